Source: an optimization exercise on an open RTL-to-GDS flow (aim: small area, a short achievable clock period and few clock cycles per item). Production flows keep margins and buffers that such runs may drop. RTL that was checked went through simulation tests only; none was proved equivalent to the original. The runs stand in the order in which they began. Some may have run side by side, so a run need not build on the results above it, and the first need not be the original design. The series may have gaps, and a smaller design here may also do less where the tests do not look. No functional check of the RTL was part of run 2. Power figures rest on the tool's default switching activity, not on a simulated workload.

**run.sh**
```bash
#!/bin/bash
# synth_recipe.tcl (not shown) runs the flow's synth.tcl, then flattens the netlist and writes it again
# the make line also repeats each setting of config.mk as NAME=value (left out here)
make -C /OpenROAD-flow-scripts/flow DESIGN_CONFIG=/design/flow/config.mk WORK_HOME=/design/flow/orfs CLKGATE_MAP_FILE= SYNTH_SCRIPT=/design/flow/synth_recipe.tcl finish
```
**config.mk**
```make
export PLATFORM = sky130hd
export DESIGN_NAME = loop_engine
export DESIGN_NICKNAME = loop_engine
export VERILOG_FILES = /design/flow/design.v
export SDC_FILE = /design/flow/constraint.sdc
export NUM_CORES = 4
export LEC_CHECK = 0
export CAP_MARGIN = 20
export CORE_MARGIN = 2
export CORE_UTILIZATION = 40
export PLACE_DENSITY = 0.6
export SLEW_MARGIN = 20
```
**constraint.sdc**
```tcl
create_clock -name core_clock -period 18.0 [get_ports {clk}]
set_input_delay 3.6000 -clock core_clock [delete_from_list [all_inputs] [get_ports {clk}]]
set_output_delay 3.6000 -clock core_clock [all_outputs]
set_load 0.01 [all_outputs]
```
**design.v**
```verilog
module loop_div #(
    parameter integer C = 125,
    parameter integer W = 7         
) (
    input  wire [W+3:0] x,
    output reg  [3:0]   q,
    output reg  [W-1:0] r
);
    integer j;
    reg [W+3:0] m;
    always @(*) begin
        q = 4'd0;
        for (j = 1; j < 16; j = j + 1)
            if (x >= j * C) q = j[3:0];
        m = q * C;
        r = x - m;
    end
endmodule
module loop_engine (
    input  wire               clk,
    input  wire               rst,
    input  wire               start,
    output wire               ready,
    input  wire               preset,
    input  wire        [1:0]  mode,
    input  wire               ff_en,
    input  wire               fb_ok,
    input  wire signed [31:0] sp_r,
    input  wire signed [31:0] fb,
    input  wire signed [31:0] u0,
    input  wire        [23:0] kp,
    input  wire        [26:0] ki,
    input  wire        [20:0] lim_chg,
    input  wire        [20:0] lim_dis,
    input  wire        [31:0] ocv_sum,
    input  wire               ocv_ok,
    input  wire        [23:0] rs_sum,
    input  wire        [31:0] v_last,
    input  wire               vlast_ok,
    output reg                done,
    output reg  signed [31:0] u,
    output reg  signed [31:0] ig,
    output reg  signed [31:0] p,
    output reg  signed [31:0] ff,
    output reg                limhi,
    output reg                limlo,
    output reg                fflost
);
    localparam [31:0] KA = 32'd10000000;     
    localparam [31:0] KB = 32'd655360000;    
    localparam [1:0] ST_IDLE = 2'd0, ST_PREP = 2'd1, ST_RUN = 2'd2;
    reg [1:0] st;
    assign ready = (st == ST_IDLE);
    reg               r_preset, r_ffen, r_fbok, r_ocvok, r_vlok;
    reg        [1:0]  r_mode;
    reg signed [31:0] r_sp, r_fb, r_u0;
    reg        [31:0] r_v0;
    reg        [20:0] r_hi, r_lo;
    reg        [26:0] r_ki;
    wire cls   = (r_mode == 2'd1);
    wire neg_s = r_mode[1];
    wire ffm0  = r_ffen && (r_mode == 2'd0);
    reg signed [41:0] iq;      
    reg        [29:0] irr;     
    reg               itag;    
    reg [1:0] pph;  reg [3:0] pcnt;    
    reg [1:0] vph;  reg [3:0] vcnt;    
    reg [1:0] iph;  reg [3:0] icnt;    
    reg [1:0] ipass;                   
    reg [3:0] ncnt;                    
    reg [1:0] dph;  reg [3:0] dcnt;    
    reg       p_ok, i_ok, f_ok, s_ok;
    reg       sg_e, sg_u, sg_sp, sg_c;
    wire signed [32:0] d1 = {r_sp[31], r_sp} - {r_fb[31], r_fb};
    wire signed [32:0] d2 = {r_fb[31], r_fb} - {r_sp[31], r_sp};
    wire        [31:0] eabs = d1[32] ? d2[31:0] : d1[31:0];
    wire signed [31:0] uprev = r_preset ? r_u0 : u;
    wire        [31:0] uabs  = uprev[31] ? -uprev : uprev;
    wire        [31:0] spabs = r_sp[31] ? -r_sp : r_sp;
    wire        [41:0] qabs  = iq[41] ? -iq : iq;
    wire conv = !r_preset && r_fbok && (cls != itag);
    reg  [31:0] pA;
    reg  [31:0] pH;
    reg  [23:0] pL;
    reg  [6:0]  prem;
    wire [55:0] pr    = {pH, pL};
    wire [35:0] psum  = {4'd0, pH} + pL[3:0] * pA;
    wire [3:0]  pq;
    wire [6:0]  pr_n;
    loop_div #(.C(125), .W(7)) u_pdiv (
        .x({(pph == 2'd2 && pcnt == 4'd8) ? pr[41:35] : prem, pr[34:31]}), .q(pq), .r(pr_n));
    wire        p_neg  = sg_e ^ neg_s;
    wire        p_sat  = cls ? (|pr[55:47]) : ((pr[55:35] >= 21'd125) | pr[34]);
    wire [30:0] p_mag  = cls ? pr[46:16] : pr[33:3];
    wire [31:0] p_val  = p_sat ? (p_neg ? 32'h80000000 : 32'h7fffffff)
                               : (p_neg ? -{1'b0, p_mag} : {1'b0, p_mag});
    reg  [31:0] vA;
    reg  [31:0] vH;
    reg  [23:0] vL;
    reg  [6:0]  vrem;
    wire [55:0] vr    = {vH, vL};
    wire [35:0] vsum  = {4'd0, vH} + vL[3:0] * vA;
    wire [3:0]  vq;
    wire [6:0]  vr_n;
    loop_div #(.C(125), .W(7)) u_vdiv (
        .x({(vph == 2'd2 && vcnt == 4'd12) ? {2'b00, vr[55:51]} : vrem, vr[50:47]}), .q(vq), .r(vr_n));
    wire signed [48:0] vsig = sg_u ? ({17'd0, r_v0} - {1'b0, vr[50:3]})
                                   : ({17'd0, r_v0} + {1'b0, vr[50:3]});
    reg  [51:0] nR;            
    reg  [45:0] vd;            
    reg  [45:0] drem;
    reg         dov;
    wire [47:0] dt1 = {1'b0, drem, nR[31]} - {2'b00, vd};
    wire [45:0] dr1 = dt1[47] ? {drem[44:0], nR[31]} : dt1[45:0];
    wire [47:0] dt2 = {1'b0, dr1, nR[30]} - {2'b00, vd};
    wire [45:0] dr2 = dt2[47] ? {dr1[44:0], nR[30]} : dt2[45:0];
    wire        f_sat = dov | nR[31];
    wire [31:0] f_val = f_sat ? (sg_sp ? 32'h80000000 : 32'h7fffffff)
                              : (sg_sp ? -{1'b0, nR[30:0]} : {1'b0, nR[30:0]});
    reg  [33:0] iA;
    reg  [33:0] iH;
    reg  [31:0] iL;
    reg  [16:0] irem;
    wire [65:0] ir    = {iH, iL};
    wire [37:0] isum  = {4'd0, iH} + iL[3:0] * iA;
    wire        ifirst = (iph == 2'd2 && icnt == 4'd10);
    wire [3:0]  iqa, iqb;
    wire [16:0] ira_n;
    wire [9:0]  irb_n;
    loop_div #(.C(78125), .W(17)) u_ida (
        .x({ifirst ? ir[63:47] : irem, ir[46:43]}), .q(iqa), .r(ira_n));
    loop_div #(.C(625), .W(10)) u_idb (
        .x({ifirst ? {6'd0, ir[63:60]} : irem[9:0], ir[59:56]}), .q(iqb), .r(irb_n));
    wire [39:0] qx = ir[39:0];
    wire [29:0] rx = cls ? {irem[9:0], ir[59:40]} : {6'd0, irem[16:0], ir[46:40]};
    wire        sx = (ipass == 2'd2) ? (sg_e ^ neg_s) : (ipass == 2'd0) ? sg_c : 1'b0;
    wire [29:0] kk = cls ? KB[29:0] : KA[29:0];
    wire signed [41:0] qb = (ipass == 2'd0) ? 42'sd0 : iq;
    wire        [29:0] rb = (ipass == 2'd0) ? 30'd0 : irr;
    wire [30:0] ras  = {1'b0, rb} + {1'b0, rx};
    wire        rcy  = ras >= {1'b0, kk};
    wire [30:0] rds  = {1'b0, rb} - {1'b0, rx};
    wire        rbw  = rds[30];
    wire [29:0] r_acc = sx ? (rbw ? rds[29:0] + kk : rds[29:0])
                           : (rcy ? ras[29:0] - kk : ras[29:0]);
    wire signed [41:0] q_acc = sx ? (qb - $signed({2'b00, qx}) - rbw)
                                  : (qb + $signed({2'b00, qx}) + rcy);
    reg  signed [32:0] sS;     
    wire signed [41:0] hi42 = {21'd0, r_hi};
    wire signed [41:0] lo42 = -$signed({21'd0, r_lo});
    wire signed [41:0] s42  = {{9{sS[32]}}, sS};
    wire signed [41:0] u042 = {{10{r_u0[31]}}, r_u0};
    wire               rnz  = !r_preset && (irr != 30'd0);
    wire               inc  = rnz && iq[41];
    wire signed [41:0] wc   = r_preset ? u042 : iq + s42;
    wire signed [41:0] bhi  = hi42 - s42;
    wire signed [41:0] blo  = lo42 - s42;
    wire               hiC  = (wc > hi42) || (wc == hi42 && rnz);
    wire               loC  = wc < lo42;
    wire signed [41:0] wu   = wc + inc;
    wire signed [41:0] iun  = r_preset ? (u042 - s42) : (iq + inc);
    wire signed [41:0] igm  = hiC ? bhi : loC ? blo : iun;
    wire signed [31:0] unew = hiC ? $signed({11'd0, r_hi}) : loC ? -$signed({11'd0, r_lo}) : wu[31:0];
    wire signed [31:0] igs  = (igm > 42'sd2147483647) ? 32'sh7fffffff :
                              (igm < -42'sd2147483648) ? 32'sh80000000 : igm[31:0];
    wire all_ok = p_ok && i_ok && s_ok;
    always @(posedge clk) begin
        if (rst) begin
            st    <= ST_IDLE;
            done  <= 1'b0;
            u     <= 32'sd0;
            ig    <= 32'sd0;
            p     <= 32'sd0;
            ff    <= 32'sd0;
            limhi <= 1'b0;
            limlo <= 1'b0;
            fflost <= 1'b0;
            iq    <= 42'sd0;
            irr   <= 30'd0;
            itag  <= 1'b0;
            pph   <= 2'd0;
            vph   <= 2'd0;
            iph   <= 2'd0;
            dph   <= 2'd0;
            ncnt  <= 4'd0;
        end else begin
            done <= 1'b0;
            case (st)
                ST_IDLE: if (start) st <= ST_PREP;
                ST_PREP: begin
                    if (!r_preset && !r_fbok) begin
                        limhi <= (u == $signed({11'd0, r_hi}));
                        limlo <= (u == -$signed({11'd0, r_lo}));
                        done  <= 1'b1;
                        st    <= ST_IDLE;
                    end else begin
                        st <= ST_RUN;
                        fflost <= ffm0 && !r_ocvok;
                        if (r_preset) p <= 32'sd0;
                        if (ffm0 && r_ocvok) begin
                            vph <= 2'd1;
                            ncnt <= 4'd9;
                            dph <= 2'd1;
                        end else if (ffm0 && r_vlok) begin
                            ncnt <= 4'd9;
                            dph <= 2'd1;
                        end else begin
                            ff <= (r_ffen && r_mode == 2'd1) ? r_sp : 32'sd0;
                        end
                        if (!r_preset) begin
                            pph <= 2'd1;
                            iph <= 2'd1;
                        end
                    end
                end
                ST_RUN: begin
                    if (all_ok) begin
                        u     <= unew;
                        ig    <= igs;
                        limhi <= (unew == $signed({11'd0, r_hi}));
                        limlo <= (unew == -$signed({11'd0, r_lo}));
                        iq    <= (hiC || loC || r_preset) ? igm : iq;
                        irr   <= (hiC || loC || r_preset) ? 30'd0 : irr;
                        itag  <= cls;
                        done  <= 1'b1;
                        st    <= ST_IDLE;
                    end
                end
                default: st <= ST_IDLE;
            endcase
            case (pph)
                2'd1: if (pcnt == 4'd1) pph <= cls ? 2'd3 : 2'd2;
                2'd2: if (pcnt == 4'd1) pph <= 2'd3;
                2'd3: begin p <= p_val; pph <= 2'd0; end
                default: ;
            endcase
            case (vph)
                2'd1: if (vcnt == 4'd1) vph <= 2'd2;
                2'd2: if (vcnt == 4'd1) vph <= 2'd3;
                2'd3: vph <= 2'd0;
                default: ;
            endcase
            case (dph)
                2'd1: if (ncnt == 4'd0 && ((vph == 2'd0 && !r_ocvok) || vph == 2'd3)) begin
                          if ((!r_ocvok && r_v0 == 32'd0) || (r_ocvok && vsig <= 49'sd0)) begin
                              ff  <= 32'sd0;
                              dph <= 2'd0;
                          end else begin
                              dph <= 2'd2;
                          end
                      end
                2'd2: if (dcnt == 4'd0) dph <= 2'd3;
                2'd3: begin ff <= f_val; dph <= 2'd0; end
                default: ;
            endcase
            if (ncnt != 4'd0) ncnt <= ncnt - 4'd1;
            case (iph)
                2'd1: if (icnt == 4'd1) iph <= 2'd2;
                2'd2: if (icnt == 4'd1) iph <= 2'd3;
                2'd3: begin
                    iq  <= q_acc;
                    irr <= r_acc;
                    iph <= (ipass == 2'd2) ? 2'd0 : 2'd1;
                end
                default: ;
            endcase
        end
    end
    always @(posedge clk) begin
        if (st == ST_IDLE) begin
            r_preset <= preset;
            r_mode   <= mode;
            r_ffen   <= ff_en;
            r_fbok   <= fb_ok;
            r_ocvok  <= ocv_ok;
            r_vlok   <= vlast_ok;
            r_sp     <= sp_r;
            r_fb     <= fb;
            r_u0     <= u0;
            r_v0     <= ocv_ok ? ocv_sum : v_last;
            r_hi     <= lim_chg;
            r_lo     <= lim_dis;
            r_ki     <= ki;
            pL       <= kp;
            vL       <= rs_sum;
        end
        if (st == ST_PREP) begin
            p_ok  <= r_preset;
            i_ok  <= r_preset;
            f_ok  <= !(ffm0 && (r_ocvok || r_vlok));
            s_ok  <= 1'b0;
            sg_e  <= d1[32];
            sg_u  <= uprev[31];
            sg_sp <= r_sp[31];
            sg_c  <= iq[41];
            pA    <= eabs;
            pH    <= 32'd0;
            pcnt  <= 4'd6;
            vA    <= uabs;
            vH    <= 32'd0;
            vcnt  <= 4'd6;
            nR    <= {20'd0, spabs};
            iH    <= 34'd0;
            icnt  <= 4'd8;
            if (conv) begin
                ipass <= 2'd0;
                iA    <= qabs[33:0];
                iL    <= cls ? KA : KB;
            end else begin
                ipass <= 2'd2;
                iA    <= {2'b00, eabs};
                iL    <= {5'd0, r_ki};
            end
        end else begin
            if (pph == 2'd3) p_ok <= 1'b1;
            if (iph == 2'd3 && ipass == 2'd2) i_ok <= 1'b1;
            if ((dph == 2'd3) ||
                (dph == 2'd1 && ncnt == 4'd0 && ((vph == 2'd0 && !r_ocvok) || vph == 2'd3) &&
                 ((!r_ocvok && r_v0 == 32'd0) || (r_ocvok && vsig <= 49'sd0))))
                f_ok <= 1'b1;
            if (st == ST_RUN && p_ok && f_ok) s_ok <= 1'b1;
            if (st == ST_RUN && p_ok && f_ok && !s_ok) sS <= {ff[31], ff} + {p[31], p};
        end
        case (pph)
            2'd1: begin
                pH <= psum[35:4];
                pL <= {psum[3:0], pL[23:4]};
                pcnt <= (pcnt == 4'd1) ? 4'd8 : pcnt - 4'd1;
            end
            2'd2: begin
                prem <= pr_n;
                {pH[10:0], pL[23:3]} <= {pH[6:0], pL[23:3], pq};
                pcnt <= pcnt - 4'd1;
            end
            default: ;
        endcase
        case (vph)
            2'd1: begin
                vH <= vsum[35:4];
                vL <= {vsum[3:0], vL[23:4]};
                vcnt <= (vcnt == 4'd1) ? 4'd12 : vcnt - 4'd1;
            end
            2'd2: begin
                vrem <= vr_n;
                {vH[26:0], vL[23:3]} <= {vH[22:0], vL[23:3], vq};
                vcnt <= vcnt - 4'd1;
            end
            2'd3: begin
                vd <= vsig[45:0];
            end
            default: ;
        endcase
        if (ncnt != 4'd0) nR <= nR + {nR[49:0], 2'b00};
        case (dph)
            2'd1: if (ncnt == 4'd0 && ((vph == 2'd0 && !r_ocvok) || vph == 2'd3)) begin
                      if (!r_ocvok) vd <= {14'd0, r_v0};
                      else          vd <= vsig[45:0];
                      drem <= {17'd0, nR[51:23]};
                      dov  <= {17'd0, nR[51:23]} >= (r_ocvok ? vsig[45:0] : {14'd0, r_v0});
                      nR[31:0] <= {nR[22:0], 9'd0};
                      dcnt <= 4'd15;
                  end
            2'd2: begin
                drem <= dr2;
                nR[31:0] <= {nR[29:0], ~dt1[47], ~dt2[47]};
                dcnt <= dcnt - 4'd1;
            end
            default: ;
        endcase
        case (iph)
            2'd1: begin
                iH <= isum[37:4];
                iL <= {isum[3:0], iL[31:4]};
                icnt <= (icnt == 4'd1) ? 4'd10 : icnt - 4'd1;
            end
            2'd2: begin
                irem <= cls ? {7'd0, irb_n} : ira_n;
                {iH, iL} <= {iH[29:0], iL, (cls ? iqb : iqa)};
                icnt <= icnt - 4'd1;
                if (ipass == 2'd0) iA <= {4'd0, irr};
            end
            2'd3: begin
                icnt <= 4'd8;
                iH   <= 34'd0;
                if (ipass == 2'd0) begin
                    ipass <= 2'd1;
                    iL    <= 32'd1;
                end else begin
                    ipass <= 2'd2;
                    iA    <= {2'b00, pA};
                    iL    <= {5'd0, r_ki};
                end
            end
            default: ;
        endcase
    end
endmodule
```
==> notes.md, run 1 <==
- Mapped Cells: roughly 13000
- CTS Buf Count: ~120
- Count of final setup violators: 0
- Pre-antenna DRT Iters: 13
- Post-DP HPWL: 335000 microns
- Routability cong.: approximately 1
- Max rail drop VDD: ~0.000096 V
- Later-pin clock latency in the skew report: a little over 800 ps
- Layout area overhead: 11.3%
- Total negative slack: 0 ps
- Initial antenna violation count: 18
- Crit end category: register
- DR WL/cell: 26.0 microns
- Die H: roughly 510 microns
- Global-route wire length before repair: roughly 600000 microns
- Critical path class: register to register
- CP Data Required Time: 18660 ps
- Postcts setup bufs: 0
- CTS H-tree lvls: 3
- Initial core utilization: 0.402
- Slew Viols, Final: 0
- I/O Buffers: between 400 and 500
- DR DRC count: 0
- Top post-synthesis cells by area: edfxtp_1, ha_1, dfxtp_1, fa_1, xnor2_1
- Final worst slack: approximately 6400 ps
- Slowest cell on crit path: o21ai_4
- Crit path DAT: approximately 12000 ps
- Yosys warning count: 4
- Worst Max-Slew Pin Slew: between 1000 and 1500 ps
- RR Startpoint: nR[31]
- Nets@finish: roughly 14000
- Vias in the first global route: between 90000 and 100k
- Largest net degree at the start of global routing: about 130
- Reg2reg end: drem[42]
- Place WS: around 6900 ps
- ANT nets after route: 0
- Highest-count cells in the layout ignoring fill and taps: nand2_1, a21oi_1, nor2_1, inv_1, ha_1
- Mapped Area: around 100000 sq um
- Slew margin rel.: 0.0858
- Clock Sinks: roughly 930
- Clock root cell: clkbuf_16
- Total Wirelength: 418000 microns
- Buf/Inv on CP: 4
- Post-Syn Area per Cell: ~8.2 sq um
- Synth area leader: edfxtp_1
- Post-cts resize count: 0
- RSZ-0062 raised after global routing: false
- Post-synth EDFFs: about 600
- Final Critical Period: 11590 ps
- FF+latch count, synth: between 900 and 1000
- R2R setup slack: 6410 ps
- Outcome: no timing/DRC/antenna violations
- Hold Crit Class: register to register
- MaxCap Viol Count: 0
- Maximum fanout along the worst path: 29
- Commonest non-fill, non-tap cell in the layout: nand2_1
- Tcrit/Tclk final: 0.644
- CTS tree: built
- Leak Pwr: between 0.04 and 0.05 uW
- Clock skew: between 70 and 80 ps
- Die ar.: between 200000 and 300000 sq um
- Total grt overflow: 0
- Register area share after synthesis: 0.242
- CP top delay family: compound AO/OA/AOI/OAI gates
- Largest buffer count on any clock path: 3
- Distinct cells, synth: ~110
- Syn nets: between 10000 and 15000
- FFs w/ async S/R, synth: 0
- Hold Path Depth: 2
- Routed vias: between 90000 and 100k
- Total core area: 254000 sq um
- Num ports: 420
- Startpoint Class: register
- Dominant synthesized flop cell: edfxtp_1
- Hold wc startpoint: itag
- Hold_buf cts: 0
- Hold endpoint: itag
- Most used cell, CP: a21oi_1
- FF-to-FF path depth: 33
- Die width: 510 microns
- Fin. Hold Viols: 0
- DRT iter0 DRCs: approximately 10000
- Fmax: roughly 86 MHz
- Vias/cell: 6.10
- Clock transition at path regs: about 60 ps
- Worst path max stage delay: roughly 800 ps
- GRT Overall Usage: 0.310
- PD cells: between 100 and 150 nW/um^2
- Share of layout cells above drive strength 1: 0.0492
- Post-synth top area share: 0.177
- # rows: roughly 190
==> cell usage after synthesis (all sizes together), types with 247 or more instances <==
cell type  count
nand3        276
xor2         247
nand2       1178
edfxtp       602
nor3         297
fa           327
a21o         299
inv          951
dfxtp        332
ha           949
o21ai        698
and2         254
xnor2        633
a21oi       1043
clkbuf       507
nor2        1019
==> logic make-up after synthesis <==
logic type / synth area share
compound gates: 0.230
xor+xnor: 0.0756
fa+ha+maj: 0.180
buf+inv: 0.0581
flops: 0.242
mux: 0.0279
simple gates: 0.186
==> area by class of cell <==
| type | instances | area [sq um] |
|---|---|---|
| diodes | 5 | 12.5 |
| clock buffers | 151 | 3280 |
| well taps | 3366 | 4210 |
| flip-flops and latches | 934 | 24700 |
| fillers | 25134 | 140000 |
| clock inverters | 74 | 800 |
| repair buffers | 563 | 5300 |
| multi-input cells | 10014 | 71800 |
| inverters | 962 | 3610 |
==> per-stage QoR <==
step	std cells	utilization	area [sq um]	total power (uW)	hold WS (ps)
after floorplan	12510	-	102000	9920	406
after global placement	15837	0.431	110000	12400	445
after detailed placement	15837	0.431	110000	12500	455
after CTS	16062	0.447	114000	15100	469
after global routing	16065	0.448	114000	16300	489
final	16069	0.448	114000	15200	471
==> worst max path at each step <==
stage | from | endpoint | cells after the start
global route | nR[31] | drem[42] | 33
global placement | nR[31] | drem[33] | 32
CTS | nR[31] | drem[42] | 33
floorplan | r_mode[1] | iq[40] | 45
detailed placement | nR[31] | drem[42] | 33
finish | nR[31] | drem[42] | 33
==> state kept, by name, summed over array words and instances (netlist names), 24 cells and up <==
signal,cells
nR,52
drem,46
vd,46
iq,42
iA,34
iH,34
sS,33
ff,32
iL,32
ig,32
pA,32
pH,32
p,32
r_fb,32
r_sp,32
r_u0,32
r_v0,32
u,32
vA,32
vH,32
irr,30
r_ki,27
pL,24
vL,24
==> layer usage <==
metal  part of all wire  GRT usage  routed length (microns)
met1               0.44      0.431                   183000
met2               0.43      0.475                   180000
met3              0.079     0.0464                    33000
met4              0.053      0.140                    22000
met5           0.000086          0                       36
==> power breakdown <==
part           internal, uW  switching [uW]  leakage, uW
clock network          1450            1090      0.00198
logic                  3850            5540       0.0372
registers              2650             586      0.00854
==> worst min-delay path: stages, from the launching register on <==
cell,delay (ps)
dfxtp_1,320
nand2_1,60
a21oi_1,50
Testbench counts, summed over its fixed seeds: cycles 81,781, items 3,200.
==> run 2: changes to the inputs <==
==> design.v (replaced) <==
module loop_div #(
    parameter integer C = 125,
    parameter integer W = 7         
) (
    input  wire [W+3:0] x,
    output reg  [3:0]   q,
    output reg  [W-1:0] r
);
    integer j;
    reg [W+3:0] m;
    always @(*) begin
        q = 4'd0;
        for (j = 1; j < 16; j = j + 1)
            if (x >= j * C) q = j[3:0];
        m = q * C;
        r = x - m;
    end
endmodule
module loop_engine (
    input  wire               clk,
    input  wire               rst,
    input  wire               start,
    output reg                ready,
    input  wire               preset,
    input  wire        [1:0]  mode,
    input  wire               ff_en,
    input  wire               fb_ok,
    input  wire signed [31:0] sp_r,
    input  wire signed [31:0] fb,
    input  wire signed [31:0] u0,
    input  wire        [23:0] kp,
    input  wire        [26:0] ki,
    input  wire        [20:0] lim_chg,
    input  wire        [20:0] lim_dis,
    input  wire        [31:0] ocv_sum,
    input  wire               ocv_ok,
    input  wire        [23:0] rs_sum,
    input  wire        [31:0] v_last,
    input  wire               vlast_ok,
    output reg                done,
    output reg  signed [31:0] u,
    output reg  signed [31:0] ig,
    output reg  signed [31:0] p,
    output reg  signed [31:0] ff,
    output reg                limhi,
    output reg                limlo,
    output reg                fflost
);
    localparam [31:0] KA = 32'd10000000;     
    localparam [31:0] KB = 32'd655360000;    
    localparam [1:0] ST_IDLE = 2'd0, ST_PREP = 2'd1, ST_RUN = 2'd2, ST_FIN = 2'd3;
    reg [1:0] st;
    reg       busy;                    
    wire      idle = !busy;
    reg               r_preset, r_ffen, r_fbok, r_ocvok, r_vlok;
    reg               r_cls, r_neg, r_m0;
    reg signed [31:0] r_sp, r_fb, r_u0;
    reg        [20:0] r_hi, r_lo;
    reg        [26:0] r_ki;
    wire cls   = r_cls;                  
    wire neg_s = r_neg;                  
    wire ffm0  = r_ffen && r_m0;         
    reg signed [41:0] iq;      
    reg        [29:0] irr;     
    reg               itag;    
    reg [1:0] pph;  reg [3:0] pcnt;    
    reg [1:0] vph;  reg [3:0] vcnt;    
    reg [2:0] iph;  reg [3:0] icnt;    
    reg [1:0] ipass;                   
    reg [3:0] ncnt;                    
    reg [1:0] dph;  reg [4:0] dcnt;    
    reg       p_ok, i_ok, s_ok;
    reg       sg_e, sg_sp, sg_c, sg_u;
    reg       rfix;                    
    wire signed [32:0] d1    = {r_sp[31], r_sp} - {r_fb[31], r_fb};
    wire               ng_e  = d1[32];
    wire        [31:0] ex    = d1[31:0] ^ {32{ng_e}};        
    wire signed [31:0] uprev = r_preset ? r_u0 : u;
    wire               ng_u  = uprev[31];
    wire        [31:0] spabs = r_sp[31] ? -r_sp : r_sp;
    wire conv = !r_preset && r_fbok && (cls != itag);
    reg  [33:0] pA;
    reg  [31:0] pH;
    reg  [23:0] pL;
    reg  [6:0]  prem;
    wire [55:0] pr    = {pH, pL};
    wire [35:0] psum  = {4'd0, pH} + pL[3:0] * pA[31:0];
    wire [3:0]  pq;
    wire [6:0]  pr_n;
    wire [6:0]  p_rin  = (pph == 2'd2 && pcnt == 4'd8) ? pr[41:35] : prem;
    loop_div #(.C(125), .W(7)) u_pdiv (.x({p_rin, pr[34:31]}), .q(pq), .r(pr_n));
    wire [14:0] p_x8   = {p_rin, pr[34:27]};
    wire        p_skm  = (pL[7:0] == 8'd0) && (pcnt >= 4'd2);
    wire        p_skd  = (p_x8 < 15'd125) && (pcnt >= 4'd2);
    wire        p_lastm = (pcnt == 4'd1) || (p_skm && pcnt == 4'd2);
    wire        p_lastd = (pcnt == 4'd1) || (p_skd && pcnt == 4'd2);
    wire        p_neg  = sg_e ^ neg_s;
    wire        p_sat  = cls ? (|pr[55:47]) : ((pr[55:35] >= 21'd125) | pr[34]);
    wire [30:0] p_mag  = cls ? pr[46:16] : pr[33:3];
    wire [31:0] p_val  = p_sat ? (p_neg ? 32'h80000000 : 32'h7fffffff)
                               : (p_neg ? -{1'b0, p_mag} : {1'b0, p_mag});
    reg  [31:0] vA;
    reg  [31:0] vH;
    reg  [23:0] vL;
    reg  [6:0]  vrem;
    wire [55:0] vr    = {vH, vL};
    wire [35:0] vsum  = {4'd0, vH} + vL[3:0] * vA;
    wire [3:0]  vq;
    wire [6:0]  vr_n;
    loop_div #(.C(125), .W(7)) u_vdiv (
        .x({(vph == 2'd2 && vcnt == 4'd12) ? {2'b00, vr[55:51]} : vrem, vr[50:47]}), .q(vq), .r(vr_n));
    wire [47:0] q1    = r_ocvok ? vr[50:3] : 48'd0;
    wire [48:0] q1x   = {1'b0, q1} ^ {49{sg_u}};
    wire signed [48:0] vsig  = {17'd0, vd[31:0]} + q1x + sg_u;
    reg  [51:0] nR;            
    reg  [47:0] vd;            
    reg  [47:0] drem;
    wire [49:0] dx  = {drem, nR[31:30]};
    wire [50:0] ds1 = {1'b0, dx} - {3'b000, vd};
    wire [50:0] ds2 = {1'b0, dx} - {2'b00, vd, 1'b0};
    wire [50:0] ds3 = {1'b0, dx} - {3'b000, vd} - {2'b00, vd, 1'b0};
    wire [1:0]  dq  = !ds3[50] ? 2'd3 : !ds2[50] ? 2'd2 : !ds1[50] ? 2'd1 : 2'd0;
    wire [47:0] dr  = !ds3[50] ? ds3[47:0] : !ds2[50] ? ds2[47:0] : !ds1[50] ? ds1[47:0] : dx[47:0];
    wire        f_sat = nR[31];
    wire [31:0] f_x   = f_sat ? (sg_sp ? 32'h80000000 : 32'h7fffffff) : ({1'b0, nR[30:0]} ^ {32{sg_sp}});
    wire        f_c   = !f_sat && sg_sp;
    wire [31:0] f_val = f_sat ? (sg_sp ? 32'h80000000 : 32'h7fffffff)
                              : (sg_sp ? -{1'b0, nR[30:0]} : {1'b0, nR[30:0]});
    wire        v_rdy = (ncnt == 4'd0) && ((vph == 2'd0 && !r_ocvok) || vph == 2'd3);
    wire [55:0] d_x8  = {drem, nR[31:24]};
    wire        d_sk  = (dcnt >= 5'd4) && (d_x8 < {8'd0, vd});
    wire        d_last = (dcnt == 5'd1) || (d_sk && dcnt == 5'd4);
    reg  [33:0] iH;
    reg  [31:0] iL;
    reg  [16:0] irem;
    wire [65:0] ir    = {iH, iL};
    wire [37:0] isum  = {4'd0, iH} + iL[3:0] * pA;
    wire        ifirst = (iph == 3'd2 && icnt == ((ipass == 2'd2) ? 4'd9 : 4'd10));
    wire [3:0]  iqa, iqb;
    wire [16:0] ira_n;
    wire [9:0]  irb_n;
    wire [16:0] ia_rin = ifirst ? ir[63:47] : irem;
    wire [9:0]  ib_rin = ifirst ? {6'd0, ir[63:60]} : irem[9:0];
    loop_div #(.C(78125), .W(17)) u_ida (.x({ia_rin, ir[46:43]}), .q(iqa), .r(ira_n));
    loop_div #(.C(625), .W(10)) u_idb (.x({ib_rin, ir[59:56]}), .q(iqb), .r(irb_n));
    wire [32:0] ia_x16 = {ia_rin, ir[46:31]};
    wire [24:0] ia_x8  = {ia_rin, ir[46:39]};
    wire [25:0] ib_x16 = {ib_rin, ir[59:44]};
    wire [17:0] ib_x8  = {ib_rin, ir[59:52]};
    wire        i_skm  = (iL[7:0] == 8'd0) && (icnt >= 4'd2);
    wire        i_sk4  = (icnt >= 4'd4) && (cls ? (ib_x16 < 26'd625) : (ia_x16 < 33'd78125));
    wire        i_sk2  = (icnt >= 4'd2) && (cls ? (ib_x8 < 18'd625) : (ia_x8 < 25'd78125));
    wire        i_lastm = (icnt == 4'd1) || (i_skm && icnt == 4'd2);
    wire        i_lastd = (icnt == 4'd1) || (i_sk4 && icnt == 4'd4) || (!i_sk4 && i_sk2 && icnt == 4'd2);
    wire [39:0] qx = ir[39:0];
    wire [29:0] rx = cls ? {irem[9:0], ir[59:40]} : {6'd0, irem[16:0], ir[46:40]};
    wire        sx = (ipass == 2'd2) ? (sg_e ^ neg_s) : (ipass == 2'd0) ? sg_c : 1'b0;
    wire [29:0] kk = cls ? KB[29:0] : KA[29:0];
    wire signed [41:0] qb = (ipass == 2'd0) ? 42'sd0 : iq;
    wire        [29:0] rb = (ipass == 2'd0) ? 30'd0 : irr;
    wire [31:0] rsm  = {2'b00, rb} + ({2'b00, rx} ^ {32{sx}}) + sx;
    wire [31:0] radj = {2'b00, rb} + ({2'b00, rx} ^ {32{sx}}) + (sx ? {2'b00, kk} + 32'd1 : -{2'b00, kk});
    wire        rfx  = sx ? rsm[31] : !radj[31];
    wire        cq   = sx ? !rfix : rfix;
    wire [41:0] qxs  = {2'b00, qx} ^ {42{sx}};
    wire signed [41:0] q_acc = qb + qxs + cq;
    reg  signed [32:0] sS;     
    reg  signed [41:0] wr;     
    wire signed [41:0] s42  = {{9{sS[32]}}, sS};
    wire signed [41:0] w_acc = qb + qxs + s42 + cq;
    wire               rnz  = !r_preset && (irr != 30'd0);
    wire               inc  = rnz && iq[41];
    wire        w_big  = |wr[40:21];
    wire        w_nbig = ~&wr[40:21];
    wire [21:0] wlo_s  = {1'b0, wr[20:0]} + {1'b0, r_lo};
    wire        w_gt_hi = !wr[41] && (w_big || wr[20:0] > r_hi);
    wire        w_eq_hi = !wr[41] && !w_big && wr[20:0] == r_hi;
    wire        w_lt_lo = wr[41] && (w_nbig || !wlo_s[21]);
    wire        hiC  = w_gt_hi || (w_eq_hi && rnz);
    wire        loC  = w_lt_lo;
    wire signed [41:0] hi42 = {21'd0, r_hi};
    wire signed [41:0] lo42 = -$signed({21'd0, r_lo});
    wire signed [41:0] wu   = wr + inc;
    wire signed [41:0] un42 = hiC ? hi42 : loC ? lo42 : wu;
    wire signed [41:0] g_hi = hi42 - s42;
    wire signed [41:0] g_lo = lo42 - s42;
    wire signed [41:0] g_md = r_preset ? {{10{r_u0[31]}}, r_u0} - s42 : iq + inc;
    wire signed [41:0] igm  = hiC ? g_hi : loC ? g_lo : g_md;
    wire signed [31:0] unew = un42[31:0];
    wire signed [31:0] igs  = (!igm[41] && (|igm[40:31])) ? 32'sh7fffffff :
                              (igm[41] && !(&igm[40:31])) ? 32'sh80000000 : igm[31:0];
    always @(posedge clk) begin
        if (rst) begin
            st    <= ST_IDLE;
            ready <= 1'b1;
            busy  <= 1'b0;
            done  <= 1'b0;
            u     <= 32'sd0;
            ig    <= 32'sd0;
            p     <= 32'sd0;
            ff    <= 32'sd0;
            limhi <= 1'b0;
            limlo <= 1'b0;
            fflost <= 1'b0;
            iq    <= 42'sd0;
            irr   <= 30'd0;
            itag  <= 1'b0;
            pph   <= 2'd0;
            vph   <= 2'd0;
            iph   <= 3'd0;
            dph   <= 2'd0;
            ncnt  <= 4'd0;
        end else begin
            done <= 1'b0;
            case (st)
                ST_IDLE: if (start) begin
                    if (!preset && !fb_ok) begin
                        limhi <= (u == $signed({11'd0, lim_chg}));
                        limlo <= (u == -$signed({11'd0, lim_dis}));
                        done  <= 1'b1;
                    end else begin
                        st    <= ST_PREP;
                        ready <= 1'b0;
                        busy  <= 1'b1;
                    end
                end
                ST_PREP: begin
                    if (!r_preset && !r_fbok) begin
                        limhi <= (u == $signed({11'd0, r_hi}));
                        limlo <= (u == -$signed({11'd0, r_lo}));
                        done  <= 1'b1;
                        ready <= 1'b1;
                        busy  <= 1'b0;
                        st    <= ST_IDLE;
                    end else begin
                        st <= ST_RUN;
                        fflost <= ffm0 && !r_ocvok;
                        if (r_preset) p <= 32'sd0;
                        if (ffm0 && (r_ocvok || r_vlok)) begin
                            vph  <= r_ocvok ? 2'd1 : 2'd0;
                            ncnt <= 4'd10;
                            dph  <= 2'd1;
                        end else begin
                            ff <= (r_ffen && cls) ? r_sp : 32'sd0;
                        end
                        if (!r_preset) begin
                            pph <= conv ? 2'd0 : 2'd1;
                            iph <= 3'd1;
                        end
                    end
                end
                ST_RUN: begin
                    if (i_ok && s_ok) begin
                        if (!r_preset) iq <= q_acc;
                        st    <= ST_FIN;
                        ready <= 1'b1;
                        busy  <= 1'b0;
                    end
                end
                ST_FIN: begin
                    u     <= unew;
                    ig    <= igs;
                    limhi <= (unew == $signed({11'd0, r_hi}));
                    limlo <= (unew == -$signed({11'd0, r_lo}));
                    if (hiC || loC || r_preset) begin
                        iq  <= igm;
                        irr <= 30'd0;
                    end
                    itag  <= cls;
                    done  <= 1'b1;
                    if (start) begin
                        st    <= ST_PREP;
                        ready <= 1'b0;
                        busy  <= 1'b1;
                    end else begin
                        st    <= ST_IDLE;
                    end
                end
                default: st <= ST_IDLE;
            endcase
            case (pph)
                2'd1: if (p_lastm) pph <= cls ? 2'd3 : 2'd2;
                2'd2: if (p_lastd) pph <= 2'd3;
                2'd3: begin p <= p_val; pph <= 2'd0; end
                default: ;
            endcase
            case (vph)
                2'd1: if (vcnt == 4'd1) vph <= 2'd2;
                2'd2: if (vcnt == 4'd1) vph <= 2'd3;
                default: ;
            endcase
            case (dph)
                2'd1: if (v_rdy) begin
                          vph <= 2'd0;
                          if (vsig <= 49'sd0) begin
                              ff  <= 32'sd0;
                              dph <= 2'd0;
                          end else begin
                              dph <= 2'd2;
                          end
                      end
                2'd2: if (d_last) dph <= 2'd3;
                2'd3: begin ff <= f_val; dph <= 2'd0; end
                default: ;
            endcase
            if (ncnt != 4'd0) ncnt <= ncnt - 4'd1;
            case (iph)
                3'd1: if (i_lastm) iph <= 3'd2;
                3'd2: if (i_lastd) iph <= 3'd3;
                3'd3: begin
                    irr <= rfx ? radj[29:0] : rsm[29:0];
                    iph <= (ipass == 2'd2) ? 3'd0 : 3'd4;
                end
                3'd4: begin
                    iq  <= q_acc;
                    iph <= 3'd1;
                    if (ipass == 2'd1) pph <= 2'd1;
                end
                default: ;
            endcase
        end
    end
    always @(posedge clk) begin
        if (idle) begin
            r_preset <= preset;
            r_cls    <= (mode == 2'd1);
            r_neg    <= mode[1];
            r_m0     <= (mode == 2'd0);
            r_ffen   <= ff_en;
            r_fbok   <= fb_ok;
            r_ocvok  <= ocv_ok;
            r_vlok   <= vlast_ok;
            r_sp     <= sp_r;
            r_fb     <= fb;
            r_u0     <= u0;
            vd       <= {16'd0, ocv_ok ? ocv_sum : v_last};
            r_hi     <= lim_chg;
            r_lo     <= lim_dis;
            r_ki     <= ki;
            pL       <= kp;
            vL       <= rs_sum;
        end
        if (st == ST_PREP) begin
            p_ok  <= r_preset;
            i_ok  <= r_preset;
            s_ok  <= 1'b0;
            sg_e  <= ng_e;
            sg_u  <= ng_u;
            sg_sp <= r_sp[31];
            sg_c  <= iq[41];
            pH    <= ng_e ? {8'd0, pL} : 32'd0;
            pcnt  <= 4'd6;
            vA    <= uprev ^ {32{ng_u}};
            vH    <= ng_u ? {8'd0, vL} : 32'd0;
            vcnt  <= 4'd6;
            nR    <= {20'd0, spabs};
            if (conv) begin
                ipass <= 2'd0;
                icnt  <= 4'd8;
                pA    <= iq[33:0] ^ {34{iq[41]}};
                iL    <= cls ? KA : KB;
                iH    <= iq[41] ? {2'd0, (cls ? KA : KB)} : 34'd0;
            end else begin
                ipass <= 2'd2;
                icnt  <= 4'd7;
                pA    <= {2'b00, ex};
                iL    <= {5'd0, r_ki};
                iH    <= ng_e ? {7'd0, r_ki} : 34'd0;
            end
        end else begin
            if (pph == 2'd3) p_ok <= 1'b1;
            if (iph == 3'd3 && ipass == 2'd2) i_ok <= 1'b1;
            if (st == ST_RUN && !s_ok) begin
                if (dph == 2'd3 && p_ok) begin
                    sS   <= {p[31], p} + {f_x[31], f_x} + f_c;
                    s_ok <= 1'b1;
                end else if (dph == 2'd0 && p_ok) begin
                    sS   <= {ff[31], ff} + {p[31], p};
                    s_ok <= 1'b1;
                end
            end
            if (st == ST_RUN && i_ok && s_ok)
                wr <= r_preset ? {{10{r_u0[31]}}, r_u0} : w_acc;
        end
        case (pph)
            2'd1: begin
                if (p_skm) begin
                    pH <= {8'd0, pH[31:8]};
                    pL <= {pH[7:0], pL[23:8]};
                end else begin
                    pH <= psum[35:4];
                    pL <= {psum[3:0], pL[23:4]};
                end
                pcnt <= p_lastm ? 4'd8 : pcnt - (p_skm ? 4'd2 : 4'd1);
            end
            2'd2: begin
                if (p_skd) begin
                    prem <= p_x8[6:0];
                    {pH[10:0], pL[23:3]} <= {pH[2:0], pL[23:3], 8'd0};
                    pcnt <= pcnt - 4'd2;
                end else begin
                    prem <= pr_n;
                    {pH[10:0], pL[23:3]} <= {pH[6:0], pL[23:3], pq};
                    pcnt <= pcnt - 4'd1;
                end
            end
            default: ;
        endcase
        case (vph)
            2'd1: begin
                vH <= vsum[35:4];
                vL <= {vsum[3:0], vL[23:4]};
                if (vcnt != 4'd1) begin
                    vcnt <= vcnt - 4'd1;
                end else if (r_preset) begin
                    vcnt <= 4'd12;
                end else begin
                    vcnt <= 4'd9;
                    vrem <= {1'b0, vsum[24:19]};
                    {vH[26:0], vL[23:3]} <= {vsum[18:0], vL[23:7], 12'd0};
                end
            end
            2'd2: begin
                vrem <= vr_n;
                {vH[26:0], vL[23:3]} <= {vH[22:0], vL[23:3], vq};
                vcnt <= vcnt - 4'd1;
            end
            default: ;
        endcase
        if (ncnt > 4'd1) nR <= nR + {nR[49:0], 2'b00};
        if (ncnt == 4'd1) begin
            drem     <= {19'd0, nR[51:23]};
            nR[31:0] <= {nR[22:0], 9'd0};
        end
        case (dph)
            2'd1: if (v_rdy) begin
                      vd   <= vsig[47:0];
                      dcnt <= 5'd16;
                  end
            2'd2: begin
                if (d_sk) begin
                    drem <= d_x8[47:0];
                    nR[31:0] <= {nR[23:0], 8'd0};
                    dcnt <= dcnt - 5'd4;
                end else begin
                    drem <= dr;
                    nR[31:0] <= {nR[29:0], dq};
                    dcnt <= dcnt - 5'd1;
                end
            end
            default: ;
        endcase
        case (iph)
            3'd1: begin
                if (i_skm) begin
                    iH <= {8'd0, iH[33:8]};
                    iL <= {iH[7:0], iL[31:8]};
                end else begin
                    iH <= isum[37:4];
                    iL <= {isum[3:0], iL[31:4]};
                end
                icnt <= !i_lastm ? icnt - (i_skm ? 4'd2 : 4'd1) : (ipass == 2'd2) ? 4'd9 : 4'd10;
            end
            3'd2: begin
                if (i_sk4) begin
                    irem <= cls ? {7'd0, ib_x16[9:0]} : ia_x16[16:0];
                    {iH, iL} <= {iH[17:0], iL, 16'd0};
                    icnt <= icnt - 4'd4;
                end else if (i_sk2) begin
                    irem <= cls ? {7'd0, ib_x8[9:0]} : ia_x8[16:0];
                    {iH, iL} <= {iH[25:0], iL, 8'd0};
                    icnt <= icnt - 4'd2;
                end else begin
                    irem <= cls ? {7'd0, irb_n} : ira_n;
                    {iH, iL} <= {iH[29:0], iL, (cls ? iqb : iqa)};
                    icnt <= icnt - 4'd1;
                end
                if (ipass == 2'd0) pA <= {4'd0, irr};
            end
            3'd3: rfix <= rfx;
            3'd4: begin
                icnt <= 4'd8;
                if (ipass == 2'd0) begin
                    ipass <= 2'd1;
                    iL    <= 32'd1;
                    iH    <= 34'd0;
                end else begin
                    ipass <= 2'd2;
                    icnt  <= 4'd7;
                    pA    <= {2'b00, ex};
                    iL    <= {5'd0, r_ki};
                    iH    <= ng_e ? {7'd0, r_ki} : 34'd0;
                end
            end
            default: ;
        endcase
    end
endmodule
==> flow/run.sh (new file) <==
#!/bin/bash
# Standard layout, with the timing repair aiming at a setup slack of 11 ns
# (the clock period and constraints are the design's own).
set -euo pipefail
export SETUP_SLACK_MARGIN=11
bash standard.sh finish > flow_make.log 2>&1
==> standard.sh (new file) <==
#!/bin/bash
# synth_recipe.tcl (not shown) runs the flow's synth.tcl, then flattens the netlist and writes it again
# the make line also repeats each setting of config.mk as NAME=value (left out here)
make -C /OpenROAD-flow-scripts/flow DESIGN_CONFIG=/design/flow/config.mk WORK_HOME=/design/flow/orfs CLKGATE_MAP_FILE= SYNTH_SCRIPT=/design/flow/synth_recipe.tcl "${@:-finish}"
removed: run.sh
==> notes.md, run 2 <==
- Setup crit end: irem[16]
- FF-to-FF path depth: 32 (-3.0%)
- Later-pin clock latency in the skew report: 860 ps (+30 ps)
- Post-Syn Area per Cell: 8.02 sq um (-1.9%)
- Largest register FFs: 52 (unchanged)
- Post-DP HPWL: 351000 microns (+4.7%)
- Num ports: 420 (unchanged)
- Count of final setup violators: 0 (unchanged)
- Most common cell in the netlist: nand2_1
- MaxCap Viol Count: 0 (unchanged)
- Total Wirelength: 451000 microns (+7.8%)
- Largest buffer count on any clock path: 3 (unchanged)
- Post-synth EDFFs: 614 (+2.0%)
- Critical path class: register to register
- CP Data Required Time: 18580 ps (-80 ps)
- Clock skew: 92.9 ps (+21.7 ps)
- Global-route wire length before repair: 649000 microns (+6.2%)
- Reg2reg end: irem[16]
- Slew Viols, Final: 0 (unchanged)
- Worst Max-Slew Pin Slew: 1230 ps (-140 ps)
- Routability cong.: 1.06 (+6.4%)
- Layout area overhead: 13.9%
- Initial antenna violation count: 24 (+6)
- Final Critical Period: 7180 ps (-4410 ps)
- Cell total after placement: 16570 (+4.6%)
- Synth area leader: edfxtp_1
- Clock root cell: clkbuf_16
- Share of layout cells above drive strength 1: 0.0680 (+0.0188)
- Tcrit/Tclk final: 0.399 (-0.245)
- DRT iter0 DRCs: 11720 (+13%)
- DR DRC count: 0 (unchanged)
- Pre-antenna DRT Iters: 6 (-7)
- Highest-count cells in the layout ignoring fill and taps: nand2_1, a21oi_1, nor2_1, ha_1, o21ai_0
- Die ar.: 267000 sq um (+2.9%)
- R2R setup slack: 10820 ps (+4410 ps)
- CTS H-tree lvls: 3 (unchanged)
- Simple-Gate Fraction of Synth Area: 0.187 (+0.000547)
- Total negative slack: 0 ps (unchanged)
- Yosys warning count: 4 (unchanged)
- FF+latch count, synth: 919 (-1.6%)
- Total grt overflow: 0 (unchanged)
- Initial core utilization: 0.402 (-0.000596)
- RSZ-0062 raised after global routing: true
- Slowest cell on crit path: fa_1
- # rows: 188 (+1.6%)
- Placed Instance Area: 113000 sq um (+3.2%)
- Startpoint Class: register
- Mapped Cells: 13124 (+4.9%)
- Post-synth top area share: 0.175 (-0.00164)
- Hold Crit Class: register to register
- Mapped Area: 105000 sq um (+2.9%)
- Finished Layout Cells: 16951 (+5.5%)
- Top post-synthesis cells by area: edfxtp_1, ha_1, xnor2_1, fa_1, dfxtp_1
- CTS tree: built
- Fin util: 0.458 (+0.00987)
- Routed vias: 103446 (+5.4%)
- DR WL/cell: 26.6 microns (+2.2%)
- I/O Buffers: 419 (unchanged)
- Nets@finish: 14829 (+4.8%)
- Critical Path Start: ipass[1]
- Total core area: 262000 sq um (+3.1%)
- Slew margin rel.: 0.170 (+0.0847)
- FFs w/ async S/R, synth: 0 (unchanged)
- Post-synth top cells: nand2_1, a21oi_1, nor2_1
- Worst path max stage delay: 510 ps (-280 ps)
- Compound-Gate Fraction of Synth Area: 0.234 (+0.00390)
- Crit end category: register
- Clock Sinks: 919 (-1.6%)
- Largest net degree at the start of global routing: 103 (-19%)
- Clock transition at path regs: 70 ps (about the same)
- Vias/cell: 6.10 (about the same)
- Outcome: no timing/DRC/antenna violations
- Top reg by flops: nR
- Mux cell area share after synthesis: 0.0306 (+0.00274)
- Hold wc startpoint: ig[6]
- Adder-cell area share of the yosys netlist: 0.169 (-0.0107)
- Fin. Hold Viols: 0 (unchanged)
- Distinct cells, synth: 92 (-16%)
- Vias in the first global route: 96511 (+3.6%)
- CTS Buf Count: 120 (+1.7%)
- Register area share after synthesis: 0.233 (-0.00864)
- Maximum fanout along the worst path: 8 (-72%)
- Syn nets: 14641 (+4.0%)
- Largest regs: nR x52, drem x48, vd x48
- Xor and xnor area share after synthesis: 0.0962 (+0.0206)
- Commonest non-fill, non-tap cell in the layout: nand2_1
- Design area: 120000 sq um (+5.4%)
- Die H: 517 microns (+1.5%)
- GRT Overall Usage: 0.324 (+0.0131)
- RR Startpoint: ipass[1]
- ANT nets after route: 0 (unchanged)
- Fmax: 139 MHz (+61%)
- Crit path DAT: 7760 ps (-4490 ps)
- Dominant synthesized flop cell: edfxtp_1
- Die width: 517 microns (+1.5%)
- Largest family of logic cells by synthesized area: compound AO/OA/AOI/OAI gates
==> run 2: cell count changes after synthesis, sizes merged, moves of 58 or more <==
cell | before | now
a21oi | 1043 | 1101
a22oi | 152 | 71
clkbuf | 507 | 590
inv | 951 | 685
mux2i | 179 | 259
nand2 | 1178 | 1482
nor2 | 1019 | 1083
o211ai | 99 | 164
o21ai | 698 | 937
xnor2 | 633 | 804
xor2 | 247 | 352
==> run 2: critical path, delay by kind of cell (launching register included) <==
| family | cells | cell delay (ps) |
|---|---|---|
| muxes | 1 | 380 |
| buffers and inverters | 5 | 600 |
| adders and majority gates | 4 | 1340 |
| DFF | 1 | 450 |
| AOI/OAI and AO/OA | 16 | 3150 |
| and+or+nand+nor | 5 | 820 |
| xor gates and xnor gates | 1 | 160 |
==> run 2: through the flow <==
| step | setup WS [ps] | hold slack, ps |
|---|---|---|
| 6_report | 10820 | 458 |
| 5_1_grt | 10570 | 490 |
| 4_1_cts | 10920 | 462 |
| 3_5_place_dp | 9090 | 447 |
| 3_3_place_gp | 9110 | 442 |
| 2_1_floorplan | 11010 | 406 |
==> run 2: per-layer routing <==
| metal | global-route usage | wire length (microns) | vias up | share of wire |
|---|---|---|---|---|
| li1 | - | - | 47786 | - |
| met1 | 0.410 | 180000 | 49613 | 0.40 |
| met2 | 0.504 | 197000 | 4901 | 0.44 |
| met3 | 0.0635 | 40200 | 1134 | 0.089 |
| met4 | 0.201 | 33100 | 12 | 0.074 |
| met5 | 0 | 74 | - | 0.00016 |
==> run 2: how the worst min path moves through the flow <==
stage | cells past startpoint | endpoint | slack (ps)
6_report | 2 | ig[6] | 460
5_1_grt | 2 | ig[4] | 490
4_1_cts | 2 | ig[6] | 460
3_5_place_dp | 2 | ig[6] | 450
3_3_place_gp | 2 | ig[4] | 440
2_1_floorplan | 0 | sg_c | 410
==> run 2: cell families (layout without fill, tap and decap cells) <==
family          after synthesis  in the layout
mux                         312            315
other cells                   0             17
buf+inv                    1384           1675
fa+ha+maj                  1230           1230
xor+xnor                   1156           1156
flops                       919            919
simple gates               4238           4238
compound gates             3885           3886
==> run 2: repair_timing <==
| action | in CTS | in global routing |
|---|---|---|
| gates cloned | 5 | 2 |
| gates resized for setup | 127 | 156 |
| hold buffers | 0 | 0 |
| endpoints found under the setup margin | 117 | 161 |
| setup buffers | 44 | 83 |
| pin swaps | 20 | 54 |
==> run 2: area by class of cell <==
cell class	instances	area, sq um
fill	26364	142000
inverter	696	2690
multi-input combinational	10825	77000
antenna	17	42.5
timing repair buffer	748	6830
timing repair inverter	2	13.8
clock inverter	69	895
tap	3515	4400
clock buffer	160	3440
sequential	919	24500
Power of run 2 is not shown: the default activity estimate is doubtful for this run.
==> run 3: changes to the inputs <==
--- a/design.v
+++ b/design.v
@@ -104,11 +104,13 @@
     reg  [23:0] vL;
     reg  [6:0]  vrem;
     wire [55:0] vr    = {vH, vL};
-    wire [35:0] vsum  = {4'd0, vH} + vL[3:0] * vA;
-    wire [3:0]  vq;
-    wire [6:0]  vr_n;
-    loop_div #(.C(125), .W(7)) u_vdiv (
-        .x({(vph == 2'd2 && vcnt == 4'd12) ? {2'b00, vr[55:51]} : vrem, vr[50:47]}), .q(vq), .r(vr_n));
+    wire        v_pre = (st == ST_PREP);
+    wire [31:0] v_mA  = v_pre ? (uprev ^ {32{ng_u}}) : vA;
+    wire [31:0] v_mH  = v_pre ? (ng_u ? {8'd0, vL} : 32'd0) : vH;
+    wire [40:0] vsum  = {9'd0, v_mH} + vL[7:0] * v_mA;
+    wire [14:0] vx    = {(vph == 2'd2 && vcnt == 4'd6) ? {2'b00, vr[55:51]} : vrem, vr[50:43]};
+    wire [7:0]  vq8   = vx / 15'd125;
+    wire [6:0]  vr_n2 = vx % 15'd125;
     wire [47:0] q1    = r_ocvok ? vr[50:3] : 48'd0;
     wire [48:0] q1x   = {1'b0, q1} ^ {49{sg_u}};
     wire signed [48:0] vsig  = {17'd0, vd[31:0]} + q1x + sg_u;
@@ -238,7 +240,7 @@
                         if (r_preset) p <= 32'sd0;
                         if (ffm0 && (r_ocvok || r_vlok)) begin
                             vph  <= r_ocvok ? 2'd1 : 2'd0;
-                            ncnt <= 4'd10;
+                            ncnt <= 4'd4;
                             dph  <= 2'd1;
                         end else begin
                             ff <= (r_ffen && cls) ? r_sp : 32'sd0;
@@ -351,8 +353,9 @@
             pH    <= ng_e ? {8'd0, pL} : 32'd0;
             pcnt  <= 4'd6;
             vA    <= uprev ^ {32{ng_u}};
-            vH    <= ng_u ? {8'd0, vL} : 32'd0;
-            vcnt  <= 4'd6;
+            vH    <= vsum[39:8];
+            vL    <= {vsum[7:0], vL[23:8]};
+            vcnt  <= 4'd2;
             nR    <= {20'd0, spabs};
             if (conv) begin
                 ipass <= 2'd0;
@@ -408,26 +411,26 @@
         endcase
         case (vph)
             2'd1: begin
-                vH <= vsum[35:4];
-                vL <= {vsum[3:0], vL[23:4]};
+                vH <= vsum[39:8];
+                vL <= {vsum[7:0], vL[23:8]};
                 if (vcnt != 4'd1) begin
                     vcnt <= vcnt - 4'd1;
                 end else if (r_preset) begin
-                    vcnt <= 4'd12;
+                    vcnt <= 4'd6;
                 end else begin
-                    vcnt <= 4'd9;
-                    vrem <= {1'b0, vsum[24:19]};
-                    {vH[26:0], vL[23:3]} <= {vsum[18:0], vL[23:7], 12'd0};
+                    vcnt <= 4'd5;
+                    vrem <= {5'd0, vsum[28:27]};
+                    {vH[26:0], vL[23:3]} <= {vsum[26:0], vL[23:11], 8'd0};
                 end
             end
             2'd2: begin
-                vrem <= vr_n;
-                {vH[26:0], vL[23:3]} <= {vH[22:0], vL[23:3], vq};
+                vrem <= vr_n2;
+                {vH[26:0], vL[23:3]} <= {vH[18:0], vL[23:3], vq8};
                 vcnt <= vcnt - 4'd1;
             end
             default: ;
         endcase
-        if (ncnt > 4'd1) nR <= nR + {nR[49:0], 2'b00};
+        if (ncnt > 4'd1) nR <= {nR[44:0], 7'd0} - {nR[50:0], 1'b0} - nR;
         if (ncnt == 4'd1) begin
             drem     <= {19'd0, nR[51:23]};
             nR[31:0] <= {nR[22:0], 9'd0};
==> notes.md, run 3 <==
- Dominant synthesized flop cell: edfxtp_1
- Later-pin clock latency in the skew report: 840 ps (-20 ps)
- Global-route wire length before repair: 663000 microns (+2.1%)
- Crit end category: register
- Largest register FFs: 52 (unchanged)
- RR Startpoint: r_preset
- Post-synth top area share: 0.161 (-0.0145)
- Placed Instance Area: 117000 sq um (+3.6%)
- Mapped Area: 109000 sq um (+3.5%)
- Fill cells: 26174 (-0.72%)
- Critical Path Start: r_preset
- Count of final setup violators: 0 (unchanged)
- Share of layout cells above drive strength 1: 0.133 (+0.0649)
- Clock transition at path regs: 70 ps (about the same)
- MaxCap Viol Count: 0 (unchanged)
- RSZ-0062 raised after global routing: true
- Hold_buf cts: 0 (unchanged)
- # rows: 191 (+1.6%)
- Layout area overhead: 20.5%
- CP top delay family: compound AO/OA/AOI/OAI gates
- Fmax: 124 MHz (-11%)
- Clock root cell: clkbuf_16
- Worst Max-Slew Pin Slew: 1290 ps (+56.0 ps)
- Nets@finish: 15782 (+6.4%)
- Design area: 131000 sq um (+9.5%)
- Hold Slack: 480 ps (+22.1 ps)
- FFs w/ async S/R, synth: 0 (unchanged)
- Most common cell in the netlist: nand2_1
- Post-synth EDFFs: 583 (-5.0%)
- Clock skew: 79.2 ps (-13.8 ps)
- Maximum fanout along the worst path: 6 (-2)
- Mapped Cells: 13481 (+2.7%)
- CTS tree: built
- Slew Viols, Final: 0 (unchanged)
- Initial core utilization: 0.402 (+0.000805)
- Yosys warning count: 4 (unchanged)
- Vias in the first global route: 99591 (+3.2%)
- Hold Crit Class: register to register
- DRT iter0 DRCs: 11682 (-0.32%)
- Total negative slack: 0 ps (unchanged)
- Total Wirelength: 458000 microns (+1.6%)
- CTS H-tree lvls: 4 (+1)
- Critical path class: register to register
- DR WL/cell: 25.8 microns (-3.0%)
- DR DRC count: 0 (unchanged)
- I/O Buffers: 419 (unchanged)
- Post-synth top cells: nand2_1, nor2_1, a21oi_1
- Total grt overflow: 0 (unchanged)
- Slowest cell on crit path: fa_1
- CTS Buf Count: 138 (+15%)
- Largest regs: nR x52, drem x48, vd x48
- Hold wc startpoint: ig[30]
- Slew margin rel.: 0.133 (-0.0377)
- Startpoint Class: register
- Num ports: 420 (unchanged)
- Initial antenna violation count: 25 (+4.2%)
- Die ar.: 277000 sq um (+3.5%)
- Top post-synthesis cells by area: edfxtp_1, ha_1, fa_1, dfxtp_1, xnor2_1
- Largest net degree at the start of global routing: 102 (-0.97%)
- Buf/Inv on CP: 8 (+3)
- Die H: 526 microns (+1.7%)
- Post-DP HPWL: 339000 microns (-3.5%)
- FF+latch count, synth: 920 (+0.11%)
- Tcrit/Tclk final: 0.447 (+0.0480)
- Distinct cells, synth: 124 (+35%)
- Synth area leader: edfxtp_1
- Vias/cell: 6.05 (-0.93%)
- Routability cong.: 1.02 (-4.0%)
- Post-Syn Area per Cell: 8.08 sq um (+0.79%)
- Routed vias: 107361 (+3.8%)
- Worst path max stage delay: 640 ps (+130 ps)
- Commonest non-fill, non-tap cell in the layout: nand2_1
- Highest-count cells in the layout ignoring fill and taps: nand2_1, nor2_1, ha_1, inv_1, a21oi_1
- Pre-antenna DRT Iters: 8 (+2)
- ANT nets after route: 0 (unchanged)
- Die width: 526 microns (+1.7%)
- Total core area: 271000 sq um (+3.3%)
- Outcome: no timing/DRC/antenna violations
- Clock Sinks: 920 (+0.11%)
- Crit path DAT: 8560 ps (+800 ps)
- CP Data Required Time: 18520 ps (-60 ps)
- GRT Overall Usage: 0.315 (-0.00872)
- Final Critical Period: 8040 ps (+864 ps)
- Syn nets: 15187 (+3.7%)
- Top reg by flops: nR
- Largest buffer count on any clock path: 4 (+1)
- Fin. Hold Viols: 0 (unchanged)
- Register area share after synthesis: 0.223 (-0.0106)
run 3: worst min-delay path, delay by kind of cell, from the launching register on:
family / cells / cell delay [ps]
flip-flops: 1 / 310
AND/OR/NAND/NOR: 1 / 80
AO/OA/AOI/OAI: 1 / 50
run 3: per-layer routing:
metal / part of all wire / up-vias / track usage
met5: 0.000024 / - / 0
met4: 0.064 / 2 / 0.171
met3: 0.091 / 1115 / 0.0502
met2: 0.44 / 5235 / 0.484
met1: 0.41 / 51821 / 0.421
li1: - / 49188 / -
run 3: stage by stage:
stage / setup slack [ps] / instances / utilization
2_1_floorplan: 10440 / 13481 / -
3_3_place_gp: 8560 / 16967 / 0.433
3_5_place_dp: 8410 / 16968 / 0.433
4_1_cts: 10190 / 17523 / 0.468
5_1_grt: 9640 / 17747 / 0.485
6_report: 9960 / 17758 / 0.485
run 3: area by class of cell:
| cell class | instances | area [sq um] | share of cell area |
|---|---|---|---|
| Inverter | 930 | 3560 | 0.0271 |
| Timing Repair Buffer | 1138 | 11100 | 0.0843 |
| Antenna cell | 15 | 37.5 | 0.000286 |
| Tap cell | 3570 | 4470 | 0.0340 |
| Sequential cell | 920 | 24300 | 0.185 |
| Timing Repair inverter | 1 | 5.00 | 0.0000381 |
| Clock inverter | 69 | 596 | 0.00454 |
| Clock buffer | 168 | 3690 | 0.0281 |
| Multi-Input combinational cell | 10947 | 83600 | 0.637 |
run 3: cells by family (layout without fill, tap and decap cells):
group / count (synthesis) / count (layout) / share of synthesized area
AND/OR/NAND/NOR: 4467 / 4470 / 0.192
AO/OA/AOI/OAI: 3678 / 3682 / 0.218
flip-flops: 920 / 920 / 0.223
buffers and inverters: 1622 / 2306 / 0.0564
other: 0 / 15 / 0
adder cells (fa/ha/maj): 1421 / 1421 / 0.197
multiplexers: 285 / 285 / 0.0272
XOR/XNOR: 1088 / 1089 / 0.0876
run 3: final timing paths:
path,endpoint,slack (ps),cells past startpoint
max,vH[31],9960,36
min,ig[30],480,2
max reg2reg,vH[31],9960,36
min reg2reg,ig[30],480,2
run 3: repair_timing:
action / 4_1_cts / 5_1_grt
setup endpoints to repair: 269 / 291
gates resized for setup: 520 / 553
pin swaps: 234 / 366
setup buffers: 289 / 205
gates cloned: 29 / 12
Testbench counts for the RTL of run 3, summed over its fixed seeds: cycles 54,830, items 3,200.
Power of run 3 is left out: the tool's default activity adds up to more than one toggle a clock period on the data nets, which glitch-free logic cannot reach.
==> run 4: changes to the inputs <==
--- a/design.v
+++ b/design.v
@@ -85,15 +85,13 @@
     reg  [6:0]  prem;
     wire [55:0] pr    = {pH, pL};
     wire [35:0] psum  = {4'd0, pH} + pL[3:0] * pA[31:0];
-    wire [3:0]  pq;
-    wire [6:0]  pr_n;
-    wire [6:0]  p_rin  = (pph == 2'd2 && pcnt == 4'd8) ? pr[41:35] : prem;
-    loop_div #(.C(125), .W(7)) u_pdiv (.x({p_rin, pr[34:31]}), .q(pq), .r(pr_n));
+    wire [6:0]  p_rin  = (pph == 2'd2 && pcnt == 4'd4) ? pr[41:35] : prem;
     wire [14:0] p_x8   = {p_rin, pr[34:27]};
+    wire [7:0]  pq8    = p_x8 / 15'd125;
+    wire [6:0]  pr_n8  = p_x8 % 15'd125;
     wire        p_skm  = (pL[7:0] == 8'd0) && (pcnt >= 4'd2);
-    wire        p_skd  = (p_x8 < 15'd125) && (pcnt >= 4'd2);
     wire        p_lastm = (pcnt == 4'd1) || (p_skm && pcnt == 4'd2);
-    wire        p_lastd = (pcnt == 4'd1) || (p_skd && pcnt == 4'd2);
+    wire        p_lastd = (pcnt == 4'd1);
     wire        p_neg  = sg_e ^ neg_s;
     wire        p_sat  = cls ? (|pr[55:47]) : ((pr[55:35] >= 21'd125) | pr[34]);
     wire [30:0] p_mag  = cls ? pr[46:16] : pr[33:3];
@@ -104,10 +102,7 @@
     reg  [23:0] vL;
     reg  [6:0]  vrem;
     wire [55:0] vr    = {vH, vL};
-    wire        v_pre = (st == ST_PREP);
-    wire [31:0] v_mA  = v_pre ? (uprev ^ {32{ng_u}}) : vA;
-    wire [31:0] v_mH  = v_pre ? (ng_u ? {8'd0, vL} : 32'd0) : vH;
-    wire [40:0] vsum  = {9'd0, v_mH} + vL[7:0] * v_mA;
+    wire [40:0] vsum  = {9'd0, vH} + vL[7:0] * vA;
     wire [14:0] vx    = {(vph == 2'd2 && vcnt == 4'd6) ? {2'b00, vr[55:51]} : vrem, vr[50:43]};
     wire [7:0]  vq8   = vx / 15'd125;
     wire [6:0]  vr_n2 = vx % 15'd125;
@@ -145,15 +140,15 @@
     wire [9:0]  ib_rin = ifirst ? {6'd0, ir[63:60]} : irem[9:0];
     loop_div #(.C(78125), .W(17)) u_ida (.x({ia_rin, ir[46:43]}), .q(iqa), .r(ira_n));
     loop_div #(.C(625), .W(10)) u_idb (.x({ib_rin, ir[59:56]}), .q(iqb), .r(irb_n));
-    wire [32:0] ia_x16 = {ia_rin, ir[46:31]};
+    wire [40:0] ia_x16 = {ia_rin, ir[46:23]};
     wire [24:0] ia_x8  = {ia_rin, ir[46:39]};
-    wire [25:0] ib_x16 = {ib_rin, ir[59:44]};
+    wire [33:0] ib_x16 = {ib_rin, ir[59:36]};
     wire [17:0] ib_x8  = {ib_rin, ir[59:52]};
     wire        i_skm  = (iL[7:0] == 8'd0) && (icnt >= 4'd2);
-    wire        i_sk4  = (icnt >= 4'd4) && (cls ? (ib_x16 < 26'd625) : (ia_x16 < 33'd78125));
+    wire        i_sk4  = (icnt >= 4'd6) && (cls ? (ib_x16 < 34'd625) : (ia_x16 < 41'd78125));
     wire        i_sk2  = (icnt >= 4'd2) && (cls ? (ib_x8 < 18'd625) : (ia_x8 < 25'd78125));
     wire        i_lastm = (icnt == 4'd1) || (i_skm && icnt == 4'd2);
-    wire        i_lastd = (icnt == 4'd1) || (i_sk4 && icnt == 4'd4) || (!i_sk4 && i_sk2 && icnt == 4'd2);
+    wire        i_lastd = (icnt == 4'd1) || (i_sk4 && icnt == 4'd6) || (!i_sk4 && i_sk2 && icnt == 4'd2);
     wire [39:0] qx = ir[39:0];
     wire [29:0] rx = cls ? {irem[9:0], ir[59:40]} : {6'd0, irem[16:0], ir[46:40]};
     wire        sx = (ipass == 2'd2) ? (sg_e ^ neg_s) : (ipass == 2'd0) ? sg_c : 1'b0;
@@ -353,9 +348,8 @@
             pH    <= ng_e ? {8'd0, pL} : 32'd0;
             pcnt  <= 4'd6;
             vA    <= uprev ^ {32{ng_u}};
-            vH    <= vsum[39:8];
-            vL    <= {vsum[7:0], vL[23:8]};
-            vcnt  <= 4'd2;
+            vH    <= ng_u ? {8'd0, vL} : 32'd0;
+            vcnt  <= 4'd3;
             nR    <= {20'd0, spabs};
             if (conv) begin
                 ipass <= 2'd0;
@@ -394,18 +388,12 @@
                     pH <= psum[35:4];
                     pL <= {psum[3:0], pL[23:4]};
                 end
-                pcnt <= p_lastm ? 4'd8 : pcnt - (p_skm ? 4'd2 : 4'd1);
+                pcnt <= p_lastm ? 4'd4 : pcnt - (p_skm ? 4'd2 : 4'd1);
             end
             2'd2: begin
-                if (p_skd) begin
-                    prem <= p_x8[6:0];
-                    {pH[10:0], pL[23:3]} <= {pH[2:0], pL[23:3], 8'd0};
-                    pcnt <= pcnt - 4'd2;
-                end else begin
-                    prem <= pr_n;
-                    {pH[10:0], pL[23:3]} <= {pH[6:0], pL[23:3], pq};
-                    pcnt <= pcnt - 4'd1;
-                end
+                prem <= pr_n8;
+                {pH[10:0], pL[23:3]} <= {pH[2:0], pL[23:3], pq8};
+                pcnt <= pcnt - 4'd1;
             end
             default: ;
         endcase
@@ -467,8 +455,8 @@
             3'd2: begin
                 if (i_sk4) begin
                     irem <= cls ? {7'd0, ib_x16[9:0]} : ia_x16[16:0];
-                    {iH, iL} <= {iH[17:0], iL, 16'd0};
-                    icnt <= icnt - 4'd4;
+                    {iH, iL} <= {iH[9:0], iL, 24'd0};
+                    icnt <= icnt - 4'd6;
                 end else if (i_sk2) begin
                     irem <= cls ? {7'd0, ib_x8[9:0]} : ia_x8[16:0];
                     {iH, iL} <= {iH[25:0], iL, 8'd0};
==> flow/run.sh (replaced) <==
#!/bin/bash
# Standard layout, with the timing repair aiming at a setup slack of 11.5 ns
# (the clock period and constraints are the design's own).
set -euo pipefail
export SETUP_SLACK_MARGIN=11.5
bash standard.sh finish > flow_make.log 2>&1
==> notes.md, run 4 <==
- Post-DP HPWL: 333000 microns (-1.8%)
- Critical path class: register to register
- Post-synth top cells: nand2_1, nor2_1, a21oi_1
- CTS H-tree lvls: 3 (-1)
- Met3 Resource Use GR: 0.0592 (+0.00896)
- Buf/Inv on CP: 10 (+2)
- Met1 GRT Util: 0.404 (-0.0176)
- Slew Viols, Final: 0 (unchanged)
- Total core area: 268000 sq um (-0.96%)
- Top post-synthesis cells by area: edfxtp_1, ha_1, fa_1, xnor2_1, dfxtp_1
- Mux cell area share after synthesis: 0.0290 (+0.00183)
- Fill cells: 25300 (-3.3%)
- Worst path max stage delay: 490 ps (-150 ps)
- Routability cong.: 0.994 (-2.8%)
- Crit end category: register
- FFs w/ async S/R, synth: 0 (unchanged)
- RR Startpoint: ipass[1]
- Syn nets: 14941 (-1.6%)
- Largest regs: nR x52, drem x48, vd x48
- Reg2reg end: irr[17]
- Largest register FFs: 52 (unchanged)
- Fin. Hold Viols: 0 (unchanged)
- Clock skew: 68.8 ps (-10.4 ps)
- Vias/cell: 6.00 (-0.72%)
- Reg area: 24600 sq um (+1.2%)
- RSZ-0062 raised after global routing: true
- Tcrit/Tclk final: 0.425 (-0.0219)
- Post-synth top area share: 0.171 (+0.0103)
- Clock root cell: clkbuf_16
- FF+latch count, synth: 919 (-0.11%)
- Final Critical Period: 7650 ps (-394 ps)
- Hold endpoint: ig[19]
- Die ar.: 274000 sq um (-1.0%)
- Clock transition at path regs: 70 ps (about the same)
- Clock Sinks: 919 (-0.11%)
- Finished Layout Cells: 17779 (+0.12%)
- CTS Buf Count: 116 (-16%)
- Met2 Track Usage GR: 0.483 (-0.00125)
- Die width: 523 microns (-0.51%)
- Largest family of logic cells by synthesized area: compound AO/OA/AOI/OAI gates
- Compound-Gate Fraction of Synth Area: 0.215 (-0.00260)
- Yosys warning count: 3 (-1)
- Worst Max-Slew Pin Slew: 1350 ps (+67.3 ps)
- Adder-cell area share of the yosys netlist: 0.195 (-0.00145)
- DRT iter0 DRCs: 11430 (-2.2%)
- Count of final setup violators: 0 (unchanged)
- Later-pin clock latency in the skew report: 820 ps (-20 ps)
- Slew margin rel.: 0.0892 (-0.0435)
- Maximum fanout along the worst path: 6 (unchanged)
- R2R setup slack: 10350 ps (+390 ps)
- Largest net degree at the start of global routing: 90 (-12%)
- I/O Buffers: 419 (unchanged)
- Register area share after synthesis: 0.228 (+0.00500)
- Routed vias: 106718 (-0.60%)
- Die H: 523 microns (-0.51%)
- Total negative slack: 0 ps (unchanged)
- Hold Crit Class: register to register
- MaxCap Viol Count: 0 (unchanged)
- Total grt overflow: 0 (unchanged)
- Hold Slack: 481 ps (+1.05 ps)
- Commonest non-fill, non-tap cell in the layout: nand2_1
- # rows: 190 (-0.52%)
- Dominant synthesized flop cell: edfxtp_1
- FF-to-FF path depth: 42 (+17%)
- Startpoint Class: register
- Crit path DAT: 8340 ps (-220 ps)
- Global-route wire length before repair: 651000 microns (-1.8%)
- Slowest cell on crit path: edfxtp_1
- Initial antenna violation count: 20 (-20%)
- Mapped Cells: 13259 (-1.6%)
- Xor and xnor area share after synthesis: 0.0903 (+0.00268)
- ANT nets after route: 0 (unchanged)
- Post-Syn Area per Cell: 8.13 sq um (+0.63%)
- CTS tree: built
- CP top delay family: compound AO/OA/AOI/OAI gates
- Highest-count cells in the layout ignoring fill and taps: nand2_1, nor2_1, inv_1, ha_1, a21oi_1
- Most Used Layer, Global Route: met2
- Synth area leader: edfxtp_1
- DR DRC count: 0 (unchanged)
- Post-synth EDFFs: 614 (+5.3%)
- Distinct cells, synth: 140 (+13%)
- Largest buffer count on any clock path: 3 (-1)
- Fmax: 131 MHz (+5.2%)
- Hold wc startpoint: ig[19]
- Outcome: no timing/DRC/antenna violations
- DR WL/cell: 25.4 microns (-1.4%)
- Cell total after placement: 16765 (-1.2%)
- Vias in the first global route: 100151 (+0.56%)
- CP Data Required Time: 18700 ps (+180 ps)
- Hold Path Depth: 2 (unchanged)
- Layout area overhead: 24.4%
- Area of the multi-input gates: 84100 sq um (+0.66%)
- Mapped Area: 108000 sq um (-1.0%)
- Total Wirelength: 452000 microns (-1.2%)
- Pre-antenna DRT Iters: 12 (+4)
- Top reg by flops: nR
- Initial core utilization: 0.402 (about the same)
- Nets@finish: 15804 (+0.14%)
- Simple-Gate Fraction of Synth Area: 0.185 (-0.00648)
- Share of layout cells above drive strength 1: 0.169 (+0.0361)
- Most common cell in the netlist: nand2_1
- Num ports: 420 (unchanged)
- GRT Overall Usage: 0.314 (-0.00127)
- Hold_buf cts: 0 (unchanged)
run 4: how the worst max path moves through the flow:
stage / from / end / slack (ps) / cells past startpoint
4_1_cts: ipass[0] / irem[15] / 10440 / 49
5_1_grt: ipass[1] / irr[8] / 9990 / 41
3_3_place_gp: iph[2] / irem[15] / 8880 / 45
6_report: ipass[1] / irr[17] / 10350 / 42
2_1_floorplan: iph[2] / irem[15] / 10890 / 50
3_5_place_dp: iph[2] / irem[15] / 8920 / 44
run 4: metal layers:
metal,routed length (microns),vias up
met5,257,-
met4,36100,18
met3,41200,1283
met2,194000,5165
met1,180000,51461
li1,-,48791
run 4: worst min-delay path: cells and delay by family (launching register included):
family / cells / cell delay [ps]
simple gates: 2 / 130
flops: 1 / 310
run 4: cell families after synthesis:
family	count (synthesis)
adder cells (fa/ha/maj)	1399
AND/OR/NAND/NOR	4255
multiplexers	300
buffers and inverters	1640
flip-flops	919
AO/OA/AOI/OAI	3638
XOR/XNOR	1108
run 4: timing repair:
action / CTS / global route
endpoints found under the setup margin: 318 / 333
pin swaps: 375 / 541
resized for setup: 841 / 743
gates cloned: 32 / 15
setup buffers: 499 / 244
run 4: area by class of cell:
type / instances / share of cell area
flip-flops and latches: 919 / 0.183
well taps: 3552 / 0.0331
diodes: 3 / 0.0000560
clock inverters: 82 / 0.00678
inverters: 991 / 0.0281
clock buffers: 138 / 0.0225
repair buffers: 1382 / 0.0993
multi-input cells: 10712 / 0.627
run 4: stage by stage:
stage          worst slack, ps  area [sq um]   util
3_5_place_dp              8920        116000  0.434
5_1_grt                   9990        134000  0.500
2_1_floorplan            10890        109000      -
4_1_cts                  10440        129000  0.480
6_report                 10350        134000  0.500
3_3_place_gp              8880        116000  0.434
Testbench counts for the RTL of run 4, summed over its fixed seeds: cycles 53,130, items 3,200.
Power of run 4 is not shown: the default activity estimate is doubtful for this run.
==> run 5: changes to the inputs <==
--- a/design.v
+++ b/design.v
@@ -62,6 +62,7 @@
     wire ffm0  = r_ffen && r_m0;         
     reg signed [41:0] iq;      
     reg        [29:0] irr;     
+    reg        [29:0] irm;     
     reg               itag;    
     reg [1:0] pph;  reg [3:0] pcnt;    
     reg [1:0] vph;  reg [3:0] vcnt;    
@@ -71,7 +72,6 @@
     reg [1:0] dph;  reg [4:0] dcnt;    
     reg       p_ok, i_ok, s_ok;
     reg       sg_e, sg_sp, sg_c, sg_u;
-    reg       rfix;                    
     wire signed [32:0] d1    = {r_sp[31], r_sp} - {r_fb[31], r_fb};
     wire               ng_e  = d1[32];
     wire        [31:0] ex    = d1[31:0] ^ {32{ng_e}};        
@@ -97,6 +97,8 @@
     wire [30:0] p_mag  = cls ? pr[46:16] : pr[33:3];
     wire [31:0] p_val  = p_sat ? (p_neg ? 32'h80000000 : 32'h7fffffff)
                                : (p_neg ? -{1'b0, p_mag} : {1'b0, p_mag});
+    wire [31:0] p_x    = p_sat ? (p_neg ? 32'h80000000 : 32'h7fffffff) : ({1'b0, p_mag} ^ {32{p_neg}});
+    wire        p_c    = !p_sat && p_neg;
     reg  [31:0] vA;
     reg  [31:0] vH;
     reg  [23:0] vL;
@@ -154,11 +156,13 @@
     wire        sx = (ipass == 2'd2) ? (sg_e ^ neg_s) : (ipass == 2'd0) ? sg_c : 1'b0;
     wire [29:0] kk = cls ? KB[29:0] : KA[29:0];
     wire signed [41:0] qb = (ipass == 2'd0) ? 42'sd0 : iq;
-    wire        [29:0] rb = (ipass == 2'd0) ? 30'd0 : irr;
-    wire [31:0] rsm  = {2'b00, rb} + ({2'b00, rx} ^ {32{sx}}) + sx;
-    wire [31:0] radj = {2'b00, rb} + ({2'b00, rx} ^ {32{sx}}) + (sx ? {2'b00, kk} + 32'd1 : -{2'b00, kk});
-    wire        rfx  = sx ? rsm[31] : !radj[31];
-    wire        cq   = sx ? !rfix : rfix;
+    wire [29:0] rxm  = kk - 30'd1 - rx;
+    wire [29:0] r_new = sx ? rxm : rx;
+    wire [29:0] m_new = sx ? rx : rxm;
+    wire [29:0] rt1  = neg_s ? irr : irm;       
+    wire [29:0] rt0  = neg_s ? irm : irr;       
+    wire [33:0] ih1  = {7'd0, r_ki} + {4'd0, rt1};
+    wire        cq   = sx;
     wire [41:0] qxs  = {2'b00, qx} ^ {42{sx}};
     wire signed [41:0] q_acc = qb + qxs + cq;
     reg  signed [32:0] sS;     
@@ -201,6 +205,7 @@
             fflost <= 1'b0;
             iq    <= 42'sd0;
             irr   <= 30'd0;
+            irm   <= KA[29:0] - 30'd1;
             itag  <= 1'b0;
             pph   <= 2'd0;
             vph   <= 2'd0;
@@ -248,7 +253,11 @@
                 end
                 ST_RUN: begin
                     if (i_ok && s_ok) begin
-                        if (!r_preset) iq <= q_acc;
+                        if (!r_preset) begin
+                            iq  <= q_acc;
+                            irr <= r_new;
+                            irm <= m_new;
+                        end
                         st    <= ST_FIN;
                         ready <= 1'b1;
                         busy  <= 1'b0;
@@ -262,6 +271,7 @@
                     if (hiC || loC || r_preset) begin
                         iq  <= igm;
                         irr <= 30'd0;
+                        irm <= kk - 30'd1;
                     end
                     itag  <= cls;
                     done  <= 1'b1;
@@ -303,15 +313,16 @@
             if (ncnt != 4'd0) ncnt <= ncnt - 4'd1;
             case (iph)
                 3'd1: if (i_lastm) iph <= 3'd2;
-                3'd2: if (i_lastd) iph <= 3'd3;
-                3'd3: begin
-                    irr <= rfx ? radj[29:0] : rsm[29:0];
-                    iph <= (ipass == 2'd2) ? 3'd0 : 3'd4;
-                end
+                3'd2: if (i_lastd) iph <= (ipass == 2'd2) ? 3'd0 : 3'd4;
                 3'd4: begin
                     iq  <= q_acc;
+                    irr <= r_new;
+                    irm <= m_new;
+                    iph <= (ipass == 2'd0) ? 3'd1 : 3'd5;
+                end
+                3'd5: begin
                     iph <= 3'd1;
-                    if (ipass == 2'd1) pph <= 2'd1;
+                    pph <= 2'd1;
                 end
                 default: ;
             endcase
@@ -356,21 +367,24 @@
                 icnt  <= 4'd8;
                 pA    <= iq[33:0] ^ {34{iq[41]}};
                 iL    <= cls ? KA : KB;
-                iH    <= iq[41] ? {2'd0, (cls ? KA : KB)} : 34'd0;
+                iH    <= iq[41] ? {2'd0, (cls ? KA + KB - 32'd1 : KB + KA - 32'd1)} : 34'd0;
             end else begin
                 ipass <= 2'd2;
                 icnt  <= 4'd7;
                 pA    <= {2'b00, ex};
                 iL    <= {5'd0, r_ki};
-                iH    <= ng_e ? {7'd0, r_ki} : 34'd0;
+                iH    <= ng_e ? ih1 : {4'd0, rt0};
             end
         end else begin
             if (pph == 2'd3) p_ok <= 1'b1;
-            if (iph == 3'd3 && ipass == 2'd2) i_ok <= 1'b1;
+            if (iph == 3'd2 && i_lastd && ipass == 2'd2) i_ok <= 1'b1;
             if (st == ST_RUN && !s_ok) begin
                 if (dph == 2'd3 && p_ok) begin
                     sS   <= {p[31], p} + {f_x[31], f_x} + f_c;
                     s_ok <= 1'b1;
+                end else if (dph == 2'd0 && pph == 2'd3) begin
+                    sS   <= {ff[31], ff} + {p_x[31], p_x} + p_c;
+                    s_ok <= 1'b1;
                 end else if (dph == 2'd0 && p_ok) begin
                     sS   <= {ff[31], ff} + {p[31], p};
                     s_ok <= 1'b1;
@@ -468,20 +482,18 @@
                 end
                 if (ipass == 2'd0) pA <= {4'd0, irr};
             end
-            3'd3: rfix <= rfx;
             3'd4: begin
-                icnt <= 4'd8;
-                if (ipass == 2'd0) begin
-                    ipass <= 2'd1;
-                    iL    <= 32'd1;
-                    iH    <= 34'd0;
-                end else begin
-                    ipass <= 2'd2;
-                    icnt  <= 4'd7;
-                    pA    <= {2'b00, ex};
-                    iL    <= {5'd0, r_ki};
-                    iH    <= ng_e ? {7'd0, r_ki} : 34'd0;
-                end
+                icnt  <= 4'd8;
+                ipass <= 2'd1;
+                iL    <= 32'd1;
+                iH    <= {4'd0, r_new};
+            end
+            3'd5: begin
+                ipass <= 2'd2;
+                icnt  <= 4'd7;
+                pA    <= {2'b00, ex};
+                iL    <= {5'd0, r_ki};
+                iH    <= ng_e ? ih1 : {4'd0, rt0};
             end
             default: ;
         endcase
==> notes.md, run 5 <==
- Outcome: no timing/DRC/antenna violations
- FF-to-FF path depth: 50 (+19%)
- Clock root cell: clkbuf_16
- MaxCap Viol Count: 0 (unchanged)
- CP Data Required Time: 18580 ps (-120 ps)
- Largest regs: nR x52, drem x48, vd x48
- Mapped Cells: 14086 (+6.2%)
- Later-pin clock latency in the skew report: 870 ps (+50 ps)
- CP top delay family: compound AO/OA/AOI/OAI gates
- Dominant synthesized flop cell: edfxtp_1
- Initial core utilization: 0.403 (+0.000706)
- Fin. Hold Viols: 0 (unchanged)
- DR WL/cell: 25.7 microns (+0.91%)
- Post-synth top cells: nand2_1, nor2_1, a21oi_1
- Total grt overflow: 0 (unchanged)
- Vias/cell: 6.06 (+0.94%)
- Critical Path Start: ipass[0]
- I/O Buffers: 419 (unchanged)
- R2R setup slack: 10280 ps (-70 ps)
- Routed vias: 113403 (+6.3%)
- Die ar.: 286000 sq um (+4.5%)
- Startpoint Class: register
- Synth area leader: edfxtp_1
- Vias in the first global route: 104327 (+4.2%)
- # rows: 194 (+2.1%)
- Maximum fanout along the worst path: 7 (+1)
- Fill cells: 26646 (+5.3%)
- ANT nets after route: 0 (unchanged)
- GRT Overall Usage: 0.317 (+0.00337)
- Largest net degree at the start of global routing: 109 (+21%)
- Die H: 535 microns (+2.2%)
- Crit path DAT: 8300 ps (-40 ps)
- Top reg by flops: nR
- Placed Instance Area: 121000 sq um (+4.2%)
- Largest register FFs: 52 (unchanged)
- Slew margin rel.: 0.175 (+0.0854)
- Most common cell in the netlist: nand2_1
- Largest buffer count on any clock path: 4 (+1)
- Syn nets: 15770 (+5.5%)
- Clock skew: 57.4 ps (-11.4 ps)
- Yosys warning count: 3 (unchanged)
- Buf/Inv on CP: 15 (+5)
- Commonest non-fill, non-tap cell in the layout: nand2_1
- Clock Sinks: 948 (+3.2%)
- CTS Buf Count: 136 (+17%)
- Reg2reg end: irem[7]
- Post-DP HPWL: 344000 microns (+3.5%)
- RR Startpoint: ipass[0]
- Num ports: 420 (unchanged)
- Tcrit/Tclk final: 0.429 (+0.00399)
- Fmax: 130 MHz (-0.93%)
- Worst Max-Slew Pin Slew: 1230 ps (-125 ps)
- DRT iter0 DRCs: 12982 (+14%)
- Area of the multi-input gates: 87600 sq um (+4.1%)
- Most used cell, CP: buf_4
- Crit end category: register
- Post-Syn Area per Cell: 8.00 sq um (-1.6%)
- Routability cong.: 0.971 (-2.3%)
- FF+latch count, synth: 948 (+3.2%)
- RSZ-0062 raised after global routing: true
- Slowest cell on crit path: edfxtp_1
- Final Critical Period: 7720 ps (+71.9 ps)
- Hold Crit Class: register to register
- Pre-antenna DRT Iters: 6 (-6)
- Die width: 535 microns (+2.2%)
- Design area: 140000 sq um (+4.2%)
- Worst path max stage delay: 450 ps (-40 ps)
- Register area share after synthesis: 0.223 (-0.00485)
- FFs w/ async S/R, synth: 0 (unchanged)
- Global-route wire length before repair: 688000 microns (+5.7%)
- Slew Viols, Final: 0 (unchanged)
- CTS H-tree lvls: 4 (+1)
- Reg area: 25200 sq um (+2.4%)
- Hold_buf cts: 0 (unchanged)
- Total negative slack: 0 ps (unchanged)
- Post-synth EDFFs: 613 (-0.16%)
- Critical path class: register to register
- Total core area: 280000 sq um (+4.4%)
- Share of layout cells above drive strength 1: 0.165 (-0.00379)
- Count of final setup violators: 0 (unchanged)
- Mapped Area: 113000 sq um (+4.6%)
- CTS tree: built
- Nets@finish: 16550 (+4.7%)
- Top post-synthesis cells by area: edfxtp_1, ha_1, fa_1, xnor2_1, dfxtp_1
- Clock transition at path regs: 60 ps (about the same)
- CP Depth: 50 (+19%)
- Setup crit end: irem[7]
- Post-synth top area share: 0.163 (-0.00771)
- Initial antenna violation count: 26 (+30%)
- Distinct cells, synth: 134 (-4.3%)
- Layout area overhead: 24.0%
- Highest-count cells in the layout ignoring fill and taps: nand2_1, nor2_1, a21oi_1, inv_1, ha_1
- DR DRC count: 0 (unchanged)
- Total Wirelength: 480000 microns (+6.2%)
-- run 5: cell types whose count changed in the layout (fill, tap and decap cells not counted), moves of 42 or more --
cell | before | now
a211oi_1 | 101 | 150
nand4_1 | 78 | 127
nand2b_1 | 101 | 144
a21oi_1 | 843 | 936
nor2_1 | 962 | 1089
mux2i_1 | 243 | 291
nand2_1 | 1431 | 1494
nand3_1 | 259 | 352
o21ai_0 | 655 | 743
a211oi_2 | 33 | 75
nand3b_1 | 23 | 67
-- run 5: what timing repair did --
item	4_1_cts	5_1_grt
setup buffers	492	266
endpoints found under the hold margin	0	0
gates cloned	48	11
endpoints found under the setup margin	386	377
resized for setup	731	833
pin swaps	457	583
-- run 5: cells by family (layout without fill, tap and decap cells) --
| kind of cell | after synthesis | after routing | synth area share |
|---|---|---|---|
| DFF | 948 | 948 | 0.223 |
| xor gates and xnor gates | 1122 | 1122 | 0.0873 |
| other | 0 | 19 | 0 |
| buffers and inverters | 1773 | 2654 | 0.0596 |
| and+or+nand+nor | 4693 | 4696 | 0.196 |
| adders and majority gates | 1400 | 1400 | 0.187 |
| AOI/OAI and AO/OA | 3789 | 3792 | 0.214 |
| muxes | 361 | 362 | 0.0333 |
-- run 5: worst min-delay path by stage --
stage | cells after the start | slack, ps | endpoint | startpoint
floorplan | 2 | 430 | iq[40] | iq[40]
global placement | 2 | 440 | iq[40] | iq[40]
detailed placement | 2 | 450 | iq[40] | iq[40]
CTS | 2 | 460 | iq[40] | iq[40]
global route | 2 | 490 | irm[17] | irm[17]
finish | 2 | 460 | iq[40] | iq[40]
-- run 5: worst reg2reg max path, delay by kind of cell (launching register included) --
kind	cells	cell delay, ps
simple gates	15	1540
flops	1	450
compound gates	17	2710
fa+ha+maj	3	870
buf+inv	15	1860
-- run 5: through the flow --
stage,util,setup WS [ps],hold WS [ps],cells
after detailed placement,0.433,9040,448,17634
after floorplan,-,10880,432,14086
after global placement,0.433,9080,442,17634
after CTS,0.478,10620,457,18420
final,0.499,10280,461,18717
after global routing,0.499,9990,491,18703
-- run 5: cell type report --
class                      instances  area share
sequential                       948       0.180
inverter                        1000      0.0274
multi-input combinational      11372       0.626
tap                             3724      0.0333
antenna                           19    0.000340
timing repair inverter             1   0.0000448
timing repair buffer            1407       0.100
clock buffer                     173      0.0263
clock inverter                    73     0.00602
-- run 5: routing by layer --
layer  part of all wire  up-vias  track usage  routed length (microns)
li1                   -    51613            -                        -
met1               0.41    54544        0.433                   197000
met2               0.42     6039        0.465                   201000
met3               0.10     1195       0.0603                    48600
met4              0.069       12        0.182                    33200
met5            0.00033        -            0                      159
Testbench counts for the RTL of run 5, summed over its fixed seeds: cycles 51,274, items 3,200.
Power of run 5 is not shown: the default activity estimate is doubtful for this run.
==> run 6: changes to the inputs <==
--- a/design.v
+++ b/design.v
@@ -71,7 +71,7 @@
     reg [3:0] ncnt;                    
     reg [1:0] dph;  reg [4:0] dcnt;    
     reg       p_ok, i_ok, s_ok;
-    reg       sg_e, sg_sp, sg_c, sg_u;
+    reg       sg_e, sg_sp, sg_u;
     wire signed [32:0] d1    = {r_sp[31], r_sp} - {r_fb[31], r_fb};
     wire               ng_e  = d1[32];
     wire        [31:0] ex    = d1[31:0] ^ {32{ng_e}};        
@@ -153,7 +153,7 @@
     wire        i_lastd = (icnt == 4'd1) || (i_sk4 && icnt == 4'd6) || (!i_sk4 && i_sk2 && icnt == 4'd2);
     wire [39:0] qx = ir[39:0];
     wire [29:0] rx = cls ? {irem[9:0], ir[59:40]} : {6'd0, irem[16:0], ir[46:40]};
-    wire        sx = (ipass == 2'd2) ? (sg_e ^ neg_s) : (ipass == 2'd0) ? sg_c : 1'b0;
+    reg         sx;        
     wire [29:0] kk = cls ? KB[29:0] : KA[29:0];
     wire signed [41:0] qb = (ipass == 2'd0) ? 42'sd0 : iq;
     wire [29:0] rxm  = kk - 30'd1 - rx;
@@ -355,13 +355,13 @@
             sg_e  <= ng_e;
             sg_u  <= ng_u;
             sg_sp <= r_sp[31];
-            sg_c  <= iq[41];
             pH    <= ng_e ? {8'd0, pL} : 32'd0;
             pcnt  <= 4'd6;
             vA    <= uprev ^ {32{ng_u}};
             vH    <= ng_u ? {8'd0, vL} : 32'd0;
             vcnt  <= 4'd3;
             nR    <= {20'd0, spabs};
+            sx    <= conv ? iq[41] : (ng_e ^ neg_s);
             if (conv) begin
                 ipass <= 2'd0;
                 icnt  <= 4'd8;
@@ -483,12 +483,14 @@
                 if (ipass == 2'd0) pA <= {4'd0, irr};
             end
             3'd4: begin
+                sx    <= 1'b0;
                 icnt  <= 4'd8;
                 ipass <= 2'd1;
                 iL    <= 32'd1;
                 iH    <= {4'd0, r_new};
             end
             3'd5: begin
+                sx    <= sg_e ^ neg_s;
                 ipass <= 2'd2;
                 icnt  <= 4'd7;
                 pA    <= {2'b00, ex};
==> flow/run.sh (replaced) <==
#!/bin/bash
# Standard layout, with the timing repair aiming at a setup slack of 11.5 ns
# on the worst paths (the clock period and constraints are the design's own).
set -euo pipefail
export SETUP_SLACK_MARGIN=11.5
export TNS_END_PERCENT=5
bash standard.sh finish > flow_make.log 2>&1
==> notes.md, run 6 <==
- Fmax: 130 MHz (+0.33%)
- DR DRC count: 0 (unchanged)
- Critical path class: register to register
- Most common cell in the netlist: nand2_1
- Share of layout cells above drive strength 1: 0.109 (-0.0566)
- Num ports: 420 (unchanged)
- Die ar.: 285000 sq um (-0.54%)
- Post-synth top area share: 0.164 (+0.000898)
- Highest-count cells in the layout ignoring fill and taps: nand2_1, nor2_1, a21oi_1, inv_1, ha_1
- Total grt overflow: 0 (unchanged)
- Crit end category: register
- Worst path max stage delay: 530 ps (+80 ps)
- Register area share after synthesis: 0.224 (+0.00123)
- CTS H-tree lvls: 3 (-1)
- Most Used Layer, Global Route: met2
- Mapped Area: 112000 sq um (-0.55%)
- Initial core utilization: 0.402 (-0.00116)
- Routed vias: 109927 (-3.1%)
- Initial antenna violation count: 28 (+7.7%)
- Met2 Track Usage GR: 0.489 (+0.0233)
- Top reg by flops: nR
- Total core area: 279000 sq um (-0.26%)
- Largest register FFs: 52 (unchanged)
- Most used cell, CP: a21oi_1
- Post-DP HPWL: 353000 microns (+2.5%)
- Distinct cells, synth: 133 (-0.75%)
- Tcrit/Tclk final: 0.427 (-0.00143)
- Slowest cell on crit path: fa_1
- CP Data Required Time: 18660 ps (+80 ps)
- Mapped Cells: 13955 (-0.93%)
- Top post-synthesis cells by area: edfxtp_1, ha_1, fa_1, xnor2_1, dfxtp_1
- Die width: 533 microns (-0.27%)
- Worst Max-Slew Pin Slew: 1210 ps (-20.0 ps)
- Pre-antenna DRT Iters: 12 (+6)
- Post-Syn Area per Cell: 8.04 sq um (+0.39%)
- Yosys warning count: 3 (unchanged)
- Post-synth EDFFs: 613 (unchanged)
- I/O Buffers: 419 (unchanged)
- Largest buffer count on any clock path: 4 (unchanged)
- Maximum fanout along the worst path: 37 (+30)
- RSZ-0062 raised after global routing: true
- Dominant synthesized flop cell: edfxtp_1
- Nets@finish: 16017 (-3.2%)
- FFs w/ async S/R, synth: 0 (unchanged)
- Total Wirelength: 472000 microns (-1.7%)
- Post-synth top cells: nand2_1, nor2_1, a21oi_1
- Hold Slack: 470 ps (+9.11 ps)
- Synth area leader: edfxtp_1
- Outcome: no timing/DRC/antenna violations
- Layout area overhead: 17.0%
- Startpoint Class: register
- Hold Crit Class: register to register
- GRT Overall Usage: 0.314 (-0.00338)
- Die H: 533 microns (-0.27%)
- Commonest non-fill, non-tap cell in the layout: nand2_1
- Vias in the first global route: 102214 (-2.0%)
- CTS Buf Count: 125 (-8.1%)
- Met1 GRT Util: 0.404 (-0.0292)
- Met3 Resource Use GR: 0.0526 (-0.00776)
- Fin. Hold Viols: 0 (unchanged)
- Clock Sinks: 948 (unchanged)
- FF+latch count, synth: 948 (unchanged)
- Fill cells: 27464 (+3.1%)
- Count of final setup violators: 0 (unchanged)
- Clock transition at path regs: 60 ps (about the same)
- Later-pin clock latency in the skew report: 940 ps (+70 ps)
- Crit path DAT: 8360 ps (+60 ps)
- Largest regs: nR x52, drem x48, vd x48
- # rows: 194 (unchanged)
- Clock skew: 80.5 ps (+23.2 ps)
- MaxCap Viol Count: 0 (unchanged)
- Clock root cell: clkbuf_16
- DR WL/cell: 26.0 microns (+1.3%)
- DRT iter0 DRCs: 12224 (-5.8%)
- Routability cong.: 1.02 (+4.8%)
- Vias/cell: 6.05 (-0.14%)
- CTS tree: built
- Final Critical Period: 7690 ps (-25.7 ps)
- Largest net degree at the start of global routing: 153 (+40%)
- Total negative slack: 0 ps (unchanged)
- Slew Viols, Final: 0 (unchanged)
- Global-route wire length before repair: 680000 microns (-1.2%)
- Syn nets: 15640 (-0.82%)
- ANT nets after route: 0 (unchanged)
- Slew margin rel.: 0.191 (+0.0163)
## run 6: cell families after synthesis
group	synth area share
buffers and inverters	0.0596
muxes	0.0296
adders and majority gates	0.188
and+or+nand+nor	0.189
xor gates and xnor gates	0.0902
AOI/OAI and AO/OA	0.220
DFF	0.224
## run 6: cell type report
type	instances	area (sq um)	area share
Timing Repair Buffer	1004	9640	0.0734
Tap cell	3724	4660	0.0355
Clock inverter	74	771	0.00587
Antenna cell	7	17.5	0.000133
Multi-Input combinational cell	11254	83800	0.639
Inverter	999	3810	0.0290
Clock buffer	158	3410	0.0259
Sequential cell	948	25100	0.192
## run 6: through the flow
stage	std cells	utilization	cell area, sq um	setup WS [ps]
global route	18163	0.470	131000	9920
global placement	17535	0.430	120000	8250
detailed placement	17535	0.430	120000	8390
finish	18168	0.470	131000	10310
CTS	17947	0.456	127000	10440
floorplan	13955	-	112000	10830
## run 6: final timing paths
| kind | from | endpoint | slack [ps] | depth (start not counted) |
|---|---|---|---|---|
| setup / recovery | iL[3] | iH[32] | 10310 | 29 |
| hold / removal | irm[14] | irm[14] | 470 | 2 |
| setup reg to reg | iL[3] | iH[32] | 10310 | 29 |
| hold reg to reg | irm[14] | irm[14] | 470 | 2 |
## run 6: worst max-delay path, delay by kind of cell (launching register included)
family          cells  cell delay, ps
buf+inv             2             340
xor+xnor            1             330
fa+ha+maj           4            1880
flops               1             440
simple gates        3             440
compound gates     19            3870
## run 6: repair_timing
action | in CTS | in global routing
hold buffers | 0 | 0
endpoints found under the setup margin | 398 | 449
gates resized for setup | 328 | 512
pin swaps | 105 | 237
gates cloned | 10 | 22
setup buffers | 170 | 191
## run 6: metal layers
| layer | vias to the layer above | part of all wire | wire length, microns |
|---|---|---|---|
| li1 | 50370 | - | - |
| met1 | 52817 | 0.40 | 187000 |
| met2 | 5518 | 0.44 | 207000 |
| met3 | 1204 | 0.089 | 42100 |
| met4 | 18 | 0.075 | 35600 |
| met5 | - | 0.00022 | 104 |
Testbench counts for the RTL of run 6, summed over its fixed seeds: cycles 51,274, items 3,200.
Power of run 6 is not shown: the default activity estimate is doubtful for this run.
==> run 7: changes to the inputs <==
==> design.v: back to that of run 4 <==
==> notes.md, run 7 <==
- FFs w/ async S/R, synth: 0 (unchanged)
- R2R setup slack: 10470 ps (+160 ps)
- Clock root cell: clkbuf_16
- Total negative slack: 0 ps (unchanged)
- Top post-synthesis cells by area: edfxtp_1, ha_1, fa_1, xnor2_1, dfxtp_1
- Register area share after synthesis: 0.228 (+0.00362)
- Tcrit/Tclk final: 0.419 (-0.00872)
- Mapped Cells: 13259 (-5.0%)
- Most Used Layer, Global Route: met2
- DRT iter0 DRCs: 11057 (-9.5%)
- Slew margin rel.: 0.171 (-0.0196)
- Global-route wire length before repair: 630000 microns (-7.4%)
- Met1 GRT Util: 0.392 (-0.0118)
- CP Data Required Time: 18610 ps (-50 ps)
- Maximum fanout along the worst path: 35 (-5.4%)
- Reg2reg end: vrem[3]
- Crit path DAT: 8150 ps (-210 ps)
- Share of layout cells above drive strength 1: 0.0962 (-0.0124)
- Largest regs: nR x52, drem x48, vd x48
- Hold wc startpoint: ig[8]
- Hold_buf cts: 0 (unchanged)
- Highest-count cells in the layout ignoring fill and taps: nand2_1, nor2_1, inv_1, a21oi_1, ha_1
- Setup crit end: vrem[3]
- Clock Sinks: 919 (-3.1%)
- Pre-antenna DRT Iters: 6 (-6)
- Routability cong.: 0.992 (-2.5%)
- MaxCap Viol Count: 0 (unchanged)
- Layout area overhead: 16.1%
- Total grt overflow: 0 (unchanged)
- Total core area: 268000 sq um (-3.9%)
- Clock transition at path regs: 60 ps (about the same)
- Die width: 523 microns (-1.9%)
- Commonest non-fill, non-tap cell in the layout: nand2_1
- Die H: 523 microns (-1.9%)
- Total Wirelength: 433000 microns (-8.3%)
- Later-pin clock latency in the skew report: 820 ps (-120 ps)
- Critical path class: register to register
- DR WL/cell: 25.0 microns (-3.6%)
- Vias in the first global route: 96869 (-5.2%)
- Syn nets: 14941 (-4.5%)
- Outcome: no timing/DRC/antenna violations
- Crit end category: register
- Synth area leader: edfxtp_1
- Slew Viols, Final: 0 (unchanged)
- Largest net degree at the start of global routing: 101 (-34%)
- Initial core utilization: 0.402 (+0.000453)
- Post-synth top cells: nand2_1, nor2_1, a21oi_1
- GRT Overall Usage: 0.304 (-0.00952)
- Fin. Hold Viols: 0 (unchanged)
- FF-to-FF path depth: 27 (-6.9%)
- Routed vias: 103154 (-6.2%)
- RSZ-0062 raised after global routing: true
- Yosys warning count: 3 (unchanged)
- FF+latch count, synth: 919 (-3.1%)
- I/O Buffers: 419 (unchanged)
- Most common cell in the netlist: nand2_1
- Mapped Area: 108000 sq um (-3.8%)
- Num ports: 420 (unchanged)
- Critical Path Start: vph[0]
- Distinct cells, synth: 140 (+5.3%)
- Vias/cell: 5.97 (-1.3%)
- Largest register FFs: 52 (unchanged)
- Hold Crit Class: register to register
- Post-synth top area share: 0.171 (+0.00681)
- Met2 Track Usage GR: 0.466 (-0.0222)
- Post-DP HPWL: 330000 microns (-6.6%)
- CTS Buf Count: 116 (-7.2%)
- Post-synth EDFFs: 614 (+0.16%)
- ANT nets after route: 0 (unchanged)
- Dominant synthesized flop cell: edfxtp_1
- RR Startpoint: vph[0]
- CTS tree: built
- Top reg by flops: nR
- Largest buffer count on any clock path: 3 (-1)
- Fmax: 133 MHz (+2.1%)
- Post-Syn Area per Cell: 8.13 sq um (+1.2%)
- # rows: 190 (-2.1%)
- Startpoint Class: register
- Nets@finish: 15298 (-4.5%)
- Die ar.: 274000 sq um (-3.8%)
- Count of final setup violators: 0 (unchanged)
- Clock skew: 58.1 ps (-22.4 ps)
- Fill cells: 26240 (-4.5%)
- DR DRC count: 0 (unchanged)
- Worst Max-Slew Pin Slew: 1230 ps (+23.3 ps)
- Met3 Resource Use GR: 0.0589 (+0.00629)
- Final Critical Period: 7540 ps (-157 ps)
- CTS H-tree lvls: 3 (unchanged)
- Initial antenna violation count: 23 (-18%)
==> run 7: cell count changes in the layout (fill, tap and decap cells not counted), sizes merged, moves of 46 or more <==
cell and delta:
buf -116, nand2 -105, nor2 -90, and2 +68, a211oi -62, xor2 -51
a21oi -50, nor2b -46
==> run 7: worst max-delay path, stage by stage, from the launching register on <==
cell	delay (ps)
dfxtp_1	330
inv_1	100
ha_1	180
buf_8	260
and4b_4	380
mux2_2	380
o311ai_0	100
o311ai_0	200
o2111a_1	280
a31oi_4	320
mux2_2	430
a211oi_4	280
buf_4	160
a21oi_2	100
mux2_1	350
o22ai_1	280
a311oi_2	160
mux2i_1	150
a311oi_2	500
nand3_2	260
o21a_1	280
a2bb2oi_4	200
a31oi_4	290
mux2_4	340
a22oi_4	280
a31oi_4	170
or3_1	370
a21oi_1	160
==> run 7: cell type report <==
cell class	instances	area (sq um)	share of cell area
multi-input cells	10705	79800	0.637
clock buffers	153	3230	0.0258
flip-flops and latches	919	24600	0.196
inverters	991	3770	0.0301
diodes	9	22.5	0.000180
repair buffers	882	8580	0.0686
repair inverters	1	8.76	0.0000699
well taps	3552	4440	0.0355
clock inverters	68	821	0.00655
==> run 7: logic make-up after synthesis <==
family                     after synthesis  synth area share
AOI/OAI and AO/OA                     3638             0.215
DFF                                    919             0.228
muxes                                  300            0.0290
adders and majority gates             1399             0.195
and+or+nand+nor                       4255             0.185
xor gates and xnor gates              1108            0.0903
buffers and inverters                 1640            0.0574
==> run 7: worst min-delay path by stage <==
| stage | end | slack [ps] | cells after the start |
|---|---|---|---|
| 2_1_floorplan | irr[9] | 450 | 2 |
| 5_1_grt | ig[14] | 510 | 2 |
| 3_3_place_gp | vd[44] | 470 | 2 |
| 3_5_place_dp | ig[2] | 480 | 2 |
| 4_1_cts | ig[19] | 490 | 2 |
| 6_report | ig[8] | 480 | 2 |
==> run 7: layer usage <==
metal  wire, microns  up-vias
met5              80        -
met4           32900       14
met3           40600     1089
met2          185000     5030
met1          174000    49258
li1                -    47763
==> run 7: repair_timing <==
item | 4_1_cts | 5_1_grt
setup buffers | 183 | 82
gates cloned | 22 | 6
gates resized for setup | 379 | 239
endpoints found under the hold margin | 0 | 0
setup endpoints to repair | 339 | 360
pin swaps | 185 | 140
==> run 7: metrics by stage <==
stage	instance area (sq um)	setup WS [ps]	util	cells	hold WS [ps]
after global routing	125000	10020	0.467	17274	510
after floorplan	108000	10870	-	13259	449
final	125000	10470	0.467	17280	481
after global placement	116000	9160	0.432	16756	470
after detailed placement	116000	9040	0.432	16757	475
after CTS	123000	10510	0.460	17183	486
Testbench counts for the RTL of run 7, summed over its fixed seeds: cycles 53,130, items 3,200.
Power of run 7 is not shown: the default activity estimate is doubtful for this run.

re-timing with driven ports:
In the flow no input, the clock included, has a driving cell. The finished layouts below were timed again as built, in two steps.
Step 1, drivers: a clkbuf_16 drives clk and a buf_2 each remaining input, both assumed.
Step 2 times the ports against the registers' clock, not the clock port: input delays grow and output delays shrink by t, the midpoint of the rising clock arrivals with the driver on.
Three values: no drivers, after step 1, after step 2; two values: the first two.
run	t, ns	setup slack, ns	hold WS [ns]	worst slew at a driven data input, ns
run 1	0.891	6.414 / 6.414 / 6.414	0.471 / 0.471 / 0.471	0.10
run 2	0.908	10.825 / 10.825 / 10.825	0.458 / 0.458 / 0.458	0.15
run 3	0.906	9.960 / 9.960 / 9.960	0.480 / 0.480 / 0.480	0.10
run 4	0.897	10.354 / 10.354 / 10.354	0.481 / 0.481 / 0.481	0.13
run 5	0.936	10.282 / 10.282 / 10.282	0.461 / 0.461 / 0.461	0.22
run 6	1.000	10.308 / 10.308 / 10.308	0.470 / 0.470 / 0.470	0.21
run 7	0.891	10.465 / 10.465 / 10.465	0.481 / 0.481 / 0.481	0.20
After both steps setup and hold are still met in every run listed.
